Context: an optimization exercise on an open-source flow, tuned for small area, a short achievable clock period and few clock cycles per item. The choices shown serve that exercise and are no tape-out recipe. In this exercise RTL edits were held to simulation tests only and were not proved equivalent to the original. The runs stand in the order in which they began. Some may have run side by side, so a run need not build on the results above it, and the first need not be the original design. Not every run is shown, and edits may drop behaviour that the tests do not exercise.

--- flow/run.sh ---
#!/bin/bash
# synth_recipe.tcl (not shown) runs the flow's synth.tcl, then flattens the netlist and writes it again
# the make line also repeats each setting of config.mk as NAME=value (left out here)
make -C /OpenROAD-flow-scripts/flow DESIGN_CONFIG=/design/flow/config.mk WORK_HOME=/design/flow/orfs CLKGATE_MAP_FILE= SYNTH_SCRIPT=/design/flow/synth_recipe.tcl finish
--- flow/config.mk ---
export PLATFORM = sky130hd
export DESIGN_NAME = sha2_core
export DESIGN_NICKNAME = sha2_core
export VERILOG_FILES = /design/flow/design.v
export SDC_FILE = /design/flow/constraint.sdc
export NUM_CORES = 4
export LEC_CHECK = 0
export CAP_MARGIN = 20
export CORE_MARGIN = 2
export CORE_UTILIZATION = 40
export SLEW_MARGIN = 20
export SYNTH_MEMORY_MAX_BITS = 16384
--- flow/constraint.sdc ---
create_clock -name core_clock -period 12.0 [get_ports {clk}]
set_input_delay 2.4000 -clock core_clock [delete_from_list [all_inputs] [get_ports {clk}]]
set_output_delay 2.4000 -clock core_clock [all_outputs]
set_load 0.01 [all_outputs]
--- flow/design.v ---
module sha2_k (
    input  wire       big,    
    input  wire [6:0] t,
    output reg  [63:0] k
);
    always @(*) begin
        if (big) begin
            case (t)
                7'd0: k = 64'h428a2f98d728ae22;
                7'd1: k = 64'h7137449123ef65cd;
                7'd2: k = 64'hb5c0fbcfec4d3b2f;
                7'd3: k = 64'he9b5dba58189dbbc;
                7'd4: k = 64'h3956c25bf348b538;
                7'd5: k = 64'h59f111f1b605d019;
                7'd6: k = 64'h923f82a4af194f9b;
                7'd7: k = 64'hab1c5ed5da6d8118;
                7'd8: k = 64'hd807aa98a3030242;
                7'd9: k = 64'h12835b0145706fbe;
                7'd10: k = 64'h243185be4ee4b28c;
                7'd11: k = 64'h550c7dc3d5ffb4e2;
                7'd12: k = 64'h72be5d74f27b896f;
                7'd13: k = 64'h80deb1fe3b1696b1;
                7'd14: k = 64'h9bdc06a725c71235;
                7'd15: k = 64'hc19bf174cf692694;
                7'd16: k = 64'he49b69c19ef14ad2;
                7'd17: k = 64'hefbe4786384f25e3;
                7'd18: k = 64'h0fc19dc68b8cd5b5;
                7'd19: k = 64'h240ca1cc77ac9c65;
                7'd20: k = 64'h2de92c6f592b0275;
                7'd21: k = 64'h4a7484aa6ea6e483;
                7'd22: k = 64'h5cb0a9dcbd41fbd4;
                7'd23: k = 64'h76f988da831153b5;
                7'd24: k = 64'h983e5152ee66dfab;
                7'd25: k = 64'ha831c66d2db43210;
                7'd26: k = 64'hb00327c898fb213f;
                7'd27: k = 64'hbf597fc7beef0ee4;
                7'd28: k = 64'hc6e00bf33da88fc2;
                7'd29: k = 64'hd5a79147930aa725;
                7'd30: k = 64'h06ca6351e003826f;
                7'd31: k = 64'h142929670a0e6e70;
                7'd32: k = 64'h27b70a8546d22ffc;
                7'd33: k = 64'h2e1b21385c26c926;
                7'd34: k = 64'h4d2c6dfc5ac42aed;
                7'd35: k = 64'h53380d139d95b3df;
                7'd36: k = 64'h650a73548baf63de;
                7'd37: k = 64'h766a0abb3c77b2a8;
                7'd38: k = 64'h81c2c92e47edaee6;
                7'd39: k = 64'h92722c851482353b;
                7'd40: k = 64'ha2bfe8a14cf10364;
                7'd41: k = 64'ha81a664bbc423001;
                7'd42: k = 64'hc24b8b70d0f89791;
                7'd43: k = 64'hc76c51a30654be30;
                7'd44: k = 64'hd192e819d6ef5218;
                7'd45: k = 64'hd69906245565a910;
                7'd46: k = 64'hf40e35855771202a;
                7'd47: k = 64'h106aa07032bbd1b8;
                7'd48: k = 64'h19a4c116b8d2d0c8;
                7'd49: k = 64'h1e376c085141ab53;
                7'd50: k = 64'h2748774cdf8eeb99;
                7'd51: k = 64'h34b0bcb5e19b48a8;
                7'd52: k = 64'h391c0cb3c5c95a63;
                7'd53: k = 64'h4ed8aa4ae3418acb;
                7'd54: k = 64'h5b9cca4f7763e373;
                7'd55: k = 64'h682e6ff3d6b2b8a3;
                7'd56: k = 64'h748f82ee5defb2fc;
                7'd57: k = 64'h78a5636f43172f60;
                7'd58: k = 64'h84c87814a1f0ab72;
                7'd59: k = 64'h8cc702081a6439ec;
                7'd60: k = 64'h90befffa23631e28;
                7'd61: k = 64'ha4506cebde82bde9;
                7'd62: k = 64'hbef9a3f7b2c67915;
                7'd63: k = 64'hc67178f2e372532b;
                7'd64: k = 64'hca273eceea26619c;
                7'd65: k = 64'hd186b8c721c0c207;
                7'd66: k = 64'heada7dd6cde0eb1e;
                7'd67: k = 64'hf57d4f7fee6ed178;
                7'd68: k = 64'h06f067aa72176fba;
                7'd69: k = 64'h0a637dc5a2c898a6;
                7'd70: k = 64'h113f9804bef90dae;
                7'd71: k = 64'h1b710b35131c471b;
                7'd72: k = 64'h28db77f523047d84;
                7'd73: k = 64'h32caab7b40c72493;
                7'd74: k = 64'h3c9ebe0a15c9bebc;
                7'd75: k = 64'h431d67c49c100d4c;
                7'd76: k = 64'h4cc5d4becb3e42b6;
                7'd77: k = 64'h597f299cfc657e2a;
                7'd78: k = 64'h5fcb6fab3ad6faec;
                7'd79: k = 64'h6c44198c4a475817;
                default: k = 64'h0;
            endcase
        end else begin
            case (t)
                7'd0: k = 64'h00000000428a2f98;
                7'd1: k = 64'h0000000071374491;
                7'd2: k = 64'h00000000b5c0fbcf;
                7'd3: k = 64'h00000000e9b5dba5;
                7'd4: k = 64'h000000003956c25b;
                7'd5: k = 64'h0000000059f111f1;
                7'd6: k = 64'h00000000923f82a4;
                7'd7: k = 64'h00000000ab1c5ed5;
                7'd8: k = 64'h00000000d807aa98;
                7'd9: k = 64'h0000000012835b01;
                7'd10: k = 64'h00000000243185be;
                7'd11: k = 64'h00000000550c7dc3;
                7'd12: k = 64'h0000000072be5d74;
                7'd13: k = 64'h0000000080deb1fe;
                7'd14: k = 64'h000000009bdc06a7;
                7'd15: k = 64'h00000000c19bf174;
                7'd16: k = 64'h00000000e49b69c1;
                7'd17: k = 64'h00000000efbe4786;
                7'd18: k = 64'h000000000fc19dc6;
                7'd19: k = 64'h00000000240ca1cc;
                7'd20: k = 64'h000000002de92c6f;
                7'd21: k = 64'h000000004a7484aa;
                7'd22: k = 64'h000000005cb0a9dc;
                7'd23: k = 64'h0000000076f988da;
                7'd24: k = 64'h00000000983e5152;
                7'd25: k = 64'h00000000a831c66d;
                7'd26: k = 64'h00000000b00327c8;
                7'd27: k = 64'h00000000bf597fc7;
                7'd28: k = 64'h00000000c6e00bf3;
                7'd29: k = 64'h00000000d5a79147;
                7'd30: k = 64'h0000000006ca6351;
                7'd31: k = 64'h0000000014292967;
                7'd32: k = 64'h0000000027b70a85;
                7'd33: k = 64'h000000002e1b2138;
                7'd34: k = 64'h000000004d2c6dfc;
                7'd35: k = 64'h0000000053380d13;
                7'd36: k = 64'h00000000650a7354;
                7'd37: k = 64'h00000000766a0abb;
                7'd38: k = 64'h0000000081c2c92e;
                7'd39: k = 64'h0000000092722c85;
                7'd40: k = 64'h00000000a2bfe8a1;
                7'd41: k = 64'h00000000a81a664b;
                7'd42: k = 64'h00000000c24b8b70;
                7'd43: k = 64'h00000000c76c51a3;
                7'd44: k = 64'h00000000d192e819;
                7'd45: k = 64'h00000000d6990624;
                7'd46: k = 64'h00000000f40e3585;
                7'd47: k = 64'h00000000106aa070;
                7'd48: k = 64'h0000000019a4c116;
                7'd49: k = 64'h000000001e376c08;
                7'd50: k = 64'h000000002748774c;
                7'd51: k = 64'h0000000034b0bcb5;
                7'd52: k = 64'h00000000391c0cb3;
                7'd53: k = 64'h000000004ed8aa4a;
                7'd54: k = 64'h000000005b9cca4f;
                7'd55: k = 64'h00000000682e6ff3;
                7'd56: k = 64'h00000000748f82ee;
                7'd57: k = 64'h0000000078a5636f;
                7'd58: k = 64'h0000000084c87814;
                7'd59: k = 64'h000000008cc70208;
                7'd60: k = 64'h0000000090befffa;
                7'd61: k = 64'h00000000a4506ceb;
                7'd62: k = 64'h00000000bef9a3f7;
                7'd63: k = 64'h00000000c67178f2;
                default: k = 64'h0;
            endcase
        end
    end
endmodule
module sha2_core (
    input  wire         clk,
    input  wire         rst,       
    input  wire         open,      
    input  wire [1:0]   alg,       
    input  wire         wvalid,    
    input  wire [63:0]  wdata,
    input  wire         wlast,     
    input  wire [3:0]   wcnt,      
    output wire         ready,
    output reg          done,      
    output wire [511:0] digest
);
    localparam [2:0] S_IDLE = 3'd0,    
                     S_OPEN = 3'd1,    
                     S_PAD  = 3'd2,    
                     S_COMP = 3'd3,    
                     S_UPD  = 3'd4;    
    reg  [2:0]   fsm;
    reg  [1:0]   alg_r;
    wire         big = (alg_r != 2'd0);    
    reg  [47:0]  nbytes;      
    reg  [3:0]   slot;        
    reg          msg_end;     
    reg          need80;      
    reg          len_here;    
    reg  [6:0]   t;           
    reg  [63:0]  ws [0:15];   
    reg  [63:0]  h  [0:7];    
    reg  [63:0]  a, b, c, d, e, f, g, hh;
    integer i;
    wire [3:0]  last_slot = big ? 4'd15 : 4'd7;
    wire [6:0]  last_round = big ? 7'd79 : 7'd63;
    wire [63:0] mask = big ? 64'hffff_ffff_ffff_ffff : 64'h0000_0000_ffff_ffff;
    assign ready = (fsm == S_IDLE) || (fsm == S_OPEN);
    function automatic [63:0] iv(input [1:0] al, input [2:0] n);
        case ({al, n})
            {2'd0, 3'd0}: iv = 64'h0000_0000_6a09_e667;
            {2'd0, 3'd1}: iv = 64'h0000_0000_bb67_ae85;
            {2'd0, 3'd2}: iv = 64'h0000_0000_3c6e_f372;
            {2'd0, 3'd3}: iv = 64'h0000_0000_a54f_f53a;
            {2'd0, 3'd4}: iv = 64'h0000_0000_510e_527f;
            {2'd0, 3'd5}: iv = 64'h0000_0000_9b05_688c;
            {2'd0, 3'd6}: iv = 64'h0000_0000_1f83_d9ab;
            {2'd0, 3'd7}: iv = 64'h0000_0000_5be0_cd19;
            {2'd1, 3'd0}: iv = 64'hcbbb_9d5d_c105_9ed8;
            {2'd1, 3'd1}: iv = 64'h629a_292a_367c_d507;
            {2'd1, 3'd2}: iv = 64'h9159_015a_3070_dd17;
            {2'd1, 3'd3}: iv = 64'h152f_ecd8_f70e_5939;
            {2'd1, 3'd4}: iv = 64'h6733_2667_ffc0_0b31;
            {2'd1, 3'd5}: iv = 64'h8eb4_4a87_6858_1511;
            {2'd1, 3'd6}: iv = 64'hdb0c_2e0d_64f9_8fa7;
            {2'd1, 3'd7}: iv = 64'h47b5_481d_befa_4fa4;
            {2'd2, 3'd0}: iv = 64'h6a09_e667_f3bc_c908;
            {2'd2, 3'd1}: iv = 64'hbb67_ae85_84ca_a73b;
            {2'd2, 3'd2}: iv = 64'h3c6e_f372_fe94_f82b;
            {2'd2, 3'd3}: iv = 64'ha54f_f53a_5f1d_36f1;
            {2'd2, 3'd4}: iv = 64'h510e_527f_ade6_82d1;
            {2'd2, 3'd5}: iv = 64'h9b05_688c_2b3e_6c1f;
            {2'd2, 3'd6}: iv = 64'h1f83_d9ab_fb41_bd6b;
            {2'd2, 3'd7}: iv = 64'h5be0_cd19_137e_2179;
            default:      iv = 64'h0;
        endcase
    endfunction
    function automatic [31:0] rotr32(input [31:0] x, input integer n);
        rotr32 = (x >> n) | (x << (32 - n));
    endfunction
    function automatic [63:0] rotr64(input [63:0] x, input integer n);
        rotr64 = (x >> n) | (x << (64 - n));
    endfunction
    function automatic [63:0] bsig0(input w64, input [63:0] x);
        bsig0 = w64 ? (rotr64(x, 28) ^ rotr64(x, 34) ^ rotr64(x, 39))
                    : {32'h0, rotr32(x[31:0], 2) ^ rotr32(x[31:0], 13) ^ rotr32(x[31:0], 22)};
    endfunction
    function automatic [63:0] bsig1(input w64, input [63:0] x);
        bsig1 = w64 ? (rotr64(x, 14) ^ rotr64(x, 18) ^ rotr64(x, 41))
                    : {32'h0, rotr32(x[31:0], 6) ^ rotr32(x[31:0], 11) ^ rotr32(x[31:0], 25)};
    endfunction
    function automatic [63:0] ssig0(input w64, input [63:0] x);
        ssig0 = w64 ? (rotr64(x, 1) ^ rotr64(x, 8) ^ (x >> 7))
                    : {32'h0, rotr32(x[31:0], 7) ^ rotr32(x[31:0], 18) ^ (x[31:0] >> 3)};
    endfunction
    function automatic [63:0] ssig1(input w64, input [63:0] x);
        ssig1 = w64 ? (rotr64(x, 19) ^ rotr64(x, 61) ^ (x >> 6))
                    : {32'h0, rotr32(x[31:0], 17) ^ rotr32(x[31:0], 19) ^ (x[31:0] >> 10)};
    endfunction
    wire [63:0] kt;
    sha2_k u_k (
        .big (big),
        .t   (t),
        .k   (kt)
    );
    wire [63:0] ch  = (e & f) ^ (~e & g);
    wire [63:0] maj = (a & b) ^ (a & c) ^ (b & c);
    wire [63:0] t1  = (hh + bsig1(big, e) + ch + kt + ws[0]) & mask;
    wire [63:0] t2  = (bsig0(big, a) + maj) & mask;
    wire [63:0] w_next = (ssig1(big, ws[14]) + ws[9] + ssig0(big, ws[1]) + ws[0]) & mask;
    wire [63:0] w_be = {wdata[7:0],   wdata[15:8],  wdata[23:16], wdata[31:24],
                        wdata[39:32], wdata[47:40], wdata[55:48], wdata[63:56]};
    wire [3:0]  w_cnt = wlast ? wcnt : 4'd8;
    reg  [63:0] w_in;
    integer k;
    always @(*) begin
        for (k = 0; k < 8; k = k + 1) begin
            if (k < w_cnt)       w_in[63 - 8*k -: 8] = w_be[63 - 8*k -: 8];
            else if (k == w_cnt) w_in[63 - 8*k -: 8] = 8'h80;
            else                 w_in[63 - 8*k -: 8] = 8'h00;
        end
    end
    wire [47:0] nbytes_after = nbytes + {44'h0, w_cnt};
    wire [50:0] nbits        = {nbytes, 3'b000};
    wire [7:0]  end_pos      = {1'b0, slot, 3'b000} + {4'h0, w_cnt};
    wire        len_fits     = big ? (end_pos <= 8'd111) : (end_pos <= 8'd55);
    wire [63:0] pad_word = (len_here && slot == last_slot) ? {13'h0, nbits}
                         : (len_here && big && slot == 4'd14) ? 64'h0
                         : (need80 ? 64'h8000_0000_0000_0000 : 64'h0);
    wire [511:0] d_be = (alg_r == 2'd0) ? {h[0][31:0], h[1][31:0], h[2][31:0], h[3][31:0],
                                           h[4][31:0], h[5][31:0], h[6][31:0], h[7][31:0], 256'h0}
                      : (alg_r == 2'd1) ? {h[0], h[1], h[2], h[3], h[4], h[5], 128'h0}
                      :                   {h[0], h[1], h[2], h[3], h[4], h[5], h[6], h[7]};
    genvar gb;
    generate
        for (gb = 0; gb < 64; gb = gb + 1) begin : g_digest
            assign digest[8*gb +: 8] = d_be[511 - 8*gb -: 8];
        end
    endgenerate
    task automatic put_slot(input [3:0] sl, input [63:0] v);
        begin
            if (big) begin
                ws[sl] <= v;
            end else begin
                ws[{sl[2:0], 1'b0}] <= {32'h0, v[63:32]};
                ws[{sl[2:0], 1'b1}] <= {32'h0, v[31:0]};
            end
        end
    endtask
    always @(posedge clk) begin
        if (rst) begin
            fsm  <= S_IDLE;
            done <= 1'b0;
        end else begin
            done <= 1'b0;
            case (fsm)
                S_IDLE, S_OPEN: begin
                    if (open) begin
                        fsm <= S_OPEN;
                    end else if (wvalid && fsm == S_OPEN) begin
                        if (slot == last_slot) fsm <= S_COMP;
                        else if (wlast)        fsm <= S_PAD;
                    end
                end
                S_PAD: begin
                    if (slot == last_slot) fsm <= S_COMP;
                end
                S_COMP: begin
                    if (t == last_round) fsm <= S_UPD;
                end
                S_UPD: begin
                    if (msg_end && len_here) begin
                        fsm  <= S_IDLE;
                        done <= 1'b1;
                    end else if (msg_end) begin
                        fsm <= S_PAD;
                    end else begin
                        fsm <= S_OPEN;
                    end
                end
                default: fsm <= S_IDLE;
            endcase
        end
    end
    always @(posedge clk) begin
        case (fsm)
            S_IDLE, S_OPEN: begin
                if (open) begin
                    alg_r    <= alg;
                    nbytes   <= 48'h0;
                    slot     <= 4'd0;
                    msg_end  <= 1'b0;
                    need80   <= 1'b0;
                    len_here <= 1'b0;
                    for (i = 0; i < 8; i = i + 1) h[i] <= iv(alg, i[2:0]);
                end else if (wvalid && fsm == S_OPEN) begin
                    put_slot(slot, w_in);
                    nbytes <= nbytes_after;
                    slot   <= (slot == last_slot) ? 4'd0 : slot + 4'd1;
                    if (wlast) begin
                        msg_end  <= 1'b1;
                        need80   <= (w_cnt == 4'd8);
                        len_here <= len_fits;
                    end
                end
            end
            S_PAD: begin
                put_slot(slot, pad_word);
                need80 <= 1'b0;
                slot   <= (slot == last_slot) ? 4'd0 : slot + 4'd1;
            end
            S_COMP: begin
                hh <= g;
                g  <= f;
                f  <= e;
                e  <= (d + t1) & mask;
                d  <= c;
                c  <= b;
                b  <= a;
                a  <= (t1 + t2) & mask;
                for (i = 0; i < 15; i = i + 1) ws[i] <= ws[i+1];
                ws[15] <= w_next;
                t <= t + 7'd1;
            end
            S_UPD: begin
                h[0] <= (h[0] + a)  & mask;
                h[1] <= (h[1] + b)  & mask;
                h[2] <= (h[2] + c)  & mask;
                h[3] <= (h[3] + d)  & mask;
                h[4] <= (h[4] + e)  & mask;
                h[5] <= (h[5] + f)  & mask;
                h[6] <= (h[6] + g)  & mask;
                h[7] <= (h[7] + hh) & mask;
                if (msg_end) len_here <= 1'b1;
            end
            default: ;
        endcase
        if ((fsm == S_OPEN && !open && wvalid && slot == last_slot) ||
            (fsm == S_PAD && slot == last_slot)) begin
            a  <= h[0];
            b  <= h[1];
            c  <= h[2];
            d  <= h[3];
            e  <= h[4];
            f  <= h[5];
            g  <= h[6];
            hh <= h[7];
            t  <= 7'd0;
        end
    end
endmodule
==> results of run 1 <==
Yosys cell counts (33+ instances only):
cell         n  area (um^2)
a211oi_1    86        645.6
a21o_1     811         6088
a21oi_1   1490         7457
a221oi_1    34        297.8
a311oi_1    37        324.1
a31oi_1    187         1170
and2_1     348         2177
and3_1     109        681.9
buf_1       67        251.5
clkbuf_1  1122         4212
dfxtp_1    107         2142
edfxtp_1  2105        63210
fa_1       330         6606
ha_1       839        10500
inv_1      602         2260
maj3_1      77        770.7
mux2_2      48        540.5
mux2i_1     33        330.3
nand2_1   3482        13070
nand2b_1   133        832.1
nand3_1    286         1431
nand3b_1    44        330.3
nand4_1    131        819.5
nor2_1    1419         5326
nor2b_1    113        706.9
nor3_1     163        815.8
o211ai_1    86        645.6
o21a_1      82        615.6
o21ai_0   1917         9594
o21ai_1     55        275.3
o21bai_1   116        870.8
o22ai_1    104        650.6
o31ai_1     88        660.6
or2_2       33        206.5
or3_1       61        381.6
xnor2_1    908         7953
xor2_1     568         4975
layer usage:
| layer | vias to the layer above | share of wire, % | global-route usage, % |
|---|---|---|---|
| li1 | 66367 | - | - |
| met1 | 73934 | 38 | 47.77 |
| met2 | 9130 | 43 | 56.67 |
| met3 | 1870 | 11 | 8.487 |
| met4 | 34 | 8.1 | 25.01 |
| met5 | - | 0.049 | 0.3816 |
critical path: cells and delay by family, from the launching register on:
family | cells | cell delay [ns]
AOI/OAI and AO/OA | 13 | 4.10
and+or+nand+nor | 12 | 2.54
adders and majority gates | 5 | 2.27
DFF | 1 | 0.91
buffers and inverters | 3 | 0.50
xor gates and xnor gates | 2 | 0.45
muxes | 1 | 0.15
layout make-up:
cell class              count  area, um^2  area share, %
clock inverters           139        1294         0.7002
repair buffers            906        8476          4.587
well taps                5451        6820          3.691
inverters                 606        2277          1.232
diodes                     64       160.2        0.08667
multi-input cells       14736       92990          50.33
flip-flops and latches   2212       65350          35.37
clock buffers             351        7407          4.009
worst max-delay path by stage:
stage | start | end | slack [ns] | depth (start not counted)
2_1_floorplan | wvalid | a[0]$_DFFE_PP_ | 1.27 | 10
5_1_grt | alg_r[1]$_DFFE_PP_ | a[63]$_DFFE_PP_ | 0.06 | 36
6_report | t[6]$_SDFFE_PN0P_ | a[63]$_DFFE_PP_ | 0.71 | 36
3_3_place_gp | alg_r[0]$_DFFE_PP_ | a[63]$_DFFE_PP_ | 1.12 | 38
3_5_place_dp | alg_r[0]$_DFFE_PP_ | a[63]$_DFFE_PP_ | 0.95 | 35
4_1_cts | alg_r[0]$_DFFE_PP_ | a[63]$_DFFE_PP_ | 0.88 | 35
per-stage QoR:
stage | utilization (%) | instance area [um^2] | std cells | hold WS, ns | setup slack [ns]
after CTS | 45.06 | 184600 | 24400 | 0.5135 | 0.8802
after floorplan | - | 164600 | 18762 | 0.4948 | 1.269
final | 45.11 | 184800 | 24465 | 0.5115 | 0.7134
after global routing | 45.09 | 184700 | 24424 | 0.5242 | 0.06325
after detailed placement | 42.93 | 175900 | 23910 | 0.5021 | 0.9480
after global placement | 42.93 | 175800 | 23909 | 0.4961 | 1.125
logic make-up after synthesis:
kind of cell | share of synthesized area, %
adder cells (fa/ha/maj) | 10.87
AND/OR/NAND/NOR | 16.93
multiplexers | 0.5519
flip-flops | 39.71
buffers and inverters | 4.158
AO/OA/AOI/OAI | 19.86
XOR/XNOR | 7.922
state kept, by name, indices dropped and copies added (netlist names), 64 cells and up, named ones only:
register / count
a: 64
b: 64
c: 64
d: 64
e: 64
f: 64
g: 64
h: 512
hh: 64
ws: 1024
==> impl_metrics.csv, run 1 <==
group,metric,value,unit
clock_tree,tritoncts,"built",
hold_path,hold_end,"ws[14][2]$_DFFE_PP_",
synth,syn-cell-area,164600,um^2
sta,tns,0,ns
synth,ys_seq_area_share,39.71,%
worst_setup_path,crit_required,12.68,ns
clock_tree,numClockSinks,2212,
final_layout,num-fill-cells,40165,
route,dr_total_vias,151335,
place,place_congestion,1.068,
worst_setup_path,crit_fanout,21,
sta,fin_skew,0.06494,ns
status,status,"no timing/DRC/antenna violations",
clock_tree,holdBufCountCts,0,
clock_tree,worstSkewPairLatency,0.99,ns
global_route,grt_use_total,37.44,%
synth,syn_inst,18762,
synth,synth-async-reset-ratio,0,%
worst_setup_path,critPathLaunchType,"register",
global_route,grt_pass1_wl,1106,mm
floorplanning,die_w,645.4,um
sta,final-max-slew-violation-count,0,
worst_setup_path,cpMostUsedCell,"o21ai_1",
sta,relSlewSlack,11.59,%
clock_tree,cts-root-buf,"clkbuf_16",
final_layout,final_cell_mix,"nand2_1 (3458), edfxtp_1 (2105), o21ai_0 (1893), a21oi_1 (1488), nor2_1 (1408)",
sta,fmax,88.60,MHz
floorplanning,die-area,416600,um^2
final_layout,layout.nets,19979,
route,drtIter0Drc,21511,
worst_setup_path,critPathArrivalTime,11.96,ns
clock_tree,postCtsSetupRepairBufs,0,
hold_path,hold_depth,2,
route,vias_per_cell,6.186,
final_layout,drive_gt1_share,5.013,%
synth,synth_area_per_cell,8.772,um^2
worst_setup_path,slowest_delay,0.91,ns
sta,timing.final.crit_share,94.05,%
synth,syn_nets,20006,
worst_setup_path,endpoint_kind,"register",
global_route,overflow,0,
sta,hold_viol_final,0,
clock_tree,h-tree-depth,5,
clock_tree,numCtsBuffers,273,
clock_tree,cts-resized-gates,0,
worst_setup_path,critPathSlowestCell,"dfxtp_1",
route,drcViolationCount,0,
final_layout,layout_commonest_cell,"nand2_1",
worst_setup_path,reg2reg_depth,36,
route,drtAntennaViolNets,0,
clock_tree,clockBufferDepth,4,
final_layout,syn2layout_area_growth,12.27,%
route,drt_wl_total,809.4,mm
floorplanning,ios,589,
route,drt_first_pass_iters,9,
clock_tree,clk_pin_slew,0.06,ns
synth,synth_cell_types,111,
floorplanning,start_util,40.18,%
place,port-buffer-count,588,
synth,ys.flop_type,"edfxtp_1",
global_route,grt_max_degree,236,
run,drv_cap,0,
worst_setup_path,path_class,"register to register",
synth,synth_edf_count,2105,
worst_setup_path,regToRegSetupSlack,0.71,ns
floorplanning,core_area,409600,um^2
route,wire_per_inst,33.08,um
global_route,antenna_found_initial,98,
hold_path,worstHoldPathType,"register to register",
sta,worstMarginPinSlew,1.322,ns
sta,grt_setup_unrepaired,"false",
synth,ys_ff_latch,2212,
hold_path,hp-start,"ws[15][2]$_DFFE_PP_",
sta,finalSetupViolCount,0,
sta,fin_crit,11.29,ns
floorplanning,row_count,235,
floorplanning,die_h,645.4,um
global_route,grt_pass1_vias,138497,
place,hpwl,616.6,mm
synth,yosysWarnings,3,
worst_setup_path,r2r_end,"a[63]$_DFFE_PP_",
worst_setup_path,rr_startpoint,"t[6]$_SDFFE_PN0P_",
Testbench counts, summed over its fixed seeds: cycles 37,640, bytes 33,059.
Power of run 1 is not shown: default switching activity piles up to over one toggle a cycle in this logic, so the estimate is an artifact.
==> run 2, diff against run 1 <==
==> flow/design.v (replaced) <==
module sha2_k (
    input  wire [6:0]  t,
    output reg  [63:0] k
);
    always @(*) begin
        case (t)
            7'd0: k = 64'h428a2f98d728ae22;
            7'd1: k = 64'h7137449123ef65cd;
            7'd2: k = 64'hb5c0fbcfec4d3b2f;
            7'd3: k = 64'he9b5dba58189dbbc;
            7'd4: k = 64'h3956c25bf348b538;
            7'd5: k = 64'h59f111f1b605d019;
            7'd6: k = 64'h923f82a4af194f9b;
            7'd7: k = 64'hab1c5ed5da6d8118;
            7'd8: k = 64'hd807aa98a3030242;
            7'd9: k = 64'h12835b0145706fbe;
            7'd10: k = 64'h243185be4ee4b28c;
            7'd11: k = 64'h550c7dc3d5ffb4e2;
            7'd12: k = 64'h72be5d74f27b896f;
            7'd13: k = 64'h80deb1fe3b1696b1;
            7'd14: k = 64'h9bdc06a725c71235;
            7'd15: k = 64'hc19bf174cf692694;
            7'd16: k = 64'he49b69c19ef14ad2;
            7'd17: k = 64'hefbe4786384f25e3;
            7'd18: k = 64'h0fc19dc68b8cd5b5;
            7'd19: k = 64'h240ca1cc77ac9c65;
            7'd20: k = 64'h2de92c6f592b0275;
            7'd21: k = 64'h4a7484aa6ea6e483;
            7'd22: k = 64'h5cb0a9dcbd41fbd4;
            7'd23: k = 64'h76f988da831153b5;
            7'd24: k = 64'h983e5152ee66dfab;
            7'd25: k = 64'ha831c66d2db43210;
            7'd26: k = 64'hb00327c898fb213f;
            7'd27: k = 64'hbf597fc7beef0ee4;
            7'd28: k = 64'hc6e00bf33da88fc2;
            7'd29: k = 64'hd5a79147930aa725;
            7'd30: k = 64'h06ca6351e003826f;
            7'd31: k = 64'h142929670a0e6e70;
            7'd32: k = 64'h27b70a8546d22ffc;
            7'd33: k = 64'h2e1b21385c26c926;
            7'd34: k = 64'h4d2c6dfc5ac42aed;
            7'd35: k = 64'h53380d139d95b3df;
            7'd36: k = 64'h650a73548baf63de;
            7'd37: k = 64'h766a0abb3c77b2a8;
            7'd38: k = 64'h81c2c92e47edaee6;
            7'd39: k = 64'h92722c851482353b;
            7'd40: k = 64'ha2bfe8a14cf10364;
            7'd41: k = 64'ha81a664bbc423001;
            7'd42: k = 64'hc24b8b70d0f89791;
            7'd43: k = 64'hc76c51a30654be30;
            7'd44: k = 64'hd192e819d6ef5218;
            7'd45: k = 64'hd69906245565a910;
            7'd46: k = 64'hf40e35855771202a;
            7'd47: k = 64'h106aa07032bbd1b8;
            7'd48: k = 64'h19a4c116b8d2d0c8;
            7'd49: k = 64'h1e376c085141ab53;
            7'd50: k = 64'h2748774cdf8eeb99;
            7'd51: k = 64'h34b0bcb5e19b48a8;
            7'd52: k = 64'h391c0cb3c5c95a63;
            7'd53: k = 64'h4ed8aa4ae3418acb;
            7'd54: k = 64'h5b9cca4f7763e373;
            7'd55: k = 64'h682e6ff3d6b2b8a3;
            7'd56: k = 64'h748f82ee5defb2fc;
            7'd57: k = 64'h78a5636f43172f60;
            7'd58: k = 64'h84c87814a1f0ab72;
            7'd59: k = 64'h8cc702081a6439ec;
            7'd60: k = 64'h90befffa23631e28;
            7'd61: k = 64'ha4506cebde82bde9;
            7'd62: k = 64'hbef9a3f7b2c67915;
            7'd63: k = 64'hc67178f2e372532b;
            7'd64: k = 64'hca273eceea26619c;
            7'd65: k = 64'hd186b8c721c0c207;
            7'd66: k = 64'heada7dd6cde0eb1e;
            7'd67: k = 64'hf57d4f7fee6ed178;
            7'd68: k = 64'h06f067aa72176fba;
            7'd69: k = 64'h0a637dc5a2c898a6;
            7'd70: k = 64'h113f9804bef90dae;
            7'd71: k = 64'h1b710b35131c471b;
            7'd72: k = 64'h28db77f523047d84;
            7'd73: k = 64'h32caab7b40c72493;
            7'd74: k = 64'h3c9ebe0a15c9bebc;
            7'd75: k = 64'h431d67c49c100d4c;
            7'd76: k = 64'h4cc5d4becb3e42b6;
            7'd77: k = 64'h597f299cfc657e2a;
            7'd78: k = 64'h5fcb6fab3ad6faec;
            7'd79: k = 64'h6c44198c4a475817;
            default: k = 64'h0;
        endcase
    end
endmodule
module sha2_core (
    input  wire         clk,
    input  wire         rst,       
    input  wire         open,      
    input  wire [1:0]   alg,       
    input  wire         wvalid,    
    input  wire [63:0]  wdata,
    input  wire         wlast,     
    input  wire [3:0]   wcnt,      
    output wire         ready,
    output reg          done,      
    output wire [511:0] digest
);
    function automatic [31:0] rotr32(input [31:0] x, input integer n);
        rotr32 = (x >> n) | (x << (32 - n));
    endfunction
    function automatic [63:0] rotr64(input [63:0] x, input integer n);
        rotr64 = (x >> n) | (x << (64 - n));
    endfunction
    function automatic [63:0] bsig0(input w64, input [63:0] x);
        reg [63:0] f64;
        reg [31:0] f32;
        begin
            f64 = rotr64(x, 28) ^ rotr64(x, 34) ^ rotr64(x, 39);
            f32 = rotr32(x[31:0], 2) ^ rotr32(x[31:0], 13) ^ rotr32(x[31:0], 22);
            bsig0 = {f64[63:32], w64 ? f64[31:0] : f32};
        end
    endfunction
    function automatic [63:0] bsig1(input w64, input [63:0] x);
        reg [63:0] f64;
        reg [31:0] f32;
        begin
            f64 = rotr64(x, 14) ^ rotr64(x, 18) ^ rotr64(x, 41);
            f32 = rotr32(x[31:0], 6) ^ rotr32(x[31:0], 11) ^ rotr32(x[31:0], 25);
            bsig1 = {f64[63:32], w64 ? f64[31:0] : f32};
        end
    endfunction
    function automatic [63:0] ssig0(input w64, input [63:0] x);
        reg [63:0] f64;
        reg [31:0] f32;
        begin
            f64 = rotr64(x, 1) ^ rotr64(x, 8) ^ (x >> 7);
            f32 = rotr32(x[31:0], 7) ^ rotr32(x[31:0], 18) ^ (x[31:0] >> 3);
            ssig0 = {f64[63:32], w64 ? f64[31:0] : f32};
        end
    endfunction
    function automatic [63:0] ssig1(input w64, input [63:0] x);
        reg [63:0] f64;
        reg [31:0] f32;
        begin
            f64 = rotr64(x, 19) ^ rotr64(x, 61) ^ (x >> 6);
            f32 = rotr32(x[31:0], 17) ^ rotr32(x[31:0], 19) ^ (x[31:0] >> 10);
            ssig1 = {f64[63:32], w64 ? f64[31:0] : f32};
        end
    endfunction
    function automatic [63:0] iv(input [1:0] al, input [2:0] n);
        reg [63:0] v512, v384;
        begin
            case (n)
                3'd0: begin v512 = 64'h6a09e667f3bcc908; v384 = 64'hcbbb9d5dc1059ed8; end
                3'd1: begin v512 = 64'hbb67ae8584caa73b; v384 = 64'h629a292a367cd507; end
                3'd2: begin v512 = 64'h3c6ef372fe94f82b; v384 = 64'h9159015a3070dd17; end
                3'd3: begin v512 = 64'ha54ff53a5f1d36f1; v384 = 64'h152fecd8f70e5939; end
                3'd4: begin v512 = 64'h510e527fade682d1; v384 = 64'h67332667ffc00b31; end
                3'd5: begin v512 = 64'h9b05688c2b3e6c1f; v384 = 64'h8eb44a8768581511; end
                3'd6: begin v512 = 64'h1f83d9abfb41bd6b; v384 = 64'hdb0c2e0d64f98fa7; end
                default: begin v512 = 64'h5be0cd19137e2179; v384 = 64'h47b5481dbefa4fa4; end
            endcase
            iv = al[1] ? v512 : al[0] ? v384 : {v512[63:32], v512[63:32]};
        end
    endfunction
    localparam [1:0] I_IDLE = 2'd0,    
                     I_OPEN = 2'd1,    
                     I_PAD  = 2'd2;    
    reg  [1:0]   ist;
    reg  [1:0]   alg_i;       
    reg  [47:0]  nbytes;      
    reg          need80;      
    reg          len_here;    
    reg          blk_first;   
    reg          blk_final;   
    reg  [4:0]   fill;        
    reg  [31:0]  pend;        
    reg          pend_v;
    reg          e_run;       
    reg          e_fin;       
    reg  [6:0]   r;           
    reg  [1:0]   alg_e;       
    reg          e_final;     
    reg  [63:0]  w [0:15];    
    reg  [63:0]  a, b, c, d, e, f, g, h;
    reg  [63:0]  p;           
    reg  [63:0]  sa0, sa1, sa2, sa3;    
    reg  [63:0]  se0, se1, se2, se3;    
    wire         big_i = alg_i[1] | alg_i[0];
    wire         big_e = alg_e[1] | alg_e[0];
    wire [6:0]   nrounds = big_e ? 7'd80 : 7'd64;
    wire start    = !e_run && !e_fin && fill[4];           
    wire last_rnd = e_run && (r == nrounds);
    wire can_acc  = !fill[4] && (!e_run || (r >= nrounds - 7'd15));
    wire word_ok  = (ist == I_OPEN) && can_acc && !pend_v;
    assign ready = (ist == I_IDLE) ? !fill[4] : word_ok;
    wire acc_open = open && ready;
    wire acc_word = wvalid && !open && word_ok;
    wire pad_go   = (ist == I_PAD) && !pend_v && can_acc;
    wire arrive   = can_acc && (pend_v || pad_go || acc_word);
    wire pad_end  = pad_go && !need80 && len_here && (fill[3:0] == 4'd15);
    wire [3:0]  w_cnt = wlast ? wcnt : 4'd8;
    reg  [63:0] w_in;
    integer k;
    always @(*) begin
        for (k = 0; k < 8; k = k + 1) begin
            if (k < w_cnt)       w_in[63 - 8*k -: 8] = wdata[8*k +: 8];
            else if (k == w_cnt) w_in[63 - 8*k -: 8] = 8'h80;
            else                 w_in[63 - 8*k -: 8] = 8'h00;
        end
    end
    wire [63:0] pad_word = need80 ? (big_i ? 64'h8000_0000_0000_0000 : 64'h0000_0000_8000_0000)
                         : (len_here && fill[3:0] == 4'd14) ? (big_i ? 64'h0 : {45'h0, nbytes[47:29]})
                         : (len_here && fill[3:0] == 4'd15) ? {13'h0, nbytes, 3'b000}
                         : 64'h0;
    wire [63:0] in_word  = big_i ? w_in : {w_in[31:0], w_in[63:32]};
    wire [63:0] arr_word = pend_v ? {32'h0, pend} : (ist == I_PAD) ? pad_word : in_word;
    wire        big_k = e_run ? big_e : (blk_first ? big_i : big_e);
    wire [63:0] k512;
    sha2_k u_k (
        .t (r),
        .k (k512)
    );
    wire [63:0] kt = {k512[63:32], big_k ? k512[31:0] : k512[63:32]};
    wire [63:0] s1e = bsig1(big_e, e);
    wire [63:0] ch  = g ^ (e & (f ^ g));
    wire [63:0] cs_s = p ^ s1e ^ ch;
    wire [63:0] cs_c = {(p[62:0] & s1e[62:0]) | (ch[62:0] & (p[62:0] | s1e[62:0])), 1'b0};
    wire [63:0] mj  = (a & b) | (c & (a | b));
    wire [63:0] a_n = cs_s + cs_c + bsig0(big_e, a) + mj;
    wire [63:0] e_n = cs_s + cs_c + d;
    wire [63:0] w_next = ssig1(big_e, w[14]) + w[9] + ssig0(big_e, w[1]) + w[0];
    wire [63:0] p_h = e_run ? g : (blk_first ? iv(alg_i, 3'd7) : se3);
    wire [63:0] p_n = p_h + kt + (e_run ? w[1] : w[0]);
    wire        upd = (e_run && (r >= nrounds - 7'd2)) || e_fin;
    wire [63:0] ha  = sa3 + a;
    wire [63:0] he  = se3 + e;
    wire [511:0] d_be = alg_e[1] ? {sa0, sa1, sa2, sa3, se0, se1, se2, se3}
                      : alg_e[0] ? {sa0, sa1, sa2, sa3, se0, se1, 128'h0}
                      : {sa0[31:0], sa1[31:0], sa2[31:0], sa3[31:0],
                         se0[31:0], se1[31:0], se2[31:0], se3[31:0], 256'h0};
    genvar gb;
    generate
        for (gb = 0; gb < 64; gb = gb + 1) begin : g_digest
            assign digest[8*gb +: 8] = d_be[511 - 8*gb -: 8];
        end
    endgenerate
    always @(posedge clk) begin
        if (rst) begin
            ist       <= I_IDLE;
            fill      <= 5'd0;
            pend_v    <= 1'b0;
            blk_first <= 1'b0;
            blk_final <= 1'b0;
            e_run     <= 1'b0;
            e_fin     <= 1'b0;
            r         <= 7'd0;
            done      <= 1'b0;
        end else begin
            if (acc_open)                 ist <= I_OPEN;
            else if (acc_word && wlast)   ist <= I_PAD;
            else if (pad_end)             ist <= I_IDLE;
            if (acc_open || start) fill <= 5'd0;
            else if (arrive)       fill <= fill + 5'd1;
            if (acc_word && !big_i) pend_v <= 1'b1;
            else if (arrive)        pend_v <= 1'b0;
            if (acc_open) begin
                blk_first <= 1'b1;
                blk_final <= 1'b0;
            end else if (start) begin
                blk_first <= 1'b0;
                blk_final <= 1'b0;
            end else if (pad_end) begin
                blk_final <= 1'b1;
            end
            done  <= e_fin && e_final;
            e_fin <= last_rnd;
            if (start) begin
                e_run <= 1'b1;
                r     <= 7'd1;
            end else if (last_rnd) begin
                e_run <= 1'b0;
                r     <= 7'd0;
            end else if (e_run) begin
                r     <= r + 7'd1;
            end
        end
    end
    integer i;
    always @(posedge clk) begin
        if (acc_open) begin
            alg_i  <= alg;
            nbytes <= 48'h0;
        end else if (acc_word) begin
            nbytes <= nbytes + {44'h0, w_cnt};
        end
        if (acc_word) pend <= w_in[31:0];
        if (acc_word && wlast) begin
            need80   <= (w_cnt == 4'd8);
            len_here <= big_i ? (fill[3:0] <= 4'd13)
                              : ((fill[3:0] + {3'b000, wcnt[3] | wcnt[2]}) <= 4'd13);
        end else if (pad_go && need80) begin
            need80   <= 1'b0;
            len_here <= (fill[3:0] <= 4'd13);
        end else if (start && ist == I_PAD) begin
            len_here <= 1'b1;
        end
        if (start) begin
            e_final <= blk_final;
            if (blk_first) alg_e <= alg_i;
        end
        for (i = 0; i < 15; i = i + 1)
            if (arrive || (e_run && ({1'b0, r} + i <= {1'b0, nrounds})))
                w[i] <= w[i+1];
        if (arrive)
            w[15] <= arr_word;
        else if (e_run && ({1'b0, r} + 8'd15 <= {1'b0, nrounds}))
            w[15] <= w_next;
        if (e_run) begin
            h <= g;
            g <= f;
            f <= e;
            e <= e_n;
            d <= c;
            c <= b;
            b <= a;
            a <= a_n;
        end else if (blk_first) begin
            a <= iv(alg_i, 3'd0);
            b <= iv(alg_i, 3'd1);
            c <= iv(alg_i, 3'd2);
            d <= iv(alg_i, 3'd3);
            e <= iv(alg_i, 3'd4);
            f <= iv(alg_i, 3'd5);
            g <= iv(alg_i, 3'd6);
            h <= iv(alg_i, 3'd7);
        end else begin
            a <= sa0;
            b <= sa1;
            c <= sa2;
            d <= sa3;
            e <= se0;
            f <= se1;
            g <= se2;
            h <= se3;
        end
        p <= p_n;
        if (start && blk_first) begin
            sa0 <= iv(alg_i, 3'd0);
            sa1 <= iv(alg_i, 3'd1);
            sa2 <= iv(alg_i, 3'd2);
            sa3 <= iv(alg_i, 3'd3);
            se0 <= iv(alg_i, 3'd4);
            se1 <= iv(alg_i, 3'd5);
            se2 <= iv(alg_i, 3'd6);
            se3 <= iv(alg_i, 3'd7);
        end else if (upd) begin
            sa0 <= ha;
            sa1 <= sa0;
            sa2 <= sa1;
            sa3 <= sa2;
            se0 <= he;
            se1 <= se0;
            se2 <= se1;
            se3 <= se2;
        end
    end
endmodule
==> run 2 against run 1 <==
Compared with the run above: synthesized cell count decreased by 31%; sequential share of layout area increased by 5.3 points; setup slack gained 2.1 ns; sequential cell count is 57 lower; final cell count is 29% lower; design area down 21%; routed wire length fell by 20%; core utilization grew 0.87 points; clock skew is 0.023 ns higher; worst hold slack worse by 0.14 ns.
==> impl_metrics.csv, run 2 <==
group,metric,value,unit
sta,final-max-slew-violation-count,0,
synth,post-synth-top-count-cell,"nand2_1",
synth,syn-cell-area,127100,um^2
global_route,grt_max_degree,216,
synth,synth_cell_types,104,
route,dr_total_vias,110888,
floorplanning,die_w,567.6,um
final_layout,final_cell_mix,"nand2_1 (1944), edfxtp_1 (1575), o21ai_0 (975), a21oi_1 (922), xnor2_1 (772)",
sta,tns,0,ns
final_layout,syn2layout_area_growth,14.17,%
global_route,grt_pass1_wl,859.4,mm
synth,ys.flop_type,"edfxtp_1",
hold_path,hold_end,"w[10][58]$_DFFE_PP_",
synth,syn_inst,12862,
worst_setup_path,critPathSlowestCell,"inv_8",
floorplanning,core_area,315500,um^2
worst_setup_path,endpoint_kind,"register",
hold_path,worstHoldPathType,"register to register",
final_layout,drive_gt1_share,6.216,%
worst_setup_path,path_class,"register to register",
worst_setup_path,crit_fanout,134,
synth,synth_edf_count,1575,
clock_tree,tritoncts,"built",
synth,synth_common_cells,"nand2_1 (1958), edfxtp_1 (1575), o21ai_0 (1013)",
synth,synth.top_cells.by_area,"edfxtp_1 (37%), dfxtp_1 (9.1%), nand2_1 (5.8%)",
worst_setup_path,rr_startpoint,"alg_e[1]$_DFFE_PP_",
clock_tree,worstSkewPairLatency,0.97,ns
worst_setup_path,r2r_end,"a[57]$_DFF_P_",
worst_setup_path,reg2reg_depth,30,
synth,yosysTopAreaCell,"edfxtp_1",
final_layout,layout.nets,13925,
floorplanning,die_h,567.6,um
worst_setup_path,slowest_delay,0.65,ns
final_layout,layout_commonest_cell,"nand2_1",
sta,fin_crit,9.222,ns
final_layout,largest_reg_flops,1024,
synth,yosys.area.top_type_share,37.22,%
place,port-buffer-count,588,
synth,synth_area_per_cell,9.878,um^2
worst_setup_path,crit_required,12.73,ns
clock_tree,cts-resized-gates,0,
hold_path,hold_depth,0,
sta,grt_setup_unrepaired,"false",
hold_path,hp-start,"w[11][58]$_DFFE_PP_",
sta,fin_skew,0.08786,ns
synth,synth-async-reset-ratio,0,%
synth,yosysWarnings,3,
route,drt_wl_total,644.5,mm
route,wire_per_inst,36.99,um
place,hpwl,492.4,mm
global_route,overflow,0,
sta,fmax,108.4,MHz
final_layout,regMostFlops,"w",
clock_tree,numCtsBuffers,233,
place,place_congestion,1.098,
synth,ys_ff_latch,2155,
worst_setup_path,critPathLaunchType,"register",
sta,worstMarginPinSlew,1.416,ns
clock_tree,postCtsSetupRepairBufs,0,
route,vias_per_cell,6.363,
global_route,grt_use_total,38.57,%
clock_tree,h-tree-depth,4,
worst_setup_path,critPathArrivalTime,9.96,ns
floorplanning,ios,589,
synth,syn_nets,13763,
worst_setup_path,regToRegSetupSlack,2.78,ns
clock_tree,cts-root-buf,"clkbuf_16",
sta,hold_viol_final,0,
floorplanning,start_util,40.27,%
route,drt_first_pass_iters,10,
route,drcViolationCount,0,
floorplanning,die-area,322200,um^2
clock_tree,clk_pin_slew,0.06,ns
global_route,antenna_found_initial,74,
global_route,grt_pass1_vias,99891,
floorplanning,row_count,206,
synth,ys_seq_area_share,46.36,%
sta,relSlewSlack,5.234,%
clock_tree,numClockSinks,2155,
status,status,"no timing/DRC/antenna violations",
run,drv_cap,0,
sta,timing.final.crit_share,76.85,%
route,drtIter0Drc,19995,
clock_tree,holdBufCountCts,0,
route,drtAntennaViolNets,0,
sta,finalSetupViolCount,0,
clock_tree,clockBufferDepth,4,
run 2: cell types whose count changed after synthesis, sizes merged, moves of 79 or more:
| cell | previous run | this run |
|---|---|---|
| ha | 839 | 503 |
| nand3 | 286 | 174 |
| clkbuf | 1122 | 807 |
| a21oi | 1492 | 925 |
| a21o | 812 | 312 |
| edfxtp | 2105 | 1575 |
| inv | 604 | 360 |
| o22a | 5 | 84 |
| nor2 | 1419 | 767 |
| dfxtp | 107 | 580 |
| o21ai | 1973 | 1031 |
| xnor2 | 912 | 772 |
| xor2 | 568 | 403 |
| nand2 | 3482 | 1958 |
run 2: critical path, delay by kind of cell (launching register included):
kind	cells	cell delay [ns]
fa+ha+maj	5	2.13
compound gates	17	3.89
xor+xnor	2	0.37
simple gates	4	1.28
flops	1	0.38
buf+inv	2	0.87
run 2: final cells by class:
cell class                      instances  area, um^2
Timing Repair Buffer                  836        7898
Inverter                              365        1394
Tap cell                             4160        5205
Antenna cell                           43       107.6
Clock inverter                        123        1313
Sequential cell                      2155       58930
Multi-Input combinational cell       9433       63680
Clock buffer                          311        6536
Fill cell                           30263      170400
run 2: worst max path at each step:
stage	to	from	slack [ns]	depth (start not counted)
2_1_floorplan	sa0[0]$_DFFE_PP_	r[4]$_SDFFE_PP0P_	0.76	11
3_3_place_gp	a[57]$_DFF_P_	alg_e[1]$_DFFE_PP_	2.94	30
3_5_place_dp	a[57]$_DFF_P_	alg_e[1]$_DFFE_PP_	3.02	30
4_1_cts	a[57]$_DFF_P_	alg_e[1]$_DFFE_PP_	2.96	30
5_1_grt	a[57]$_DFF_P_	alg_e[1]$_DFFE_PP_	2.40	30
6_report	a[57]$_DFF_P_	alg_e[1]$_DFFE_PP_	2.78	30
run 2: through the flow:
step / instance area, um^2 / utilization, % / instances / hold slack, ns / setup slack, ns
finish: 145100 / 45.98 / 17426 / 0.3672 / 2.778
floorplan: 127100 / - / 12862 / 0.4003 / 0.7623
global route: 145000 / 45.95 / 17385 / 0.3531 / 2.397
global placement: 137100 / 43.44 / 16945 / 0.4000 / 2.935
CTS: 144900 / 45.93 / 17379 / 0.3457 / 2.962
detailed placement: 137100 / 43.44 / 16945 / 0.4045 / 3.024
run 2: cells by family after synthesis:
logic type                 after synthesis  synth area share (%)
DFF                                   2155                 46.36
AOI/OAI and AO/OA                     3360                 16.47
xor gates and xnor gates              1176                 8.118
and+or+nand+nor                       3871                 13.52
muxes                                  157                 1.366
buffers and inverters                 1274                 3.782
adders and majority gates              869                 10.38
run 2: metal layers:
layer / vias to the layer above / global-route usage (%) / wire length (um)
met5: - / 0 / 410
met4: 52 / 17.88 / 36720
met3: 1471 / 17.50 / 108400
met2: 8679 / 48.33 / 236700
met1: 54884 / 55.16 / 262200
li1: 45802 / - / -
Testbench counts for the RTL of run 2, summed over its fixed seeds: cycles 33,504, bytes 33,059.
Power of run 2 is not shown: the default activity estimate is doubtful for this run.
==> run 3, diff against run 2 <==
--- a/flow/design.v
+++ b/flow/design.v
@@ -90,2 +90,32 @@
 endmodule
+module sha2_addbk (
+    input  wire [63:0] x,
+    input  wire [63:0] y,
+    output wire [63:0] s
+);
+    wire [63:0] g0 = x & y;
+    wire [63:0] p0 = x ^ y;
+    wire [63:0] g1 = g0 | (64'haaaaaaaaaaaaaaaa & p0 & {g0[62:0], 1'h0});
+    wire [63:0] p1 = p0 & (~64'haaaaaaaaaaaaaaaa | {p0[62:0], 1'h0});
+    wire [63:0] g2 = g1 | (64'h8888888888888888 & p1 & {g1[61:0], 2'h0});
+    wire [63:0] p2 = p1 & (~64'h8888888888888888 | {p1[61:0], 2'h0});
+    wire [63:0] g3 = g2 | (64'h8080808080808080 & p2 & {g2[59:0], 4'h0});
+    wire [63:0] p3 = p2 & (~64'h8080808080808080 | {p2[59:0], 4'h0});
+    wire [63:0] g4 = g3 | (64'h8000800080008000 & p3 & {g3[55:0], 8'h0});
+    wire [63:0] p4 = p3 & (~64'h8000800080008000 | {p3[55:0], 8'h0});
+    wire [63:0] g5 = g4 | (64'h8000000080000000 & p4 & {g4[47:0], 16'h0});
+    wire [63:0] p5 = p4 & (~64'h8000000080000000 | {p4[47:0], 16'h0});
+    wire [63:0] g6 = g5 | (64'h8000000000000000 & p5 & {g5[31:0], 32'h0});
+    wire [63:0] p6 = p5 & (~64'h8000000000000000 | {p5[31:0], 32'h0});
+    wire [63:0] g7 = g6 | (64'h0000800000000000 & p6 & {g6[47:0], 16'h0});
+    wire [63:0] p7 = p6 & (~64'h0000800000000000 | {p6[47:0], 16'h0});
+    wire [63:0] g8 = g7 | (64'h0080008000800000 & p7 & {g7[55:0], 8'h0});
+    wire [63:0] p8 = p7 & (~64'h0080008000800000 | {p7[55:0], 8'h0});
+    wire [63:0] g9 = g8 | (64'h0808080808080800 & p8 & {g8[59:0], 4'h0});
+    wire [63:0] p9 = p8 & (~64'h0808080808080800 | {p8[59:0], 4'h0});
+    wire [63:0] g10 = g9 | (64'h2222222222222220 & p9 & {g9[61:0], 2'h0});
+    wire [63:0] p10 = p9 & (~64'h2222222222222220 | {p9[61:0], 2'h0});
+    wire [63:0] g11 = g10 | (64'h5555555555555554 & p10 & {g10[62:0], 1'h0});
+    assign s = p0 ^ {g11[62:0], 1'b0};
+endmodule
 module sha2_core (
@@ -145,2 +175,5 @@
     endfunction
+    function automatic [62:0] maj3(input [63:0] x, input [63:0] y, input [63:0] z);
+        maj3 = (x[62:0] & y[62:0]) | (z[62:0] & (x[62:0] | y[62:0]));
+    endfunction
     function automatic [63:0] iv(input [1:0] al, input [2:0] n);
@@ -166,3 +199,5 @@
     reg  [1:0]   alg_i;       
-    reg  [47:0]  nbytes;      
+    reg  [44:0]  nwords;      
+    reg  [2:0]   nlow;        
+    wire [47:0]  nbytes = {nwords, nlow};
     reg          need80;      
@@ -179,2 +214,3 @@
     reg          e_final;     
+    reg          iv_ok;       
     reg  [63:0]  w [0:15];    
@@ -185,5 +221,8 @@
     wire         big_i = alg_i[1] | alg_i[0];
-    wire         big_e = alg_e[1] | alg_e[0];
+    reg          big_s;       
+    reg          sml_w;       
+    wire         big_e = !sml_w;
     wire [6:0]   nrounds = big_e ? 7'd80 : 7'd64;
-    wire start    = !e_run && !e_fin && fill[4];           
+    wire ivld     = !e_run && !e_fin && fill[4] && blk_first && !iv_ok;
+    wire start    = !e_run && !e_fin && fill[4] && (!blk_first || iv_ok);
     wire last_rnd = e_run && (r == nrounds);
@@ -213,22 +252,44 @@
     wire [63:0] arr_word = pend_v ? {32'h0, pend} : (ist == I_PAD) ? pad_word : in_word;
-    wire        big_k = e_run ? big_e : (blk_first ? big_i : big_e);
+    wire [6:0]  r_nx = start ? 7'd1 : (e_run && !last_rnd) ? r + 7'd1 : 7'd0;
     wire [63:0] k512;
+    reg  [63:0] kq;           
     sha2_k u_k (
-        .t (r),
+        .t (r_nx),
         .k (k512)
     );
-    wire [63:0] kt = {k512[63:32], big_k ? k512[31:0] : k512[63:32]};
-    wire [63:0] s1e = bsig1(big_e, e);
+    wire [63:0] kt = {kq[63:32], big_e ? kq[31:0] : kq[63:32]};
+    wire [63:0] s1e = bsig1(big_s, e);
+    wire [63:0] s0a = bsig0(big_s, a);
     wire [63:0] ch  = g ^ (e & (f ^ g));
-    wire [63:0] cs_s = p ^ s1e ^ ch;
-    wire [63:0] cs_c = {(p[62:0] & s1e[62:0]) | (ch[62:0] & (p[62:0] | s1e[62:0])), 1'b0};
     wire [63:0] mj  = (a & b) | (c & (a | b));
-    wire [63:0] a_n = cs_s + cs_c + bsig0(big_e, a) + mj;
-    wire [63:0] e_n = cs_s + cs_c + d;
-    wire [63:0] w_next = ssig1(big_e, w[14]) + w[9] + ssig0(big_e, w[1]) + w[0];
-    wire [63:0] p_h = e_run ? g : (blk_first ? iv(alg_i, 3'd7) : se3);
-    wire [63:0] p_n = p_h + kt + (e_run ? w[1] : w[0]);
+    wire [63:0] a1s = p ^ ch ^ mj;
+    wire [63:0] a1c = {maj3(p, ch, mj), 1'b0};
+    wire [63:0] a2s = a1s ^ s1e ^ s0a;
+    wire [63:0] a2c = {maj3(a1s, s1e, s0a), 1'b0};
+    wire [63:0] a3s = a2s ^ a2c ^ a1c;
+    wire [63:0] a3c = {maj3(a2s, a2c, a1c), 1'b0};
+    wire [63:0] a_n = a3s + a3c;
+    wire [63:0] e1s = p ^ ch ^ d;
+    wire [63:0] e1c = {maj3(p, ch, d), 1'b0};
+    wire [63:0] e2s = e1s ^ e1c ^ s1e;
+    wire [63:0] e2c = {maj3(e1s, e1c, s1e), 1'b0};
+    wire [63:0] e_n = e2s + e2c;
+    wire [63:0] sg1 = ssig1(big_e, w[14]);
+    wire [63:0] sg0 = ssig0(big_e, w[1]);
+    wire [63:0] w1s = w[9] ^ w[0] ^ sg1;
+    wire [63:0] w1c = {maj3(w[9], w[0], sg1), 1'b0};
+    wire [63:0] w2s = w1s ^ w1c ^ sg0;
+    wire [63:0] w2c = {maj3(w1s, w1c, sg0), 1'b0};
+    wire [63:0] w_next;
+    sha2_addbk u_add_w (.x(w2s), .y(w2c), .s(w_next));
+    wire [63:0] p_h = e_run ? g : se3;
+    wire [63:0] p_w = e_run ? w[1] : w[0];
+    wire [63:0] p1s = p_h ^ kt ^ p_w;
+    wire [63:0] p1c = {maj3(p_h, kt, p_w), 1'b0};
+    wire [63:0] p_n;
+    sha2_addbk u_add_p (.x(p1s), .y(p1c), .s(p_n));
     wire        upd = (e_run && (r >= nrounds - 7'd2)) || e_fin;
-    wire [63:0] ha  = sa3 + a;
-    wire [63:0] he  = se3 + e;
+    wire [63:0] ha, he;
+    sha2_addbk u_add_ha (.x(sa3), .y(a), .s(ha));
+    sha2_addbk u_add_he (.x(se3), .y(e), .s(he));
     wire [511:0] d_be = alg_e[1] ? {sa0, sa1, sa2, sa3, se0, se1, se2, se3}
@@ -254,2 +315,3 @@
             done      <= 1'b0;
+            iv_ok     <= 1'b0;
         end else begin
@@ -272,2 +334,4 @@
             done  <= e_fin && e_final;
+            if (ivld)                   iv_ok <= 1'b1;
+            else if (start || acc_open) iv_ok <= 1'b0;
             e_fin <= last_rnd;
@@ -288,5 +352,7 @@
             alg_i  <= alg;
-            nbytes <= 48'h0;
+            nwords <= 45'h0;
+            nlow   <= 3'h0;
         end else if (acc_word) begin
-            nbytes <= nbytes + {44'h0, w_cnt};
+            if (w_cnt[3]) nwords <= nwords + 45'h1;
+            else          nlow   <= w_cnt[2:0];
         end
@@ -303,5 +369,7 @@
         end
-        if (start) begin
-            e_final <= blk_final;
-            if (blk_first) alg_e <= alg_i;
+        if (start) e_final <= blk_final;
+        if (ivld) begin
+            alg_e <= alg_i;
+            big_s <= big_i;
+            sml_w <= !big_i;
         end
@@ -323,11 +391,2 @@
             a <= a_n;
-        end else if (blk_first) begin
-            a <= iv(alg_i, 3'd0);
-            b <= iv(alg_i, 3'd1);
-            c <= iv(alg_i, 3'd2);
-            d <= iv(alg_i, 3'd3);
-            e <= iv(alg_i, 3'd4);
-            f <= iv(alg_i, 3'd5);
-            g <= iv(alg_i, 3'd6);
-            h <= iv(alg_i, 3'd7);
         end else begin
@@ -342,4 +401,5 @@
         end
-        p <= p_n;
-        if (start && blk_first) begin
+        p  <= p_n;
+        kq <= k512;
+        if (ivld) begin
             sa0 <= iv(alg_i, 3'd0);
--- a/flow/config.mk
+++ b/flow/config.mk
@@ -10,3 +10,5 @@
 export CORE_UTILIZATION = 40
+export SETUP_SLACK_MARGIN = 5
 export SLEW_MARGIN = 20
 export SYNTH_MEMORY_MAX_BITS = 16384
+export TNS_END_PERCENT = 100
==> run 3 against run 2 <==
Compared with the run above: still clean; clock skew fell by 0.051 ns; die area shrank 0.85%; critical path depth down 13; sequential share of layout area up 0.71 points; clock-buffer cell count increased by 39; setup slack better by 2.3 ns; sequential cell count rose by 67; synthesized cell count is 15% lower; core utilization up 0.43 points; non-clock buffer count grew 4; routed wire length shrank 11%; highest routed layer unchanged.
==> impl_metrics.csv, run 3 <==
group,metric,value,unit
final_layout,largest_reg_flops,1024,
worst_setup_path,worstPathCellList,"buf_12 -> buf_6 -> mux2_2 -> fa_1 -> ha_1 -> a21oi_1 -> o21ai_0 -> a221oi_1 -> o221a_2 -> o31ai_2 -> a41o_1 -> a21oi_1 -> o31ai_1 -> a31o_2 -> fa_1 -> xnor2_1 -> xnor2_1",
clock_tree,tritoncts,"built",
global_route,grt_pass1_wl,772.9,mm
sta,finalSetupViolCount,0,
floorplanning,die-area,319400,um^2
final_layout,drive_gt1_share,14.15,%
route,vias_per_cell,5.823,
sta,worstMarginPinSlew,1.285,ns
global_route,overflow,0,
route,drtAntennaViolNets,0,
route,wire_per_inst,36.64,um
sta,fin_skew,0.03637,ns
synth,ys_seq_area_share,47.85,%
clock_tree,h-tree-depth,5,
final_layout,num-fill-cells,28475,
synth,ys_ff_latch,2222,
worst_setup_path,crit_required,12.83,ns
place,preCtsSetupSlack,3.933,ns
place,port-buffer-count,588,
global_route,grt_use_total,35.40,%
final_layout,layout.nets,12443,
route,drt_wl_total,576.8,mm
synth,synth_edf_count,1577,
floorplanning,die_w,565.2,um
clock_tree,numClockSinks,2222,
synth,yosys.area.top_type_share,37.59,%
worst_setup_path,crit_fanout,116,
run,drv_cap,0,
sta,final-max-slew-violation-count,0,
sta,grt_setup_unrepaired,"true",
synth,synth-async-reset-ratio,0,%
sta,timing.final.crit_share,57.97,%
synth,post-synth-top-count-cell,"edfxtp_1",
synth,synth.top_cells.by_area,"edfxtp_1 (38%), dfxtp_1 (10%), fa_1 (10%)",
final_layout,final_cell_mix,"edfxtp_1 (1577), mux2_2 (841), nand2_1 (840), xnor2_1 (680), dfxtp_1 (642)",
synth,yosysWarnings,3,
worst_setup_path,regToRegSetupSlack,5.04,ns
synth,ys.flop_type,"edfxtp_1",
floorplanning,ios,589,
worst_setup_path,endpoint_kind,"register",
floorplanning,start_util,40.09,%
final_layout,syn2layout_area_growth,15.75,%
sta,setup_ws,5.044,ns
clock_tree,clockBufferDepth,4,
clock_tree,clk_pin_slew,0.06,ns
worst_setup_path,critPathSlowestCell,"dfxtp_4",
floorplanning,core_area,314200,um^2
floorplanning,row_count,206,
clock_tree,holdBufCountCts,0,
sta,fmax,143.8,MHz
route,drcViolationCount,0,
final_layout,stdcell_count,15741,
place,place_congestion,1.044,
worst_setup_path,critPathArrivalTime,7.79,ns
route,drt_first_pass_iters,8,
synth,yosysTopAreaCell,"edfxtp_1",
final_layout,layout_commonest_cell,"edfxtp_1",
sta,tns,0,ns
synth,synth_common_cells,"edfxtp_1 (1577), nand2_1 (860), mux2_2 (841)",
global_route,grt_pass1_vias,90617,
synth,syn_nets,12039,
global_route,grt_max_degree,162,
sta,fin_crit,6.956,ns
sta,relSlewSlack,13.70,%
worst_setup_path,path_class,"register to register",
final_layout,regMostFlops,"w",
clock_tree,cts-root-buf,"clkbuf_16",
floorplanning,die_h,565.2,um
route,dr_total_vias,91658,
place,post-place-cells,15189,
synth,syn_inst,10907,
clock_tree,numCtsBuffers,263,
clock_tree,worstSkewPairLatency,0.92,ns
place,hpwl,449.6,mm
status,status,"no timing/DRC/antenna violations",
global_route,antenna_found_initial,32,
synth,synth_cell_types,104,
synth,synth_area_per_cell,11.55,um^2
worst_setup_path,critPathLaunchType,"register",
synth,syn-cell-area,126000,um^2
worst_setup_path,slowest_delay,0.80,ns
hold_path,worstHoldPathType,"register to register",
sta,hold_viol_final,0,
route,drtIter0Drc,10018,
-- run 3: stage by stage --
step / cell area (um^2) / util [%] / hold WS (ns)
CTS: 145500 / 46.31 / 0.4048
global route: 145800 / 46.40 / 0.4117
global placement: 136600 / 43.47 / 0.4003
detailed placement: 136600 / 43.48 / 0.4045
finish: 145800 / 46.41 / 0.4031
floorplan: 126100 / - / 0.4003
-- run 3: per-layer routing --
layer	part of all wire, %	up-vias	global-route usage [%]
met5	0.013	-	0
met3	6.3	1263	4.766
li1	-	38958	-
met1	38	46895	42.86
met4	9.1	12	26.58
met2	46	4530	57.68
-- run 3: layout make-up --
cell class                 count  area (um^2)  area share (%)
timing repair buffer         840         7936           5.443
antenna                       58        145.1         0.09954
clock buffer                 350         7286           4.997
multi-input combinational   7351        61040           41.86
sequential                  2222        60270           41.34
tap                         4160         5205           3.570
inverter                     633         2382           1.634
clock inverter               127         1536           1.054
-- run 3: worst max-delay path, delay by kind of cell (launching register included) --
kind	cells	cell delay (ns)
multiplexers	1	0.48
flip-flops	1	0.80
adder cells (fa/ha/maj)	3	1.24
AO/OA/AOI/OAI	9	2.63
XOR/XNOR	2	0.33
buffers and inverters	2	1.01
-- run 3: logic make-up (layout without fill, tap and decap cells) --
group | count (synthesis) | count (layout) | synth area share [%]
xor+xnor | 1005 | 1005 | 6.994
simple gates | 2400 | 2400 | 8.882
compound gates | 1966 | 1966 | 9.830
other cells | 0 | 58 | 0
buf+inv | 1334 | 1950 | 4.000
flops | 2222 | 2222 | 47.85
fa+ha+maj | 1118 | 1118 | 14.76
mux | 862 | 862 | 7.685
-- run 3: what timing repair did --
action | in CTS | in global routing
resized for setup | 11 | 13
hold endpoints to repair | 0 | 0
endpoints found under the setup margin | 18 | 7
pin swaps | 1 | 1
setup buffers | 3 | 14
-- run 3: final timing paths --
kind,from,to,cells past startpoint
max,e_run$_SDFFE_PP0P_,p[63]$_DFF_P_,17
min reg2reg,w[13][21]$_DFFE_PP_,w[12][21]$_DFFE_PP_,0
min,w[13][21]$_DFFE_PP_,w[12][21]$_DFFE_PP_,0
max reg2reg,e_run$_SDFFE_PP0P_,p[63]$_DFF_P_,17
Testbench counts for the RTL of run 3, summed over its fixed seeds: cycles 33,576, bytes 33,059.
Power of run 3 is not shown: the default activity estimate is doubtful for this run.
==> run 4, diff against run 3 <==
==> flow/flow/run.sh (new file) <==
#!/bin/bash
set -e
sed 's/SETUP_SLACK_MARGIN=[-0-9.]*/SETUP_SLACK_MARGIN=7/' standard.sh > standard_m7.sh
grep -q 'SETUP_SLACK_MARGIN=7' standard_m7.sh
bash standard_m7.sh > standard.log 2>&1
==> flow/standard.sh (new file) <==
#!/bin/bash
# synth_recipe.tcl (not shown) runs the flow's synth.tcl, then flattens the netlist and writes it again
# the make line also repeats each setting of config.mk as NAME=value (left out here)
make -C /OpenROAD-flow-scripts/flow DESIGN_CONFIG=/design/flow/config.mk WORK_HOME=/design/flow/orfs CLKGATE_MAP_FILE= SYNTH_SCRIPT=/design/flow/synth_recipe.tcl "${@:-finish}"
removed: flow/run.sh
==> run 4 against run 3 <==
Compared with the run above: still clean; global-route usage rose by 2.1 points; non-clock buffer count is 585 higher; clock skew is 0.053 ns higher; setup slack gained 0.59 ns; register-to-register slack improved by 0.59 ns; routed wire length grew 6.8%; synthesized cell count unchanged; clock-buffer cell count shrank 24; sequential share of layout area shrank 3.4 points; critical endpoint is now w[15][63]$_DFFE_PP_.
==> impl_metrics.csv, run 4 <==
group,metric,value,unit
status,status,"no timing/DRC/antenna violations",
route,wire_per_inst,37.76,um
floorplanning,die-area,319400,um^2
final_layout,final_cell_mix,"edfxtp_1 (1577), nand2_1 (801), inv_1 (612), xnor2_1 (609), fa_1 (571)",
worst_setup_path,crit_fanout,5,
final_layout,regMostFlops,"w",
global_route,antenna_found_initial,33,
synth,syn-cell-area,126000,um^2
final_layout,num-fill-cells,27321,
route,dr_total_vias,96585,
floorplanning,die_h,565.2,um
sta,hold_viol_final,0,
global_route,grt_max_degree,151,
sta,tns,0,ns
route,vias_per_cell,5.919,
synth,yosysTopAreaCell,"edfxtp_1",
clock_tree,clockBufferDepth,4,
clock_tree,h-tree-depth,5,
floorplanning,start_util,40.09,%
floorplanning,die_w,565.2,um
final_layout,drive_gt1_share,27.86,%
synth,ys_ff_latch,2222,
worst_setup_path,crit_required,12.64,ns
route,drcViolationCount,0,
place,place_congestion,1.040,
worst_setup_path,endpoint_kind,"register",
synth,yosys.area.top_type_share,37.59,%
clock_tree,clk_pin_slew,0.07,ns
route,drt_first_pass_iters,8,
synth,ys_seq_area_share,47.85,%
final_layout,seq_area,60560,um^2
route,drtAntennaViolNets,0,
final_layout,layout.nets,13034,
place,hpwl,453.8,mm
synth,synth_edf_count,1577,
clock_tree,worstSkewPairLatency,0.99,ns
sta,final-max-slew-violation-count,0,
final_layout,multi_input_area,66660,um^2
worst_setup_path,worstPathCellList,"xor2_1 -> xnor2_1 -> fa_1 -> fa_1 -> inv_1 -> ha_1 -> a21o_1 -> a21o_1 -> a21oi_1 -> o21ai_0 -> a21oi_4 -> o21ai_2 -> nor4_4 -> o41ai_2 -> fa_2 -> xnor2_2 -> xnor2_2 -> xnor2_1 -> xnor2_1 -> o22ai_1",
sta,fin_crit,6.371,ns
final_layout,largest_reg_flops,1024,
synth,post-synth-top-count-cell,"edfxtp_1",
synth,syn_nets,12039,
global_route,overflow,0,
clock_tree,numCtsBuffers,263,
run,drv_cap,0,
global_route,grt_pass1_vias,94271,
sta,relSlewSlack,15.51,%
place,port-buffer-count,588,
synth,synth_common_cells,"edfxtp_1 (1577), nand2_1 (860), mux2_2 (841)",
global_route,grt_use_total,37.49,%
sta,finalSetupViolCount,0,
route,drtIter0Drc,11452,
synth,synth_area_per_cell,11.55,um^2
synth,ys.flop_type,"edfxtp_1",
final_layout,layout_commonest_cell,"edfxtp_1",
synth,yosysWarnings,3,
clock_tree,numClockSinks,2222,
clock_tree,holdBufCountCts,0,
hold_path,worstHoldPathType,"register to register",
sta,worstMarginPinSlew,1.258,ns
worst_setup_path,critPathArrivalTime,7.01,ns
synth,synth.top_cells.by_area,"edfxtp_1 (38%), dfxtp_1 (10%), fa_1 (10%)",
global_route,grt_pass1_wl,816.6,mm
sta,grt_setup_unrepaired,"true",
synth,synth_cell_types,104,
sta,fin_skew,0.08892,ns
route,drt_wl_total,616.2,mm
clock_tree,tritoncts,"built",
sta,fmax,157.0,MHz
worst_setup_path,path_class,"register to register",
worst_setup_path,cpMostUsedCell,"xnor2_1",
worst_setup_path,critPathLaunchType,"register",
floorplanning,ios,589,
worst_setup_path,critPathSlowestCell,"xor2_1",
synth,syn_inst,10907,
clock_tree,cts-root-buf,"clkbuf_16",
final_layout,syn2layout_area_growth,26.80,%
sta,timing.final.crit_share,53.09,%
floorplanning,row_count,206,
floorplanning,core_area,314200,um^2
synth,synth-async-reset-ratio,0,%
worst_setup_path,slowest_delay,0.93,ns
[run 4: metrics by stage]
stage                     cells  setup slack, ns  hold slack (ns)  utilization (%)  cell area [um^2]
final                     16319            5.629           0.3934            50.84            159700
after global routing      16307            5.648           0.3997            50.83            159700
after CTS                 16021            5.788           0.3943            48.86            153500
after detailed placement  15181            4.675           0.4045            43.48            136600
after global placement    15180            4.163           0.4003            43.47            136600
after floorplan           10907            1.879           0.4003                -            126200
[run 4: per-layer routing]
metal	global-route usage, %	wire [um]
met5	0	44
met4	30.11	61980
met3	6.432	46030
met2	59.80	280600
met1	44.82	227500
[run 4: logic make-up (layout without fill, tap and decap cells)]
family,count (synthesis),after routing,share of synthesized area [%]
XOR/XNOR,1005,1005,6.994
adder cells (fa/ha/maj),1118,1118,14.76
flip-flops,2222,2222,47.85
AND/OR/NAND/NOR,2400,2404,8.882
AO/OA/AOI/OAI,1966,1968,9.830
other,0,46,0
buffers and inverters,1334,2534,4.000
multiplexers,862,862,7.685
[run 4: final cells by class]
type	instances	area share, %
multi-input cells	7357	41.73
flip-flops and latches	2222	37.91
repair buffers	1425	10.01
clock buffers	326	4.435
well taps	4160	3.259
inverters	633	1.496
clock inverters	150	1.080
diodes	46	0.07207
[run 4: critical path, delay by kind of cell, from the launching register on]
| kind | cells | cell delay, ns |
|---|---|---|
| compound gates | 8 | 1.26 |
| simple gates | 1 | 0.18 |
| buf+inv | 1 | 0.04 |
| fa+ha+maj | 4 | 1.74 |
| xor+xnor | 6 | 1.93 |
| flops | 1 | 0.90 |
[run 4: worst paths after layout]
path	startpoint	end	slack, ns	depth (start not counted)
max	w[14][45]$_DFFE_PP_	w[15][63]$_DFFE_PP_	5.63	20
min	w[5][40]$_DFFE_PP_	w[4][40]$_DFFE_PP_	0.39	0
max reg2reg	w[14][45]$_DFFE_PP_	w[15][63]$_DFFE_PP_	5.63	20
min reg2reg	w[5][40]$_DFFE_PP_	w[4][40]$_DFFE_PP_	0.39	0
[run 4: repair_timing]
action,4_1_cts,5_1_grt
pin swaps,149,218
endpoints found under the hold margin,0,0
gates resized for setup,2628,1226
setup endpoints to repair,2224,1381
setup buffers,291,241
cloned,73,11
Power of run 4 is not shown: the default activity estimate is doubtful for this run.
==> run 5, diff against run 4 <==
--- a/flow/design.v
+++ b/flow/design.v
@@ -211,2 +211,3 @@
     reg          e_fin;       
+    reg  [1:0]   e_rot;       
     reg  [6:0]   r;           
@@ -225,4 +226,6 @@
     wire [6:0]   nrounds = big_e ? 7'd80 : 7'd64;
-    wire ivld     = !e_run && !e_fin && fill[4] && blk_first && !iv_ok;
-    wire start    = !e_run && !e_fin && fill[4] && (!blk_first || iv_ok);
+    wire e_idle   = !e_run && !e_fin && (e_rot == 2'd0);
+    wire ivld     = e_idle && fill[4] && blk_first && !iv_ok;
+    wire start    = fill[4] && ((e_idle && (!blk_first || iv_ok)) ||
+                                (e_fin && !e_final && !blk_first));
     wire last_rnd = e_run && (r == nrounds);
@@ -284,3 +287,3 @@
     sha2_addbk u_add_w (.x(w2s), .y(w2c), .s(w_next));
-    wire [63:0] p_h = e_run ? g : se3;
+    wire [63:0] p_h = e_run ? g : se2;
     wire [63:0] p_w = e_run ? w[1] : w[0];
@@ -290,6 +293,7 @@
     sha2_addbk u_add_p (.x(p1s), .y(p1c), .s(p_n));
-    wire        upd = (e_run && (r >= nrounds - 7'd2)) || e_fin;
+    wire        upd = (e_run && (r >= nrounds - 7'd2)) || e_fin || (e_rot != 2'd0) || start;
+    wire        use_ae = e_run || e_fin;
     wire [63:0] ha, he;
-    sha2_addbk u_add_ha (.x(sa3), .y(a), .s(ha));
-    sha2_addbk u_add_he (.x(se3), .y(e), .s(he));
+    sha2_addbk u_add_ha (.x(sa3), .y(use_ae ? a : 64'h0), .s(ha));
+    sha2_addbk u_add_he (.x(se3), .y(use_ae ? e : 64'h0), .s(he));
     wire [511:0] d_be = alg_e[1] ? {sa0, sa1, sa2, sa3, se0, se1, se2, se3}
@@ -313,2 +317,3 @@
             e_fin     <= 1'b0;
+            e_rot     <= 2'd0;
             r         <= 7'd0;
@@ -337,2 +342,4 @@
             e_fin <= last_rnd;
+            if (e_fin && !e_final && !start) e_rot <= 2'd3;
+            else if (e_rot != 2'd0)          e_rot <= e_rot - 2'd1;
             if (start) begin
@@ -392,10 +399,10 @@
         end else begin
-            a <= sa0;
-            b <= sa1;
-            c <= sa2;
-            d <= sa3;
-            e <= se0;
-            f <= se1;
-            g <= se2;
-            h <= se3;
+            a <= ha;
+            b <= sa0;
+            c <= sa1;
+            d <= sa2;
+            e <= he;
+            f <= se0;
+            g <= se1;
+            h <= se2;
         end
@@ -404,10 +411,10 @@
         if (ivld) begin
-            sa0 <= iv(alg_i, 3'd0);
-            sa1 <= iv(alg_i, 3'd1);
-            sa2 <= iv(alg_i, 3'd2);
-            sa3 <= iv(alg_i, 3'd3);
-            se0 <= iv(alg_i, 3'd4);
-            se1 <= iv(alg_i, 3'd5);
-            se2 <= iv(alg_i, 3'd6);
-            se3 <= iv(alg_i, 3'd7);
+            sa0 <= iv(alg_i, 3'd1);
+            sa1 <= iv(alg_i, 3'd2);
+            sa2 <= iv(alg_i, 3'd3);
+            sa3 <= iv(alg_i, 3'd0);
+            se0 <= iv(alg_i, 3'd5);
+            se1 <= iv(alg_i, 3'd6);
+            se2 <= iv(alg_i, 3'd7);
+            se3 <= iv(alg_i, 3'd4);
         end else if (upd) begin
==> flow/run.sh (new file) <==
#!/bin/bash
# synth_recipe.tcl (not shown) runs the flow's synth.tcl, then flattens the netlist and writes it again
# the make line also repeats each setting of config.mk as NAME=value (left out here)
make -C /OpenROAD-flow-scripts/flow DESIGN_CONFIG=/design/flow/config.mk WORK_HOME=/design/flow/orfs CLKGATE_MAP_FILE= SYNTH_SCRIPT=/design/flow/synth_recipe.tcl finish
removed: flow/flow/run.sh
removed: flow/standard.sh
==> run 5 against run 4 <==
Compared with the run above: still clean; sequential share of layout area increased by 3.2 points; global-route usage decreased by 0.36 points; design area decreased by 8.2%; register-to-register slack lost 0.56 ns; setup slack worse by 0.56 ns; clock skew grew 0.022 ns; worst hold slack worse by 0.046 ns; critical path depth down 1; sequential cell count increased by 2; non-clock buffer count decreased by 620; via count down 1.1%; area after synthesis rose by 1.1%.
==> impl_metrics.csv, run 5 <==
group,metric,value,unit
status,status,"no timing/DRC/antenna violations",
synth,synth-async-reset-ratio,0,%
route,drt_wl_total,615.7,mm
synth,synth_cell_types,99,
sta,fin_skew,0.1106,ns
place,post-place-cells,15396,
final_layout,final_core_util,46.17,%
floorplanning,row_count,207,
synth,post-synth-top-count-cell,"edfxtp_1",
sta,worstMarginPinSlew,1.340,ns
run,drv_cap,0,
final_layout,layout_commonest_cell,"edfxtp_1",
clock_tree,tritoncts,"built",
route,wire_per_inst,38.64,um
route,dr_total_vias,95526,
sta,fmax,144.2,MHz
floorplanning,start_util,40.12,%
clock_tree,clk_pin_slew,0.06,ns
worst_setup_path,crit_fanout,125,
synth,ys_seq_area_share,47.35,%
clock_tree,worstSkewPairLatency,0.98,ns
synth,syn_inst,11151,
sta,fin_crit,6.933,ns
sta,finalSetupViolCount,0,
worst_setup_path,critPathArrivalTime,7.75,ns
synth,ys.flop_type,"edfxtp_1",
sta,timing.final.crit_share,57.77,%
synth,syn_nets,12284,
floorplanning,core_area,317500,um^2
clock_tree,clockBufferDepth,4,
global_route,antenna_found_initial,77,
final_layout,layout.nets,12611,
route,drcViolationCount,0,
sta,tns,0,ns
hold_path,worstHoldPathType,"register to register",
place,place_congestion,1.070,
route,drt_first_pass_iters,8,
clock_tree,numCtsBuffers,243,
synth,syn-cell-area,127400,um^2
clock_tree,holdBufCountCts,0,
sta,grt_setup_unrepaired,"true",
global_route,grt_max_degree,169,
floorplanning,die-area,323000,um^2
sta,relSlewSlack,10.09,%
sta,finalHoldWorstSlack,0.3476,ns
floorplanning,ios,589,
synth,synth_area_per_cell,11.42,um^2
global_route,grt_pass1_vias,92542,
route,drtIter0Drc,12924,
clock_tree,numClockSinks,2224,
worst_setup_path,crit_required,12.82,ns
synth,yosysTopAreaCell,"edfxtp_1",
floorplanning,die_h,568.3,um
place,hpwl,474.9,mm
final_layout,regMostFlops,"w",
clock_tree,h-tree-depth,4,
final_layout,final_cell_mix,"edfxtp_1 (1577), nor2_1 (852), mux2_2 (800), xnor2_1 (650), dfxtp_1 (644)",
worst_setup_path,path_class,"register to register",
final_layout,stdcell_count,15935,
worst_setup_path,critPathLaunchType,"register",
sta,final-max-slew-violation-count,0,
final_layout,drive_gt1_share,13.03,%
worst_setup_path,endpoint_kind,"register",
synth,synth.top_cells.by_area,"edfxtp_1 (37%), dfxtp_1 (10%), fa_1 (10%)",
global_route,overflow,0,
synth,yosysWarnings,3,
synth,synth_common_cells,"edfxtp_1 (1577), nor2_1 (861), mux2_2 (800)",
route,vias_per_cell,5.995,
sta,hold_viol_final,0,
final_layout,largest_reg_flops,1024,
synth,yosys.area.top_type_share,37.18,%
synth,synth_edf_count,1577,
global_route,grt_use_total,37.13,%
final_layout,syn2layout_area_growth,15.09,%
route,drtAntennaViolNets,0,
floorplanning,die_w,568.3,um
clock_tree,cts-root-buf,"clkbuf_16",
place,port-buffer-count,588,
synth,ys_ff_latch,2224,
global_route,grt_pass1_wl,816.5,mm
-- run 5: changes by cell type after synthesis, sizes merged, moves of 25 or more --
cell | previous run | this run
mux2 | 841 | 800
nand2 | 861 | 587
nor2 | 609 | 863
xor2 | 321 | 355
buf | 66 | 109
and2 | 234 | 381
nand2b | 135 | 161
xnor2 | 684 | 652
nand3 | 128 | 153
a21oi | 502 | 569
-- run 5: worst max-delay path, cell delays in order, from the launching register on --
cell and delay, ns:
dfxtp_4 0.67, buf_16 0.42, buf_6 0.50, mux2_2 0.51, fa_1 0.46, ha_1 0.35, a21o_1 0.21, a21o_1 0.18
a211o_1 0.31, a221oi_2 0.32, a2111oi_0 0.19, o21ai_1 0.23, o21ai_1 0.25, and2_1 0.25, o41a_1 0.42, a31o_2 0.28
fa_1 0.43, xor2_1 0.16, xnor2_1 0.22, xnor2_1 0.14
-- run 5: worst paths after layout --
check | from | endpoint | slack (ns) | cells past startpoint
min reg2reg | w[5][56]$_DFFE_PP_ | w[4][56]$_DFFE_PP_ | 0.35 | 0
max reg2reg | e_run$_SDFFE_PP0P_ | p[63]$_DFF_P_ | 5.07 | 19
min | w[5][56]$_DFFE_PP_ | w[4][56]$_DFFE_PP_ | 0.35 | 0
max | e_run$_SDFFE_PP0P_ | p[63]$_DFF_P_ | 5.07 | 19
-- run 5: timing repair --
action	4_1_cts	5_1_grt
endpoints found under the setup margin	15	42
setup buffers	0	12
gates resized for setup	6	16
gates cloned	0	5
pin swaps	0	1
-- run 5: per-stage QoR --
step / instance area, um^2 / setup WS, ns
after global routing: 146500 / 4.946
after CTS: 146200 / 4.871
after global placement: 137600 / 4.598
after floorplan: 127400 / 4.582
after detailed placement: 137600 / 4.643
final: 146600 / 5.067
-- run 5: layout make-up --
type	count	area [um^2]
Inverter	614	2320
Clock inverter	135	1707
Tap cell	4180	5230
Sequential cell	2224	60310
Clock buffer	324	6828
Antenna cell	63	157.7
Timing Repair Buffer	805	7749
Fill cell	29068	170900
Multi-Input combinational cell	7590	62290
-- run 5: per-layer routing --
layer  vias to the layer above  wire length, um  global-route usage [%]
met1                     48560           229300                   45.43
met3                      1481            52020                   7.153
met2                      5806           277000                   57.59
met5                         -              215                       0
li1                      39652                -                       -
met4                        27            57220                   29.34
-- run 5: cell families (layout without fill, tap and decap cells) --
kind of cell | after synthesis | count (layout) | share of synthesized area (%)
xor+xnor | 1007 | 1007 | 6.924
flops | 2224 | 2224 | 47.35
fa+ha+maj | 1119 | 1119 | 14.61
simple gates | 2594 | 2595 | 9.785
compound gates | 2036 | 2036 | 10.01
buf+inv | 1338 | 1878 | 3.995
mux | 833 | 833 | 7.332
other cells | 0 | 63 | 0
Testbench counts for the RTL of run 5, summed over its fixed seeds: cycles 33,163, bytes 33,059.
Power of run 5 is left out: the tool's default activity adds up to more than one toggle a clock period on the data nets, which glitch-free logic cannot reach.
==> run 6, diff against run 5 <==
--- a/flow/design.v
+++ b/flow/design.v
@@ -210,2 +210,3 @@
     reg          e_run;       
+    reg          e_nrun;      
     reg          e_fin;       
@@ -287,4 +288,4 @@
     sha2_addbk u_add_w (.x(w2s), .y(w2c), .s(w_next));
-    wire [63:0] p_h = e_run ? g : se2;
-    wire [63:0] p_w = e_run ? w[1] : w[0];
+    wire [63:0] p_h = e_nrun ? se2 : g;
+    wire [63:0] p_w = e_nrun ? w[0] : w[1];
     wire [63:0] p1s = p_h ^ kt ^ p_w;
@@ -316,2 +317,3 @@
             e_run     <= 1'b0;
+            e_nrun    <= 1'b1;
             e_fin     <= 1'b0;
@@ -345,6 +347,8 @@
             if (start) begin
-                e_run <= 1'b1;
+                e_run  <= 1'b1;
+                e_nrun <= 1'b0;
                 r     <= 7'd1;
             end else if (last_rnd) begin
-                e_run <= 1'b0;
+                e_run  <= 1'b0;
+                e_nrun <= 1'b1;
                 r     <= 7'd0;
==> run 6 against run 5 <==
Compared with the run above: sequential cell count rose by 1; via count fell by 1.2%; first-iteration DRC count fell by 21%; worst hold slack improved by 0.045 ns; design area rose by 0.70%; maximum frequency fell by 1.5%; area after synthesis rose by 0.25%; clock skew fell by 0.061 ns; setup slack got worse by 0.11 ns; critical path type unchanged.
==> impl_metrics.csv, run 6 <==
group,metric,value,unit
status,status,"no timing/DRC/antenna violations",
route,drtIter0Drc,10184,
global_route,grt_pass1_wl,841.4,mm
floorplanning,row_count,207,
synth,synth_area_per_cell,11.43,um^2
synth,synthAdderAreaFrac,14.57,%
worst_setup_path,crit_fanout,9,
sta,final-max-slew-violation-count,0,
route,dr_total_vias,94417,
global_route,antenna_found_initial,50,
worst_setup_path,endpoint_kind,"register",
clock_tree,clk_pin_slew,0.07,ns
route,drtAntennaViolNets,0,
place,post-place-cells,15486,
clock_tree,cts-root-buf,"clkbuf_16",
clock_tree,tritoncts,"built",
place,hpwl,494.8,mm
sta,fin_crit,7.038,ns
sta,fin_skew,0.04988,ns
final_layout,drive_gt1_share,14.05,%
final_layout,layout.nets,12711,
route,vias_per_cell,5.910,
synth,synthSimpleGateAreaFrac,9.834,%
synth,syn-cell-area,127700,um^2
worst_setup_path,critPathLaunchType,"register",
final_layout,regMostFlops,"w",
final_layout,post-route-cell-area,147600,um^2
global_route,grt_max_degree,142,
route,drcViolationCount,0,
synth,ys_seq_area_share,47.24,%
final_layout,stdcell_count,15977,
sta,tns,0,ns
final_layout,final_cell_mix,"edfxtp_1 (1577), mux2_2 (836), nor2_1 (815), dfxtp_1 (644), xnor2_1 (642)",
final_layout,syn2layout_area_growth,15.60,%
sta,grt_setup_unrepaired,"true",
synth,synth_cell_types,89,
floorplanning,die-area,323800,um^2
sta,finalSetupViolCount,0,
worst_setup_path,crit_family,"compound AO/OA/AOI/OAI gates",
synth,synth-xor-area-share,6.893,%
worst_setup_path,critPathArrivalTime,7.80,ns
synth,yosysWarnings,3,
floorplanning,die_h,569.0,um
sta,finalHoldWorstSlack,0.3927,ns
final_layout,layout_commonest_cell,"edfxtp_1",
global_route,overflow,0,
route,drt_first_pass_iters,6,
sta,fmax,142.1,MHz
worst_setup_path,path_class,"register to register",
clock_tree,worstSkewPairLatency,0.91,ns
synth,synth_comb_area_leader,"adder cells",
clock_tree,numClockSinks,2225,
final_layout,largest_reg_flops,1024,
place,place_congestion,1.082,
synth,muxShareOfSynthArea,7.623,%
floorplanning,start_util,40.18,%
clock_tree,numCtsBuffers,262,
floorplanning,core_area,317800,um^2
synth,synth-async-reset-ratio,0,%
worst_setup_path,crit_required,12.76,ns
clock_tree,clockBufferDepth,4,
synth,post-synth-top-count-cell,"edfxtp_1",
sta,relSlewSlack,16.30,%
synth,syn_inst,11176,
worst_setup_path,crit_buf_inv,0,
route,wire_per_inst,39.64,um
place,placed_area,138600,um^2
synth,synth.top_cells.by_area,"edfxtp_1 (37%), dfxtp_1 (10%), fa_1 (9.9%)",
synth,yosys.area.top_type_share,37.08,%
place,port-buffer-count,588,
floorplanning,ios,589,
synth,synth_edf_count,1577,
synth,synth_common_cells,"edfxtp_1 (1577), mux2_2 (836), nor2_1 (836)",
sta,hold_viol_final,0,
worst_setup_path,critPathSlowestCell,"dfxtp_1",
worst_setup_path,regToRegSetupSlack,4.96,ns
synth,syn_nets,12309,
final_layout,num-fill-cells,29003,
hold_path,worstHoldPathType,"register to register",
global_route,grt_use_total,38.38,%
synth,ys.flop_type,"edfxtp_1",
synth,synth_compound_area_share,9.837,%
clock_tree,h-tree-depth,5,
sta,timing.final.crit_share,58.65,%
synth,yosysTopAreaCell,"edfxtp_1",
worst_setup_path,worstPathCellList,"xor2_1 -> xnor2_1 -> o21ai_0 -> fa_1 -> ha_1 -> nand3_1 -> nor2_1 -> o211ai_1 -> o211ai_1 -> nand4_1 -> a211oi_2 -> o41ai_1 -> o21ai_1 -> xor2_1 -> mux2_2",
worst_setup_path,slowest_delay,0.90,ns
run,drv_cap,0,
synth,ys_ff_latch,2225,
floorplanning,die_w,569.0,um
route,drt_wl_total,633.3,mm
global_route,grt_pass1_vias,94500,
sta,worstMarginPinSlew,1.251,ns
## run 6: cell type report
| cell class | count | area [um^2] | area share [%] |
|---|---|---|---|
| antenna | 11 | 27.53 | 0.01865 |
| timing repair buffer | 872 | 8249 | 5.588 |
| clock inverter | 142 | 1795 | 1.216 |
| tap | 4180 | 5230 | 3.543 |
| clock buffer | 330 | 6963 | 4.717 |
| inverter | 617 | 2326 | 1.576 |
| sequential | 2225 | 60340 | 40.87 |
| multi-input combinational | 7600 | 62690 | 42.47 |
## run 6: path summary, 6_finish.rpt
check / startpoint / to / depth (start not counted)
setup reg to reg: e[9]$_DFF_P_ / e[58]$_DFF_P_ / 15
setup / recovery: e[9]$_DFF_P_ / e[58]$_DFF_P_ / 15
hold reg to reg: w[10][30]$_DFFE_PP_ / w[9][30]$_DFFE_PP_ / 0
hold / removal: w[10][30]$_DFFE_PP_ / w[9][30]$_DFFE_PP_ / 0
## run 6: kinds of logic after synthesis
group	after synthesis
AND/OR/NAND/NOR	2611
multiplexers	868
buffers and inverters	1351
XOR/XNOR	1005
adder cells (fa/ha/maj)	1119
flip-flops	2225
AO/OA/AOI/OAI	1997
## run 6: metrics by stage
step                util [%]  setup WS, ns
floorplan                  -        -9.127
global placement       43.60         4.587
detailed placement     43.62         4.580
CTS                    46.42         4.900
global route           46.44         4.765
finish                 46.45         4.962
## run 6: layer usage
metal | vias up | GRT usage (%) | routed length [um]
met3 | 1461 | 7.037 | 44170
met2 | 4660 | 62.06 | 292900
met5 | - | 0 | 123
met1 | 48420 | 45.19 | 234800
met4 | 18 | 29.87 | 61240
li1 | 39858 | - | -
## run 6: what timing repair did
action                     4_1_cts  5_1_grt
setup buffers                    7        0
setup endpoints to repair       42       22
hold buffers                     0        0
gates resized for setup         14       15
hold endpoints to repair         0        0
Testbench counts for the RTL of run 6, summed over its fixed seeds: cycles 33,163, bytes 33,059.
Power of run 6 is left out for the same reason.
==> run 7, diff against run 6 <==
--- a/flow/config.mk
+++ b/flow/config.mk
@@ -10,2 +10,3 @@
 export CORE_UTILIZATION = 40
+export CTS_BUF_LIST = sky130_fd_sc_hd__clkbuf_8
 export SETUP_SLACK_MARGIN = 5
==> run 7 against run 6 <==
Compared with the run above: sequential share of layout area is 0.16 points higher; worst hold slack worse by 0.023 ns; critical path depth is the same; clock skew up 0.062 ns; die area unchanged; routed wire length up 0.30%; largest cell class unchanged.
==> impl_metrics.csv, run 7 <==
group,metric,value,unit
final_layout,num-fill-cells,29225,
clock_tree,worstSkewPairLatency,1.19,ns
sta,hold_viol_final,0,
worst_setup_path,cp-startpoint,"e[9]$_DFF_P_",
clock_tree,numClockSinks,2225,
hold_path,hp-start,"w[2][63]$_DFFE_PP_",
worst_setup_path,endpoint_kind,"register",
clock_tree,cts-root-buf,"clkbuf_8",
sta,timing.final.crit_share,58.32,%
run,drv_cap,0,
synth,synth_compound_area_share,9.837,%
route,drt_first_pass_iters,6,
worst_setup_path,regToRegSetupSlack,5.00,ns
global_route,overflow,0,
place,port-buffer-count,588,
route,drt_wl_total,635.1,mm
final_layout,final_cell_mix,"edfxtp_1 (1577), mux2_2 (836), nor2_1 (816), inv_1 (705), dfxtp_1 (644)",
final_layout,multi_input_area,62680,um^2
route,vias_per_cell,5.859,
floorplanning,die-area,323800,um^2
sta,finalSetupViolCount,0,
synth,synthAdderAreaFrac,14.57,%
status,status,"no timing/DRC/antenna violations",
synth,yosys.area.top_type_share,37.08,%
place,hpwl,494.8,mm
sta,fin_crit,6.998,ns
synth,yosysTopAreaCell,"edfxtp_1",
route,drtIter0Drc,9991,
synth,synth.top_cells.by_area,"edfxtp_1 (37%), dfxtp_1 (10%), fa_1 (9.9%)",
clock_tree,h-tree-depth,5,
sta,relSlewSlack,8.771,%
synth,synthSimpleGateAreaFrac,9.834,%
synth,synth_cell_types,89,
synth,synth_edf_count,1577,
global_route,grt_max_degree,142,
synth,post-synth-top-count-cell,"edfxtp_1",
final_layout,post-route-cell-area,147000,um^2
final_layout,seq_area,60340,um^2
worst_setup_path,reg2reg_depth,15,
floorplanning,core_area,317800,um^2
hold_path,worstHoldPathType,"register to register",
final_layout,layout.nets,12841,
final_layout,largest_reg_flops,1024,
synth,synth_area_per_cell,11.43,um^2
floorplanning,die_w,569.0,um
synth,ys.flop_type,"edfxtp_1",
worst_setup_path,crit_fanout,9,
synth,muxShareOfSynthArea,7.623,%
clock_tree,holdBufCountCts,0,
synth,synth_common_cells,"edfxtp_1 (1577), mux2_2 (836), nor2_1 (836)",
floorplanning,die_h,569.0,um
clock_tree,clockBufferDepth,4,
clock_tree,clk_pin_slew,0.06,ns
worst_setup_path,path_class,"register to register",
sta,fmax,142.9,MHz
synth,ys_ff_latch,2225,
final_layout,layout_commonest_cell,"edfxtp_1",
synth,yosysWarnings,3,
final_layout,syn2layout_area_growth,15.14,%
floorplanning,ios,589,
global_route,grt_use_total,38.48,%
place,place_congestion,1.082,
final_layout,drive_gt1_share,15.29,%
synth,syn_inst,11176,
worst_setup_path,r2r_end,"e[58]$_DFF_P_",
global_route,grt_pass1_wl,844.6,mm
synth,synth-async-reset-ratio,0,%
global_route,grt_pass1_vias,95590,
worst_setup_path,critPathArrivalTime,8.00,ns
floorplanning,row_count,207,
sta,worstMarginPinSlew,1.359,ns
synth,syn_nets,12309,
global_route,antenna_found_initial,55,
route,drtAntennaViolNets,0,
sta,grt_setup_unrepaired,"true",
synth,synth-xor-area-share,6.893,%
sta,final-max-slew-violation-count,0,
synth,synth_comb_area_leader,"adder cells",
route,wire_per_inst,39.10,um
hold_path,hold_depth,0,
worst_setup_path,rr_startpoint,"e[9]$_DFF_P_",
synth,syn-cell-area,127700,um^2
route,drcViolationCount,0,
worst_setup_path,critPathLaunchType,"register",
route,dr_total_vias,95163,
synth,ys_seq_area_share,47.24,%
place,placed_area,138600,um^2
clock_tree,numCtsBuffers,389,
hold_path,hold_end,"w[1][63]$_DFFE_PP_",
sta,fin_skew,0.1121,ns
floorplanning,start_util,40.18,%
final_layout,regMostFlops,"w",
worst_setup_path,crit_required,13.00,ns
clock_tree,tritoncts,"built",
## run 7: cell types whose count changed in the layout (fill, tap and decap cells not counted), sizes merged, moves of 2 or more
| cell | before | now |
|---|---|---|
| clkbuf | 330 | 419 |
| clkinvlp | 14 | 9 |
| diode | 11 | 22 |
| inv | 632 | 734 |
| buf | 284 | 286 |
| clkinv | 89 | 155 |
## run 7: final cells by class
cell class / instances / area share, %
Multi-Input combinational cell: 7600 / 42.63
Tap cell: 4180 / 3.557
Timing Repair Buffer: 875 / 5.650
Inverter: 617 / 1.584
Clock buffer: 418 / 3.913
Clock inverter: 306 / 1.589
Sequential cell: 2225 / 41.04
Antenna cell: 22 / 0.03744
## run 7: per-stage QoR
stage | hold slack (ns) | TNS, ns | instances | setup WS (ns) | util, %
after floorplan | 0.4003 | -4673.21 | 11176 | -9.127 | -
after global placement | 0.4003 | 0 | 15484 | 4.587 | 43.60
after detailed placement | 0.4045 | 0 | 15486 | 4.580 | 43.62
after CTS | 0.3489 | 0 | 16219 | 4.995 | 46.21
after global routing | 0.3732 | 0 | 16224 | 4.934 | 46.25
final | 0.3699 | 0 | 16243 | 5.002 | 46.27
## run 7: kinds of logic (layout without fill, tap and decap cells)
family                     Yosys count  in the layout
and+or+nand+nor                   2611           2611
DFF                               2225           2225
AOI/OAI and AO/OA                 1997           1997
buffers and inverters             1351           2216
adders and majority gates         1119           1119
xor gates and xnor gates          1005           1005
muxes                              868            868
other                                0             22
## run 7: how the worst max path moves through the flow
| stage | endpoint | slack, ns | depth (start not counted) |
|---|---|---|---|
| finish | e[58]$_DFF_P_ | 5.00 | 15 |
| CTS | digest[47] | 4.99 | 6 |
| global placement | w[15][47]$_DFFE_PP_ | 4.59 | 20 |
| floorplan | sa0[0]$_SDFFCE_PP1P_ | -9.13 | 9 |
| detailed placement | w[15][63]$_DFFE_PP_ | 4.58 | 23 |
| global route | w[15][47]$_DFFE_PP_ | 4.93 | 24 |
## run 7: repair_timing
action | CTS | global route
cloned | 0 | 1
pin swaps | 0 | 1
gates resized for setup | 17 | 22
endpoints found under the setup margin | 97 | 41
setup buffers | 9 | 1
## run 7: worst max-delay path, stage by stage, from the launching register on
cell	delay [ns]
dfxtp_1	0.92
xor2_1	0.17
xnor2_1	0.24
o21ai_0	0.75
fa_1	0.53
ha_1	0.36
nand3_1	0.09
nor2_1	0.38
o211ai_1	0.35
o211ai_1	0.46
nand4_1	0.87
a211oi_2	0.75
o41ai_1	0.20
o21ai_1	0.38
xor2_1	0.11
mux2_2	0.28
## run 7: per-layer routing
layer	track usage, %	up-vias	share of wire (%)
met5	0	-	0.017
met3	7.509	1455	7.2
met4	30.21	18	9.6
li1	-	40200	-
met1	45.05	48650	37
met2	62.05	4840	46
Power of run 7 is left out for the same reason.
==> run 8, diff against run 7 <==
--- a/flow/config.mk
+++ b/flow/config.mk
@@ -9,3 +9,3 @@
 export CORE_MARGIN = 2
-export CORE_UTILIZATION = 40
+export CORE_UTILIZATION = 55
 export CTS_BUF_LIST = sky130_fd_sc_hd__clkbuf_8
==> run 8 against run 7 <==
Compared with the run above: setup slack better by 0.14 ns; design area decreased by 2.2%; die area shrank 27%; first-iteration DRC count increased by 37%; non-clock buffer count decreased by 98; critical path depth fell by 6; maximum frequency grew 2.0%; via count up 3.5%; register-to-register slack better by 0.15 ns; critical path type is now register to output pin; highest routed layer unchanged.
==> impl_metrics.csv, run 8 <==
group,metric,value,unit
final_layout,layout_commonest_cell,"edfxtp_1",
sta,tns,0,ns
final_layout,layout.nets,12734,
route,drt_first_pass_iters,8,
synth,syn-cell-area,127700,um^2
sta,hold_viol_final,0,
sta,final-max-slew-violation-count,0,
floorplanning,ios,589,
worst_setup_path,critPathLaunchType,"register",
synth,syn_nets,12309,
final_layout,syn2layout_area_growth,12.65,%
place,hpwl,444.0,mm
clock_tree,clk_pin_slew,0.08,ns
global_route,grt.met3_usage,15.42,%
synth,post-synth-top-count-cell,"edfxtp_1",
worst_setup_path,endpoint_kind,"output pin",
synth,synth_common_cells,"edfxtp_1 (1577), mux2_2 (836), nor2_1 (836)",
floorplanning,start_util,55.44,%
route,drt_wl_total,580.6,mm
synth,ys.flop_type,"edfxtp_1",
hold_path,hp-start,"w[3][46]$_DFFE_PP_",
sta,fin_crit,6.861,ns
worst_setup_path,worstPathCellList,"buf_12 -> buf_6 -> ha_1 -> nand4bb_1 -> o221a_4 -> nor3_1 -> a21oi_1 -> nor2_1 -> clkdlybuf4s50_1",
route,drtIter0Drc,13691,
synth,synth.top_cells.by_area,"edfxtp_1 (37%), dfxtp_1 (10%), fa_1 (9.9%)",
worst_setup_path,critPathArrivalTime,4.46,ns
clock_tree,tritoncts,"built",
clock_tree,clockBufferDepth,4,
sta,timing.final.crit_share,57.18,%
run,drv_cap,0,
synth,ys_seq_area_share,47.24,%
global_route,antenna_found_initial,67,
synth,syn_inst,11176,
worst_setup_path,slowest_delay,0.58,ns
place,port-buffer-count,588,
sta,setup_ws,5.139,ns
synth,yosys.area.top_type_share,37.08,%
route,wire_per_inst,38.79,um
synth,yosysTopAreaCell,"edfxtp_1",
clock_tree,worstSkewPairLatency,1.18,ns
clock_tree,h-tree-depth,5,
worst_setup_path,rr_startpoint,"sml_w$_DFFE_PP_",
synth,synth_cell_types,89,
final_layout,largest_reg_flops,1024,
global_route,grt_use_total,48.17,%
floorplanning,core_area,230300,um^2
place,placed_area,136400,um^2
route,drtAntennaViolNets,0,
place,place_congestion,1.110,
global_route,grt_pass1_wl,782.2,mm
worst_setup_path,reg2reg_depth,27,
synth,ys_ff_latch,2225,
clock_tree,numCtsBuffers,379,
global_route,met1_usage,54.64,%
synth,synth_area_per_cell,11.43,um^2
sta,fmax,145.7,MHz
sta,fin_skew,0.1536,ns
hold_path,hold_depth,0,
place,preCtsSetupSlack,4.895,ns
final_layout,final_cell_mix,"edfxtp_1 (1577), mux2_2 (836), nor2_1 (822), inv_1 (726), dfxtp_1 (644)",
global_route,grt_max_degree,159,
route,vias_per_cell,6.582,
global_route,busiest_layer,"met2",
final_layout,regMostFlops,"w",
route,drcViolationCount,0,
final_layout,num-fill-cells,17594,
clock_tree,numClockSinks,2225,
global_route,met2_usage,71.63,%
synth,synth_edf_count,1577,
route,dr_total_vias,98520,
final_layout,post-route-cell-area,143800,um^2
worst_setup_path,crit_fanout,80,
hold_path,worstHoldPathType,"register to register",
global_route,overflow,0,
clock_tree,cts-root-buf,"clkbuf_8",
worst_setup_path,critPathSlowestCell,"clkdlybuf4s50_1",
synth,synth-async-reset-ratio,0,%
floorplanning,die_w,485.8,um
sta,grt_setup_unrepaired,"true",
synth,yosysWarnings,3,
sta,worstMarginPinSlew,1.290,ns
final_layout,drive_gt1_share,13.91,%
status,status,"no timing/DRC/antenna violations",
floorplanning,die_h,485.8,um
floorplanning,row_count,176,
floorplanning,die-area,236000,um^2
worst_setup_path,cp-startpoint,"sml_w$_DFFE_PP_",
global_route,grt_pass1_vias,96743,
clock_tree,holdBufCountCts,0,
sta,relSlewSlack,13.09,%
sta,finalSetupViolCount,0,
worst_setup_path,crit_required,9.60,ns
worst_setup_path,path_class,"register to output pin",
[run 8: cell counts after synthesis]
No cell type changed its count.
[run 8: critical path: cells and delay by family, from the launching register on]
family | cells | cell delay (ns)
AND/OR/NAND/NOR | 3 | 0.80
buffers and inverters | 3 | 1.45
adder cells (fa/ha/maj) | 1 | 0.25
flip-flops | 1 | 0.37
AO/OA/AOI/OAI | 2 | 0.44
[run 8: metrics by stage]
stage                     instances  hold WS (ns)  utilization, %
after floorplan               11176        0.4003               -
after global placement        14242        0.4001           59.21
after detailed placement      14243        0.4045           59.22
after CTS                     14921        0.3597           62.37
after global routing          14937        0.3529           62.42
final                         14967        0.3201           62.45
[run 8: cell type report]
type	instances	area, um^2	area share (%)
Inverter	617	2332	1.621
Tap cell	3026	3786	2.632
Sequential cell	2225	60340	41.95
Timing Repair Buffer	777	7463	5.188
Multi-Input combinational cell	7601	62610	43.52
Antenna cell	43	107.6	0.07480
Clock buffer	413	5684	3.952
Clock inverter	265	1529	1.063
[run 8: logic make-up (layout without fill, tap and decap cells)]
kind of cell	after synthesis	in the layout	share of synthesized area [%]
AND/OR/NAND/NOR	2611	2612	9.834
adder cells (fa/ha/maj)	1119	1119	14.57
flip-flops	2225	2225	47.24
other	0	43	0
buffers and inverters	1351	2072	3.998
XOR/XNOR	1005	1005	6.893
multiplexers	868	868	7.623
AO/OA/AOI/OAI	1997	1997	9.837
[run 8: per-layer routing]
layer | vias to the layer above | share of wire, %
li1 | 39944 | -
met1 | 48700 | 33
met4 | 32 | 12
met2 | 7509 | 43
met5 | - | 0.074
met3 | 2335 | 12
[run 8: what timing repair did]
action                     in CTS  in global routing
resized for setup               8                  6
setup endpoints to repair      89                 32
hold endpoints to repair        0                  0
pin swaps                       0                  1
setup buffers                   0                  2
gates cloned                    0                  1
[run 8: worst paths after layout]
kind | endpoint | slack (ns)
worst max-delay path | ready | 5.14
worst min register to register | w[2][46]$_DFFE_PP_ | 0.32
worst min-delay path | w[2][46]$_DFFE_PP_ | 0.32
worst max register to register | w[15][63]$_DFFE_PP_ | 5.15
Power of run 8 is left out for the same reason.

re-timing with driven ports:
How much do the figures lean on ideal ports? The routed layouts below were timed once more, with nothing changed but the port constraints. Step 1 (the two cells are an assumption about what drives the block):
set clk [get_ports {clk}]
set_driving_cell -lib_cell sky130_fd_sc_hd__clkbuf_16 $clk
set_driving_cell -lib_cell sky130_fd_sc_hd__buf_2 [delete_from_list [all_inputs] $clk]
Step 2 also shifts input and output timing later by t, the mid clock arrival at the registers, as if the neighbouring blocks saw the same clock. Three values: ideal, step 1, step 2; two values: the first two.
| run | shift t [ns] | setup WS [ns] | hold slack, ns | latest minus earliest clock arrival (ns) | pins driven straight from the clock port |
|---|---|---|---|---|---|
| run 1 | 1.065 | 0.713 / 0.713 / 0.713 | 0.512 / 0.512 / 0.512 | 0.069 / 0.069 | 1 |
| run 2 | 1.029 | 2.778 / 2.778 / 2.778 | 0.367 / 0.367 / 0.367 | 0.100 / 0.100 | 1 |
| run 3 | 1.012 | 5.044 / 5.044 / 5.044 | 0.403 / 0.403 / 0.403 | 0.037 / 0.037 | 1 |
| run 4 | 1.036 | 5.629 / 5.629 / 5.629 | 0.393 / 0.393 / 0.393 | 0.097 / 0.098 | 1 |
| run 5 | 1.022 | 5.067 / 5.067 / 5.067 | 0.348 / 0.348 / 0.348 | 0.112 / 0.111 | 1 |
| run 6 | 0.994 | 4.962 / 4.962 / 4.962 | 0.393 / 0.393 / 0.393 | 0.050 / 0.050 | 1 |
| run 7 | 1.232 | 5.002 / 5.002 / 5.002 | 0.370 / 0.370 / 0.370 | 0.112 / 0.112 | 1 |
| run 8 | 1.191 | 5.139 / 5.053 / 5.148 | 0.320 / 0.320 / 0.320 | 0.154 / 0.154 | 1 |
After both steps every run listed still meets setup and hold.
